This is an optimization exercise on Yosys and OpenROAD, whose aim is small area, a short achievable clock period and few clock cycles per item, not a production implementation.
RTL that was checked went through simulation tests only; none was proved equivalent to the original.
Order is by start time. A run may have started before the one above it ended, and the first run may already hold edits.
Some runs may be left out. An edit can pass the tests and still lose a function that they never use.
The RTL of run 2 was laid out without a check of its function.

`design.v`:
```
module armature_law (
    input  wire        clk,
    input  wire        rst,
    input  wire        cfg_we,
    input  wire [6:0]  cfg_addr,
    input  wire [31:0] cfg_wdata,
    input  wire        start,
    input  wire [31:0] meas,
    input  wire [31:0] sp,
    input  wire [31:0] inj,
    input  wire        inj_point,
    output wire        ready,
    output reg         done,
    output reg  [31:0] u,
    output reg  [31:0] integ,
    output reg  [15:0] gain,
    output reg  [31:0] err,
    output reg  [2:0]  flags
);
    reg [26:0]        step;
    reg signed [31:0] kp, ki, imin, imax, umin, umax, offset;
    reg signed [15:0] table_q [0:32];
    reg signed [31:0] integ_r;
    localparam S_IDLE   = 3'd0,
               S_ERR    = 3'd1,
               S_DIV    = 3'd2,
               S_INTERP = 3'd3,
               S_MUL1   = 3'd4,
               S_MUL2   = 3'd5,
               S_OUT    = 3'd6;
    reg [2:0]         state;
    reg [4:0]         div_cnt;
    reg signed [31:0] meas_q, sp_q, inj_q;
    reg               inj_point_q;
    reg signed [31:0] e_q;
    reg [27:0]        rem_q;      
    reg [20:0]        dnd_q;      
    reg [20:0]        quo_q;      
    reg signed [15:0] g_q;
    reg signed [47:0] pe_q, ie_q;
    reg signed [51:0] p_q, inc_q;
    reg               x_high_q;
    assign ready = (state == S_IDLE);
    function [31:0] sat32;
        input signed [32:0] v;
        begin
            if (v > 33'sh0_7FFF_FFFF)
                sat32 = 32'h7FFF_FFFF;
            else if (v < -33'sh0_8000_0000)
                sat32 = 32'h8000_0000;
            else
                sat32 = v[31:0];
        end
    endfunction
    wire signed [32:0] sp_sum = {sp_q[31], sp_q} + {inj_q[31], inj_q};
    wire signed [31:0] sp_eff = inj_point_q ? sp_q : sat32(sp_sum);
    wire signed [32:0] e_diff = {sp_eff[31], sp_eff} - {meas_q[31], meas_q};
    wire signed [31:0] e_val  = sat32(e_diff);
    wire signed [34:0] x_val   = {{3{e_val[31]}}, e_val} + $signed({4'd0, step, 4'd0});
    wire signed [34:0] x_top   = $signed({3'd0, step, 5'd0});
    wire               x_low   = (x_val <= 35'sd0);
    wire               x_high  = (x_val >= x_top);
    wire [27:0] div_try = {rem_q[26:0], dnd_q[20]};
    wire        div_ge  = (div_try >= {1'b0, step});
    wire [4:0]         k_idx = quo_q[20:16];
    wire [15:0]        f_val = quo_q[15:0];
    wire signed [15:0] t_k   = table_q[k_idx];
    wire signed [15:0] t_k1  = (k_idx == 5'd31) ? table_q[32] : table_q[k_idx + 5'd1];
    wire signed [16:0] t_dif = {t_k1[15], t_k1} - {t_k[15], t_k};
    wire signed [33:0] t_prd = t_dif * $signed({1'b0, f_val});
    wire signed [17:0] g_sum = {{2{t_k[15]}}, t_k} + t_prd[33:16];
    wire signed [63:0] kpe = kp * e_q;
    wire signed [63:0] kie = ki * e_q;
    wire signed [63:0] pg  = pe_q * g_q;
    wire signed [63:0] ig  = ie_q * g_q;
    wire signed [52:0] i_sum = {{21{integ_r[31]}}, integ_r} + {inc_q[51], inc_q};
    wire               i_lo  = (i_sum < $signed({{21{imin[31]}}, imin}));
    wire               i_hi  = (i_sum > $signed({{21{imax[31]}}, imax}));
    wire signed [31:0] i_new = i_lo ? imin : i_hi ? imax : i_sum[31:0];
    wire signed [31:0] inj_out = inj_point_q ? inj_q : 32'sd0;
    wire signed [53:0] u_sum = {{2{p_q[51]}}, p_q}
                             + {{22{i_new[31]}}, i_new}
                             + {{22{offset[31]}}, offset}
                             + {{22{inj_out[31]}}, inj_out};
    wire               u_lo  = (u_sum < $signed({{22{umin[31]}}, umin}));
    wire               u_hi  = (u_sum > $signed({{22{umax[31]}}, umax}));
    wire signed [31:0] u_new = u_lo ? umin : u_hi ? umax : u_sum[31:0];
    integer i;
    always @(posedge clk) begin
        if (cfg_we) begin
            case (cfg_addr)
                7'h00: step   <= cfg_wdata[26:0];
                7'h01: kp     <= cfg_wdata;
                7'h02: ki     <= cfg_wdata;
                7'h03: imin   <= cfg_wdata;
                7'h04: imax   <= cfg_wdata;
                7'h05: umin   <= cfg_wdata;
                7'h06: umax   <= cfg_wdata;
                7'h07: offset <= cfg_wdata;
                default: ;
            endcase
            for (i = 0; i < 33; i = i + 1)
                if (cfg_addr == 7'h40 + i)
                    table_q[i] <= cfg_wdata[15:0];
        end
    end
    always @(posedge clk) begin
        if (rst) begin
            state   <= S_IDLE;
            done    <= 1'b0;
            integ_r <= 32'sd0;
        end else begin
            done <= 1'b0;
            case (state)
                S_IDLE: begin
                    if (cfg_we && cfg_addr == 7'h08)
                        integ_r <= cfg_wdata;
                    if (start) begin
                        meas_q      <= meas;
                        sp_q        <= sp;
                        inj_q       <= inj;
                        inj_point_q <= inj_point;
                        state       <= S_ERR;
                    end
                end
                S_ERR: begin
                    e_q <= e_val;
                    if (x_low) begin
                        quo_q <= 21'd0;                  
                        state <= S_INTERP;
                    end else if (x_high) begin
                        quo_q <= 21'd0;                  
                        state <= S_INTERP;
                    end else begin
                        rem_q   <= {2'b00, x_val[30:5]};
                        dnd_q   <= {x_val[4:0], 16'd0};
                        div_cnt <= 5'd0;
                        state   <= S_DIV;
                    end
                end
                S_DIV: begin
                    rem_q   <= div_ge ? (div_try - {1'b0, step}) : div_try;
                    quo_q   <= {quo_q[19:0], div_ge};
                    dnd_q   <= {dnd_q[19:0], 1'b0};
                    div_cnt <= div_cnt + 5'd1;
                    if (div_cnt == 5'd20)
                        state <= S_INTERP;
                end
                S_INTERP: begin
                    if (x_high_q)
                        g_q <= table_q[32];
                    else
                        g_q <= g_sum[15:0];
                    state <= S_MUL1;
                end
                S_MUL1: begin
                    pe_q  <= kpe[63:16];
                    ie_q  <= kie[63:16];
                    state <= S_MUL2;
                end
                S_MUL2: begin
                    p_q   <= pg[63:12];
                    inc_q <= ig[63:12];
                    state <= S_OUT;
                end
                S_OUT: begin
                    integ_r <= i_new;
                    u       <= u_new;
                    integ   <= i_new;
                    gain    <= g_q;
                    err     <= e_q;
                    flags   <= {u_lo | u_hi, i_hi, i_lo};
                    done    <= 1'b1;
                    state   <= S_IDLE;
                end
                default: state <= S_IDLE;
            endcase
        end
    end
    always @(posedge clk)
        if (state == S_ERR)
            x_high_q <= !x_low && x_high;
endmodule
```
`run.sh`:
```
#!/bin/bash
# synth_recipe.tcl (not shown) runs the flow's synth.tcl, then flattens the netlist and writes it again
# the make line also repeats each setting of config.mk as NAME=value (left out here)
make -C /OpenROAD-flow-scripts/flow DESIGN_CONFIG=/design/flow/config.mk WORK_HOME=/design/flow/orfs CLKGATE_MAP_FILE= SYNTH_SCRIPT=/design/flow/synth_recipe.tcl finish
```
`config.mk`:
```
export PLATFORM = sky130hd
export DESIGN_NAME = armature_law
export DESIGN_NICKNAME = armature_law
export VERILOG_FILES = /design/flow/design.v
export SDC_FILE = /design/flow/constraint.sdc
export NUM_CORES = 4
export LEC_CHECK = 0
export CAP_MARGIN = 20
export CORE_MARGIN = 2
export CORE_UTILIZATION = 40
export SLEW_MARGIN = 20
```
`constraint.sdc`:
```
create_clock -name core_clock -period 20.0 [get_ports {clk}]
set_input_delay 4.0000 -clock core_clock [delete_from_list [all_inputs] [get_ports {clk}]]
set_output_delay 4.0000 -clock core_clock [all_outputs]
set_load 0.01 [all_outputs]
```
==> summary.txt, run 1 <==
Placed design:
- The post-place setup slack is 4.85 ns.
- The HPWL after detailed placement is 528000 um.
- The count of buffers from port buffering is 256.
- In this run, placement finished with an instance count of 26500.
- The final weighted congestion in routability-driven placement is 0.997.

Critical path:
- The nature of the critical path endpoint is a flop.
- For the worst flop-to-flop path, the logic depth is 52.
- The data required time at the worst endpoint is 20.67 ns.
- The startpoint kind of the worst setup timing path is a flop.
- The worst setup path is of the flop to flop kind.
- The critical-path maximum fanout is 33.
- The largest stage delay on the critical path is 0.65 ns.
- The buffers plus inverters on the worst setup path is 4.
- The end of the worst register-to-register path is u[0].
- The logic depth of the worst setup path including buffers is 52.
- The worst setup slack for register-to-register paths is 4.79 ns.
- The data arrival time of the critical path is 15.88 ns.
- The cell family contributing the most delay on the critical path is compound AO/OA/AOI/OAI gates.
- In this run the critical register-to-register path is launched from inc_q[0].
- The slowest library cell on the worst path is sky130_fd_sc_hd__or4_1.

Timing:
- In this run the tightest slew margin relative to its limit is 9.09%.
- Dividing the final minimum period by the clock period gives 76.0%.
- Setup repair after global routing left no endpoint under its margin.
- The final-report setup violation count is 0.
- Derived from the worst setup path, the maximum achievable clock frequency is 65.7 MHz.
- The sum of negative setup slack is 0 ns.
- The number of hold violations in the final report was 0.
- The tightest hold path in the finished design has a slack of 0.485 ns.
- The setup slack after layout is 4.79 ns.
- The number of pins exceeding their max-slew limit in the final report is 0.
- The worst path needs 15.21 ns of the cycle, external delays included.
- The worst-margin pin slew is 1.36 ns.
- The final clock skew is 0.0935 ns.

Clock network:
- The clock tree root buffer cell is sky130_fd_sc_hd__clkbuf_16.
- The clock passes through at most 4 buffers.
- The total of hold buffers inserted after clock tree synthesis is 0.
- For this design, the sink count on the clock tree is 1334.
- The CTS tree is built.
- The number of post-CTS setup repair buffers is 0.
- The total of cells resized after clock tree synthesis is 0.
- The number of clock buffers added by TritonCTS is 163.
- The clock-pin slew on the worst setup and hold paths is 0.06 ns.
- The maximum level of the CTS H-tree is 4.
- For the worst-skew pair, the clock arrives at the later sink with an insertion delay of 0.92 ns.

Synthesis:
- Synthesis produced a netlist whose cell count is 20100.
- The mean post-synth cell area is 9.97 um^2.
- The dominant synthesized flop cell is sky130_fd_sc_hd__edfxtp_1.
- The combined area of all synthesized cells is 200000 um^2.
- The Yosys step of the flow raised 2 warnings.
- Counting every net in the synthesized netlist gives 25400.
- In this run, synthesis produced a sequential element count of 1334.
- Counting distinct cell types in the post-synthesis netlist gives 86.
- After synthesis, the share of flip-flops with an asynchronous set or reset is 0%.
- The number of enable-type register cells in the synthesized netlist is 1298.
- The register area share after synthesis is 19.8%.

GRT:
- The number of global-route vias before repair is 154000.
- The initial antenna violation count is 84.
- The total grt overflow is 0.
- The first global-routing pass estimated 1020000 um of wire.
- The pin count of the biggest net entering global routing is 89.
- The overall global routing resource usage is 27.2%.

Drt:
- The detailed-route via count is 147000.
- The residual DRC count is 0.
- The detailed-route wire length is 691000 um.
- After the first detailed-routing iteration, the DRC count stood at 15100.
- The average routed wire per standard cell is 25.8 um.
- The first TritonRoute pass finished after 9 iterations.
- The count of nets left with antenna violations once routing finished came out at 0.
- Dividing the detail-routed via count by the number of cells gives 5.49.

Final layout:
- The post-route netlist has 3.82% of its cells at a drive strength greater than 1.
- After the flow finishes, the layout carries non-filler instances totaling 26800.
- Compared with the post-synthesis result, the final layout area differs by 8.21%.
- The final-stage net count is 25300.

Floorplanning:
- The floorplan die width is 711 um.
- The number of placement rows is 259.
- The core region is 498000 um^2.
- The number of placed I/O pins is 257.
- The die is 711 um tall.
- For this configuration, the core starts out at a cell density of 40.2%.
- The die covers 506000 um^2.

Worst hold path:
- The worst hold path begins at e_q[2].
- The worst hold path class is flop to flop.
- The worst hold path endpoint is err[2].
- The worst hold path stage count is 0.

Outcome:
- The flow ran to the end and the layout has no timing, DRC or antenna violations.

Job:
- The max-capacitance violation count is 0.
-- final cells by class --
class,count,area (um^2)
multi-input combinational,13500,141000
fill,48000,281000
clock inverter,102,1230
inverter,4326,16200
antenna,79,198
tap,6655,8330
clock buffer,194,4310
sequential,1334,39700
timing repair buffer,644,5480
-- worst max path at each step --
stage | slack, ns | startpoint | endpoint
2_1_floorplan | 5.21 | rst | ie_q[0]
3_3_place_gp | 4.92 | inc_q[0] | u[0]
3_5_place_dp | 4.85 | inc_q[0] | u[0]
4_1_cts | 4.83 | inc_q[0] | u[0]
5_1_grt | 3.91 | inc_q[0] | u[0]
6_report | 4.79 | inc_q[0] | u[0]
-- per-stage QoR --
step	cell area (um^2)	util (%)
floorplan	200000	-
global placement	211000	42.3
detailed placement	211000	42.3
CTS	216000	43.4
global route	216000	43.5
finish	216000	43.5
-- placed cells by master (no fill, tap or decap), drive strengths merged, types with 23 or more instances in the layout --
| cell type | n |
|---|---|
| a211oi | 76 |
| a21o | 266 |
| a21oi | 485 |
| a221oi | 138 |
| a222oi | 31 |
| a22o | 91 |
| a22oi | 187 |
| a31oi | 48 |
| and2 | 1121 |
| and3 | 53 |
| and4 | 24 |
| buf | 405 |
| bufinv | 23 |
| clkbuf | 194 |
| clkdlybuf4s50 | 239 |
| clkinv | 54 |
| dfxtp | 36 |
| diode | 79 |
| edfxtp | 1298 |
| fa | 3957 |
| ha | 1223 |
| inv | 4337 |
| mux2i | 162 |
| nand2 | 3036 |
| nand2b | 217 |
| nand3 | 143 |
| nand4 | 144 |
| nor2 | 463 |
| nor2b | 113 |
| nor3 | 119 |
| o211a | 24 |
| o211ai | 34 |
| o21a | 97 |
| o21ai | 361 |
| o21bai | 45 |
| o31ai | 28 |
| or3 | 28 |
| xnor2 | 329 |
| xor2 | 121 |
-- sequential cells by signal, indices dropped and copies added, names as in the netlist, 48 cells and up --
| name | cells |
|---|---|
| table_q | 528 |
| p_q | 52 |
| inc_q | 52 |
| pe_q | 48 |
| ie_q | 48 |
-- worst reg2reg max path: cells and delay by family (launching register included) --
family	cells	cell delay, ns
AO/OA/AOI/OAI	23	5.80
adder cells (fa/ha/maj)	8	2.96
AND/OR/NAND/NOR	11	2.86
buffers and inverters	4	1.50
multiplexers	3	1.00
XOR/XNOR	3	0.49
flip-flops	1	0.37
-- synthesized netlist by cell type, types with 97 or more instances --
master,count,area share [%]
sky130_fd_sc_hd__and2_1,1120,3.5
sky130_fd_sc_hd__nor3_1,119,0.30
sky130_fd_sc_hd__fa_1,3957,40
sky130_fd_sc_hd__o21a_1,97,0.36
sky130_fd_sc_hd__inv_1,4321,8.1
sky130_fd_sc_hd__clkbuf_1,811,1.5
sky130_fd_sc_hd__a22oi_1,187,0.70
sky130_fd_sc_hd__a21o_1,266,1.0
sky130_fd_sc_hd__xor2_1,121,0.53
sky130_fd_sc_hd__o21ai_0,278,0.70
sky130_fd_sc_hd__edfxtp_1,1298,19
sky130_fd_sc_hd__ha_1,1223,7.6
sky130_fd_sc_hd__a21oi_1,485,1.2
sky130_fd_sc_hd__nand3_1,143,0.36
sky130_fd_sc_hd__nand2_1,3036,5.7
sky130_fd_sc_hd__nand4_1,144,0.45
sky130_fd_sc_hd__a221oi_1,138,0.60
sky130_fd_sc_hd__xnor2_1,329,1.4
sky130_fd_sc_hd__mux2i_1,162,0.81
sky130_fd_sc_hd__nor2b_1,113,0.35
sky130_fd_sc_hd__nor2_1,463,0.87
sky130_fd_sc_hd__nand2b_1,217,0.68
-- cell families after synthesis --
group | after synthesis | share of synthesized area, %
multiplexers | 177 | 0.895
buffers and inverters | 5238 | 9.84
AND/OR/NAND/NOR | 5555 | 12.9
AO/OA/AOI/OAI | 2134 | 7.27
flip-flops | 1334 | 19.8
XOR/XNOR | 451 | 1.98
adder cells (fa/ha/maj) | 5184 | 47.3
-- per-layer routing --
metal	global-route usage (%)	up-vias	wire length [um]
li1	-	62100	-
met1	36.8	76200	282000
met2	41.4	7440	300000
met3	7.65	1411	77000
met4	10.6	28	32100
met5	0	-	190
Testbench counts, summed over its fixed seeds: cycles 81,717, frames 4,096.
Power of run 1 is not shown: default switching activity piles up to over one toggle a cycle in this logic, so the estimate is an artifact.
==> inputs of run 2 (changes only) <==
==> design.v (replaced) <==
module armature_law (
    input  wire        clk,
    input  wire        rst,
    input  wire        cfg_we,
    input  wire [6:0]  cfg_addr,
    input  wire [31:0] cfg_wdata,
    input  wire        start,
    input  wire [31:0] meas,
    input  wire [31:0] sp,
    input  wire [31:0] inj,
    input  wire        inj_point,
    output wire        ready,
    output reg         done,
    output reg  [31:0] u,
    output reg  [31:0] integ,
    output reg  [15:0] gain,
    output reg  [31:0] err,
    output reg  [2:0]  flags
);
    reg [26:0]        step;
    reg signed [31:0] kp, ki, imin, imax, umin, umax, offset;
    reg [15:0]        tab [0:32];
    integer i;
    always @(posedge clk) begin
        if (cfg_we) begin
            case (cfg_addr)
                7'h00: step   <= cfg_wdata[26:0];
                7'h01: kp     <= cfg_wdata;
                7'h02: ki     <= cfg_wdata;
                7'h03: imin   <= cfg_wdata;
                7'h04: imax   <= cfg_wdata;
                7'h05: umin   <= cfg_wdata;
                7'h06: umax   <= cfg_wdata;
                7'h07: offset <= cfg_wdata;
                default: ;
            endcase
            for (i = 0; i < 33; i = i + 1)
                if (cfg_addr == 7'h40 + i)
                    tab[i] <= cfg_wdata[15:0];
        end
    end
    reg [3:0]         t;
    reg               rdy;
    assign ready = rdy;
    reg [31:0]        m_q, s_q, i_q;
    reg               ip_q;
    reg signed [32:0] c_q;         
    reg [27:0]        s3_q;        
    reg [26:0]        r_q;         
    reg [4:0]         k_q;
    reg [7:0]         fq;          
    reg               xlo_q, xhi_q;
    reg signed [16:0] dt_q;        
    reg signed [32:0] z_q;         
    reg signed [53:0] accp, acci;
    reg [7:0]         shp, shi;
    reg signed [47:0] pe_q, ie_q;
    wire oor = xlo_q | xhi_q;
    function [31:0] sat32;
        input signed [32:0] v;
        begin
            if (v[32] != v[31])
                sat32 = v[32] ? 32'h8000_0000 : 32'h7FFF_FFFF;
            else
                sat32 = v[31:0];
        end
    endfunction
    wire signed [32:0] sp_sum = {s_q[31], s_q} + {i_q[31], i_q};
    wire [31:0]        sp_eff = ip_q ? s_q : sat32(sp_sum);
    wire signed [32:0] e_diff = {sp_eff[31], sp_eff} - {m_q[31], m_q};
    wire [31:0]        e_val  = sat32(e_diff);
    wire signed [32:0] c_val  = {offset[31], offset} + (ip_q ? {i_q[31], i_q} : 33'd0);
    wire [27:0]        s3_val = {1'b0, step} + {step, 1'b0};
    wire               neg = err[31];
    wire signed [31:0] ep  = {{2{err[31]}}, err[31:2]};           
    wire signed [31:0] sS1 = {5'd0, step};
    wire signed [31:0] sS2 = {4'd0, step, 1'b0};
    wire signed [31:0] sS3 = {4'd0, s3_q};
    wire signed [31:0] sS4 = {3'd0, step, 2'b0};
    wire signed [31:0] a0 = ep + (neg ? sS4 : 32'sd0);
    wire signed [31:0] a1 = ep + (neg ? sS3 : -sS1);
    wire signed [31:0] a2 = ep + (neg ? sS2 : -sS2);
    wire signed [31:0] a3 = ep + (neg ? sS1 : -sS3);
    wire [1:0]  da = !a3[31] ? 2'd3 : !a2[31] ? 2'd2 : !a1[31] ? 2'd1 : 2'd0;
    wire [26:0] ra = !a3[31] ? a3[26:0] : !a2[31] ? a2[26:0] : !a1[31] ? a1[26:0] : a0[26:0];
    wire [28:0] tx  = (t == 4'd2) ? {ra, err[1:0]} : {r_q, 2'b00};
    wire signed [29:0] x1 = {1'b0, tx} - {2'b0, step};
    wire signed [29:0] x2 = {1'b0, tx} - {1'b0, step, 1'b0};
    wire signed [29:0] x3 = {1'b0, tx} - {1'b0, s3_q};
    wire [1:0]  dx = !x3[29] ? 2'd3 : !x2[29] ? 2'd2 : !x1[29] ? 2'd1 : 2'd0;
    wire [26:0] rx = !x3[29] ? x3[26:0] : !x2[29] ? x2[26:0] : !x1[29] ? x1[26:0] : tx[26:0];
    wire [28:0] ty  = {rx, 2'b00};
    wire signed [29:0] y1 = {1'b0, ty} - {2'b0, step};
    wire signed [29:0] y2 = {1'b0, ty} - {1'b0, step, 1'b0};
    wire signed [29:0] y3 = {1'b0, ty} - {1'b0, s3_q};
    wire [1:0]  dy = !y3[29] ? 2'd3 : !y2[29] ? 2'd2 : !y1[29] ? 2'd1 : 2'd0;
    wire [26:0] ry = !y3[29] ? y3[26:0] : !y2[29] ? y2[26:0] : !y1[29] ? y1[26:0] : ty[26:0];
    wire signed [34:0] x_full = {{3{err[31]}}, err} + {4'd0, step, 4'd0};
    wire               x_low  = (x_full <= 35'sd0);
    wire               x_high = ($signed({{3{err[31]}}, err}) >= $signed({4'd0, step, 4'd0}));
    wire [5:0]  kk   = xlo_q ? 6'd0 : xhi_q ? 6'd32 : {1'b0, k_q};
    wire [5:0]  ridx = (t == 4'd3) ? kk : ({1'b0, k_q} + 6'd1);
    reg  [15:0] trd;
    integer j;
    always @(*) begin
        trd = 16'd0;
        for (j = 0; j < 33; j = j + 1)
            trd = trd | (tab[j] & {16{ridx == j}});
    end
    wire [7:0]         fch   = (t == 4'd5) ? fq : {4'd0, fq[3:0]};
    wire signed [32:0] z_sh  = (t == 4'd5) ? 33'sd0 : (z_q <<< 4);
    wire signed [32:0] z_nx  = z_sh + dt_q * $signed({1'b0, fch});
    wire signed [16:0] g_nx  = {gain[15], gain} + z_nx[32:16];
    wire        ph1   = (t >= 4'd2) && (t <= 4'd5);
    wire        p2a   = oor ? (t == 4'd6) : (t == 4'd8);
    wire        p2b   = oor ? (t == 4'd7) : (t == 4'd9);
    wire        fin   = oor ? (t == 4'd8) : (t == 4'd10);
    reg  [7:0]  ech;
    always @(*) begin
        case (t)
            4'd2:    ech = err[7:0];
            4'd3:    ech = err[15:8];
            4'd4:    ech = err[23:16];
            default: ech = err[31:24];
        endcase
    end
    wire        chs   = ph1 ? (t == 4'd5) : p2b;             
    wire [7:0]  ch    = ph1 ? ech : (p2a ? gain[7:0] : gain[15:8]);
    wire signed [8:0]  ch9 = {chs & ch[7], ch};
    wire signed [47:0] mcp = ph1 ? {{16{kp[31]}}, kp} : pe_q;
    wire signed [47:0] mci = ph1 ? {{16{ki[31]}}, ki} : ie_q;
    wire signed [53:0] ap  = (t == 4'd2) ? 54'sd0 : accp;
    wire signed [53:0] ai  = (t == 4'd2) ? 54'sd0 : acci;
    wire signed [57:0] sump = ap + mcp * ch9;
    wire signed [57:0] sumi = ai + mci * ch9;
    wire signed [53:0] s_v   = acci;                         
    wire signed [53:0] pp_v  = accp;                         
    wire               i_lo  = (s_v < $signed({{22{imin[31]}}, imin}));
    wire               i_hi  = (s_v > $signed({{22{imax[31]}}, imax}));
    wire signed [31:0] i_new = i_lo ? imin : i_hi ? imax : s_v[31:0];
    wire signed [54:0] v_s   = {pp_v[53], pp_v} + {s_v[53], s_v};
    wire signed [54:0] v_l   = {pp_v[53], pp_v} + {{23{imin[31]}}, imin};
    wire signed [54:0] v_h   = {pp_v[53], pp_v} + {{23{imax[31]}}, imax};
    wire signed [54:0] v     = i_lo ? v_l : i_hi ? v_h : v_s;
    wire               u_lo  = (v < $signed({{23{umin[31]}}, umin}));
    wire               u_hi  = (v > $signed({{23{umax[31]}}, umax}));
    wire signed [31:0] u_new = u_lo ? umin : u_hi ? umax : v[31:0];
    always @(posedge clk) begin
        if (rst) begin
            t     <= 4'd0;
            rdy   <= 1'b1;
            done  <= 1'b0;
            integ <= 32'd0;
        end else begin
            done <= 1'b0;
            if (t == 4'd0) begin
                if (cfg_we && cfg_addr == 7'h08)
                    integ <= cfg_wdata;
                if (start) begin
                    t   <= 4'd1;
                    rdy <= 1'b0;
                end
            end else if (fin) begin
                t     <= 4'd0;
                rdy   <= 1'b1;
                done  <= 1'b1;
                integ <= i_new;
                u     <= u_new;
                flags <= {u_lo | u_hi, i_hi, i_lo};
            end else begin
                t <= t + 4'd1;
            end
        end
    end
    always @(posedge clk) begin
        if (t == 4'd0 && start) begin
            m_q  <= meas;
            s_q  <= sp;
            i_q  <= inj;
            ip_q <= inj_point;
        end
        if (t == 4'd1) begin
            err  <= e_val;
            c_q  <= c_val;
            s3_q <= s3_val;
        end
        if (t == 4'd2) begin
            k_q   <= {~neg, da, dx};
            r_q   <= rx;
            xlo_q <= x_low;
            xhi_q <= !x_low && x_high;
        end
        if (t >= 4'd3 && t <= 4'd6) begin
            r_q <= ry;
            fq  <= {fq[3:0], dx, dy};
        end
        if (t == 4'd3)
            gain <= trd;
        if (t == 4'd4)
            dt_q <= $signed({trd[15], trd}) - $signed({gain[15], gain});
        if (t >= 4'd5 && t <= 4'd7)
            z_q <= z_nx;
        if (t == 4'd7 && !oor)
            gain <= g_nx[15:0];
        if (ph1 && t != 4'd5 || p2a) begin
            accp <= sump >>> 8;
            acci <= sumi >>> 8;
            shp  <= sump[7:0];
            shi  <= sumi[7:0];
        end
        if (t == 4'd5) begin
            pe_q <= {sump[39:0], shp};
            ie_q <= {sumi[39:0], shi};
            accp <= {{9{c_q[32]}}, c_q, 12'd0};
            acci <= {{10{integ[31]}}, integ, 12'd0};
        end
        if (p2b) begin
            accp <= sump >>> 4;
            acci <= sumi >>> 4;
        end
    end
endmodule
==> run 2 against run 1 <==
Effect of this change: count of clock-buffer cells in the layout rose by 9; via count fell by 35%; sequential share of layout area rose by 12 points; sequential cell count rose by 31; wire length fell by 37%; global-route usage rose by 0.32 points; cell count fell by 39%; critical path type unchanged.
==> summary.txt, run 2 <==
Final layout:
- The final-stage net count was 14500 (-43%).
- The flip-flop count of the largest register after layout is 528 (unchanged).
- The fill cell total of the finished layout is 28600 (-40%).
- The area of all sequential standard cells was 40600 um^2 (+2.3%).
- The library cell used most frequently in the layout, excluding fill and tap cells, is sky130_fd_sc_hd__nand2_1.
- The largest registers in the layout are tab (528), acci (54), accp (54).
- The register with the most flip-flops in the final layout is tab.
- The area overhead of the layout relative to synthesis is 10.8%.
- The library cells used most frequently in the layout, excluding fill and tap cells, are sky130_fd_sc_hd__nand2_1 (1392), sky130_fd_sc_hd__edfxtp_1 (1327), sky130_fd_sc_hd__inv_1 (1194).
- The share of post-route cells with drive strength above 1 came to 4.93% (+1.1 points).
- The area occupied by multi-input gates was 74800 um^2 (-47%).

Floorplanning:
- The die span in y was 554 um (-22%).
- The area of the die is 307000 um^2 (-39%).
- The floorplan die width was 554 um (-22%).
- The number of placed I/O pins is 257 (unchanged).
- The starting density of the core is 40.3% (+0.089 points).
- The standard cell core area is 301000 um^2 (-40%).
- The number of placement rows is 201 (-22%).

GRT:
- The pin count of the biggest net entering global routing was 119 (+34%).
- The total grt overflow is 0 (unchanged).
- The met2 layer usage reported by global route came to 41.4% (about the same).
- The initial antenna violation count came to 34 (-60%).
- The overall global routing resource usage is 27.5% (+0.32 points).
- The global-route layer with the greatest usage is met2.
- The global-route wire length before repair is 628000 um (-38%).
- The fraction of met3 tracks used by global routing is 4.61% (-3.0 points).
- The number of global-route vias before repair came to 92400 (-40%).
- The global-route track usage on met1 came to 39.3% (+2.5 points).

Synthesis:
- sky130_fd_sc_hd__edfxtp_1 takes more of the synthesized area than any other cell.
- The top-area cell type share of the netlist area was 32.9% (-6.7 points).
- The register area share after synthesis is 33.5% (+14 points).
- Yosys attributes the largest share of cell area to sky130_fd_sc_hd__edfxtp_1 (33%), sky130_fd_sc_hd__fa_1 (16%), sky130_fd_sc_hd__ha_1 (11%).
- The number of distinct library cell variants in the gate-level netlist after synthesis is 109 (+27%).
- The share of flip-flops with an asynchronous set or reset came to 0% (unchanged).
- Ranked by instance count, the synthesized netlist is headed by sky130_fd_sc_hd__nand2_1 (1396), sky130_fd_sc_hd__edfxtp_1 (1327), sky130_fd_sc_hd__inv_1 (1198).
- The combined area of all synthesized cells is 121000 um^2 (-39%).
- The synthesis-stage register bit count came to 1365 (+2.3%).
- The post-synthesis instance total came to 12100 (-40%).
- The total nets after synthesis is 14300 (-44%).
- The dominant synthesized flop cell is sky130_fd_sc_hd__edfxtp_1.
- The total number of yosys warnings is 2 (unchanged).
- The mean post-synth cell area came to 9.98 um^2 (+0.15%).
- The number of enable-type register cells in the synthesized netlist is 1327 (+2.2%).
- In the post-synthesis netlist, the cell with the most instances is sky130_fd_sc_hd__nand2_1.

Clock network:
- The total of hold buffers inserted after clock tree synthesis is 0 (unchanged).
- The clock tree root buffer cell is sky130_fd_sc_hd__clkbuf_16.
- TritonCTS built the clock tree.
- The maximum clock insertion buffer count is 4 (unchanged).
- The clock-pin slew on the worst setup and hold paths is 0.06 ns (about the same).
- The clock sink count is 1365 (+2.3%).
- The latest clock arrival within the worst-skew pair is 0.85 ns (-0.07 ns).
- The number of clock buffers inserted by TritonCTS is 163 (unchanged).
- The total of cells resized after clock tree synthesis is 0 (unchanged).
- The maximum level of the CTS H-tree was 4 (unchanged).
- The number of post-CTS setup repair buffers is 0 (unchanged).

Critical path:
- The slowest library cell on the worst path is sky130_fd_sc_hd__nor2_1.
- The buffers plus inverters on the worst setup path is 6 (+2).
- The largest stage delay on the critical path is 0.82 ns (+0.17 ns).
- The data arrival time of the critical path is 16.19 ns (+0.31 ns).
- The data required time at the worst endpoint is 20.50 ns (-0.17 ns).
- The critical-path maximum fanout was 49 (+48%).
- The nature of the critical path endpoint is a flop.
- The kind of cell adding the most delay to the critical path is compound AO/OA/AOI/OAI gates.
- By startpoint and endpoint, the worst setup path is classified as flop to flop.
- The path depth of the worst reg2reg path was 53 (+1.9%).
- The worst setup slack for register-to-register paths is 4.31 ns (-0.48 ns).
- STA classifies the critical path startpoint as a flop.
- The end of the worst register-to-register path is r_q[10].
- The worst register-to-register path begins at step[1].

Timing:
- The final critical path time including I/O delays and setup is 15.69 ns (+0.484 ns).
- The peak clock frequency supported by timing was 63.7 MHz (-3.1%).
- The relative slew slack came to 19.1% (+10 points).
- The number of pins exceeding their max-slew limit in the final report is 0 (unchanged).
- The worst-margin pin slew is 1.21 ns (-0.153 ns).
- The sum of negative setup slack is 0 ns (unchanged).
- The final clock period utilization by the worst path was 78.5% (+2.4 points).
- The final clock skew is 0.0856 ns (-0.00784 ns).
- Setup repair after global routing left no endpoint under its margin.
- The final-report setup violation count is 0 (unchanged).
- The number of hold violations in the final report is 0 (unchanged).

Drt:
- The detailed-route vias per instance came to 5.85 (+6.6%).
- The detailed-route via count came to 96300 (-35%).
- The residual DRC count is 0 (unchanged).
- The average routed wire per standard cell is 26.3 um (+1.9%).
- The detailed-route wire length is 432000 um (-37%).
- The number of DRC markers after the initial detailed-route iteration came to 11900 (-22%).
- The final antenna-violating net count is 0 (unchanged).
- The count of TritonRoute iterations in the first routing pass is 9 (unchanged).

Placed design:
- The HPWL after detailed placement is 332000 um (-37%).
- The final weighted congestion in routability-driven placement is 1.01 (+1.1%).
- The count of buffers from port buffering came to 256 (unchanged).

Worst hold path:
- The worst hold path endpoint is ie_q[1].
- The worst hold path class is flop to flop.
- The worst hold path stage count was 0 (unchanged).
- The worst hold path begins at shi[1].

Outcome:
- The flow ran to the end and the layout has no timing, DRC or antenna violations.

Job:
- The max-capacitance violation count is 0 (unchanged).
-- run 2: changes by cell type in the layout (fill, tap and decap cells not counted), moves of 80 or more --
cell                       delta
sky130_fd_sc_hd__ha_1       -132
sky130_fd_sc_hd__nor2_1     +514
sky130_fd_sc_hd__nand2b_1    -80
sky130_fd_sc_hd__a21oi_1    +205
sky130_fd_sc_hd__nand2_1   -1644
sky130_fd_sc_hd__buf_4      -187
sky130_fd_sc_hd__xnor2_1    +108
sky130_fd_sc_hd__inv_1     -3127
sky130_fd_sc_hd__fa_1      -3005
sky130_fd_sc_hd__and2_1     -896
sky130_fd_sc_hd__o21ai_0    +161
-- run 2: worst max path at each step --
stage	startpoint	slack, ns	endpoint	depth (start not counted)
floorplan	t[2]	8.03	gain[15]	39
global placement	step[1]	4.94	r_q[10]	51
detailed placement	step[1]	4.68	r_q[10]	51
CTS	step[1]	4.66	r_q[10]	51
global route	step[1]	3.45	r_q[10]	53
finish	step[1]	4.31	r_q[10]	53
-- run 2: area by class of cell --
class | count | share of cell area, %
multi-input cells | 9167 | 55.8
flip-flops and latches | 1365 | 30.3
well taps | 3958 | 3.69
inverters | 1200 | 3.37
clock buffers | 203 | 3.22
repair buffers | 456 | 3.02
clock inverters | 80 | 0.587
diodes | 29 | 0.0541
-- run 2: cell families (layout without fill, tap and decap cells) --
group	after synthesis	count (layout)	synth area share (%)
AOI/OAI and AO/OA	2629	2629	14.4
xor gates and xnor gates	594	594	4.30
adders and majority gates	2062	2062	27.2
buffers and inverters	1596	1939	5.03
DFF	1365	1365	33.5
muxes	206	206	1.72
other	0	29	0
and+or+nand+nor	3676	3676	13.8
-- run 2: per-stage QoR --
stage | std cells | worst slack (ns) | cell area [um^2] | hold WS, ns | util [%]
floorplan | 12100 | 8.03 | 121000 | 0.400 | -
global placement | 16100 | 4.94 | 129000 | 0.401 | 42.9
detailed placement | 16100 | 4.68 | 129000 | 0.405 | 42.9
CTS | 16400 | 4.66 | 134000 | 0.422 | 44.6
global route | 16400 | 3.45 | 134000 | 0.429 | 44.6
finish | 16500 | 4.31 | 134000 | 0.419 | 44.6
-- run 2: layer usage --
layer	vias to the layer above	routed length, um
met4	16	19700
li1	43200	-
met1	47600	185000
met3	749	41700
met5	-	123
met2	4754	186000
Power of run 2 is left out for the same reason.
==> inputs of run 3 (changes only) <==
--- a/design.v
+++ b/design.v
@@ -97,5 +97,4 @@
     wire [26:0] ry = !y3[29] ? y3[26:0] : !y2[29] ? y2[26:0] : !y1[29] ? y1[26:0] : ty[26:0];
-    wire signed [34:0] x_full = {{3{err[31]}}, err} + {4'd0, step, 4'd0};
-    wire               x_low  = (x_full <= 35'sd0);
-    wire               x_high = ($signed({{3{err[31]}}, err}) >= $signed({4'd0, step, 4'd0}));
+    wire               x_low  = neg && (a0[31] || (a0 == 32'sd0 && err[1:0] == 2'd0));
+    wire               x_high = !neg && (ep >= sS4);
     wire [5:0]  kk   = xlo_q ? 6'd0 : xhi_q ? 6'd32 : {1'b0, k_q};
@@ -131,17 +130,19 @@
     wire signed [47:0] mci = ph1 ? {{16{ki[31]}}, ki} : ie_q;
-    wire signed [53:0] ap  = (t == 4'd2) ? 54'sd0 : accp;
-    wire signed [53:0] ai  = (t == 4'd2) ? 54'sd0 : acci;
+    wire signed [53:0] ap  = (t == 4'd2) ? 54'sd0 : p2a ? {{9{c_q[32]}}, c_q, 12'd0} : accp;
+    wire signed [53:0] ai  = (t == 4'd2) ? 54'sd0 : p2a ? {{10{integ[31]}}, integ, 12'd0} : acci;
     wire signed [57:0] sump = ap + mcp * ch9;
     wire signed [57:0] sumi = ai + mci * ch9;
-    wire signed [53:0] s_v   = acci;                         
-    wire signed [53:0] pp_v  = accp;                         
-    wire               i_lo  = (s_v < $signed({{22{imin[31]}}, imin}));
-    wire               i_hi  = (s_v > $signed({{22{imax[31]}}, imax}));
+    wire               s_ov  = !(&acci[53:33] | ~|acci[53:33]);
+    wire               p_ov  = !(&accp[53:34] | ~|accp[53:34]);
+    wire signed [33:0] s_v   = s_ov ? {acci[53], {33{~acci[53]}}} : acci[33:0];
+    wire signed [34:0] pp_v  = p_ov ? {accp[53], {34{~accp[53]}}} : accp[34:0];
+    wire               i_lo  = (s_v < $signed({{2{imin[31]}}, imin}));
+    wire               i_hi  = (s_v > $signed({{2{imax[31]}}, imax}));
     wire signed [31:0] i_new = i_lo ? imin : i_hi ? imax : s_v[31:0];
-    wire signed [54:0] v_s   = {pp_v[53], pp_v} + {s_v[53], s_v};
-    wire signed [54:0] v_l   = {pp_v[53], pp_v} + {{23{imin[31]}}, imin};
-    wire signed [54:0] v_h   = {pp_v[53], pp_v} + {{23{imax[31]}}, imax};
-    wire signed [54:0] v     = i_lo ? v_l : i_hi ? v_h : v_s;
-    wire               u_lo  = (v < $signed({{23{umin[31]}}, umin}));
-    wire               u_hi  = (v > $signed({{23{umax[31]}}, umax}));
+    wire signed [35:0] v_s   = {pp_v[34], pp_v} + {{2{s_v[33]}}, s_v};
+    wire signed [35:0] v_l   = {pp_v[34], pp_v} + {{4{imin[31]}}, imin};
+    wire signed [35:0] v_h   = {pp_v[34], pp_v} + {{4{imax[31]}}, imax};
+    wire signed [35:0] v     = i_lo ? v_l : i_hi ? v_h : v_s;
+    wire               u_lo  = (v < $signed({{4{umin[31]}}, umin}));
+    wire               u_hi  = (v > $signed({{4{umax[31]}}, umax}));
     wire signed [31:0] u_new = u_lo ? umin : u_hi ? umax : v[31:0];
@@ -167,4 +168,2 @@
                 integ <= i_new;
-                u     <= u_new;
-                flags <= {u_lo | u_hi, i_hi, i_lo};
             end else begin
@@ -175,8 +174,18 @@
     always @(posedge clk) begin
-        if (t == 4'd0 && start) begin
-            m_q  <= meas;
-            s_q  <= sp;
-            i_q  <= inj;
-            ip_q <= inj_point;
-        end
+        m_q   <= meas;
+        s_q   <= sp;
+        i_q   <= inj;
+        ip_q  <= inj_point;
+        s3_q  <= s3_val;
+        r_q   <= (t == 4'd2) ? rx : ry;
+        fq    <= {fq[3:0], dx, dy};
+        z_q   <= z_nx;
+        accp  <= p2b ? (sump >>> 4) : (sump >>> 8);
+        acci  <= p2b ? (sumi >>> 4) : (sumi >>> 8);
+        shp   <= sump[7:0];
+        shi   <= sumi[7:0];
+        u     <= u_new;
+        flags <= {u_lo | u_hi, i_hi, i_lo};
+    end
+    always @(posedge clk) begin
         if (t == 4'd1) begin
@@ -184,3 +193,2 @@
             c_q  <= c_val;
-            s3_q <= s3_val;
         end
@@ -188,9 +196,4 @@
             k_q   <= {~neg, da, dx};
-            r_q   <= rx;
             xlo_q <= x_low;
-            xhi_q <= !x_low && x_high;
-        end
-        if (t >= 4'd3 && t <= 4'd6) begin
-            r_q <= ry;
-            fq  <= {fq[3:0], dx, dy};
+            xhi_q <= x_high;
         end
@@ -200,12 +203,4 @@
             dt_q <= $signed({trd[15], trd}) - $signed({gain[15], gain});
-        if (t >= 4'd5 && t <= 4'd7)
-            z_q <= z_nx;
         if (t == 4'd7 && !oor)
             gain <= g_nx[15:0];
-        if (ph1 && t != 4'd5 || p2a) begin
-            accp <= sump >>> 8;
-            acci <= sumi >>> 8;
-            shp  <= sump[7:0];
-            shi  <= sumi[7:0];
-        end
         if (t == 4'd5) begin
@@ -213,8 +208,2 @@
             ie_q <= {sumi[39:0], shi};
-            accp <= {{9{c_q[32]}}, c_q, 12'd0};
-            acci <= {{10{integ[31]}}, integ, 12'd0};
-        end
-        if (p2b) begin
-            accp <= sump >>> 4;
-            acci <= sumi >>> 4;
         end
==> flow/run.sh (new file) <==
#!/bin/bash
# Standard layout, with timing repair aiming at a shorter period than the
# 20 ns clock (the constraints themselves are unchanged).
set -euo pipefail
bash standard.sh SETUP_SLACK_MARGIN=10 finish > standard.log 2>&1
==> standard.sh (new file) <==
#!/bin/bash
# synth_recipe.tcl (not shown) runs the flow's synth.tcl, then flattens the netlist and writes it again
# the make line also repeats each setting of config.mk as NAME=value (left out here)
make -C /OpenROAD-flow-scripts/flow DESIGN_CONFIG=/design/flow/config.mk WORK_HOME=/design/flow/orfs CLKGATE_MAP_FILE= SYNTH_SCRIPT=/design/flow/synth_recipe.tcl "${@:-finish}"
removed: run.sh
==> run 3 against run 2 <==
Effect of this change: clock skew is 0.037 ns lower; cell count decreased by 0.51%; still clean; via count down 0.22%; die area shrank 5.4%; synthesized area down 5.4%.
==> summary.txt, run 3 <==
Placed design:
- The final weighted congestion in routability-driven placement is 0.969 (-3.9%).
- The count of buffers from port buffering came to 256 (unchanged).
- The HPWL after detailed placement was 333000 um (+0.46%).

Critical path:
- The path depth of the worst reg2reg path is 53 (unchanged).
- The slowest library cell on the worst path is sky130_fd_sc_hd__edfxtp_1.
- The critical-path maximum fanout is 6 (-88%).
- The nature of the critical path endpoint is a flop.
- The data required time at the worst endpoint came to 20.73 ns (+0.23 ns).
- The critical path is of the flop to flop type.
- The data arrival time of the critical path was 11.49 ns (-4.70 ns).
- The startpoint of the worst register-to-register path is step[5].
- The largest stage delay on the critical path is 0.43 ns (-0.39 ns).
- In this run the critical register-to-register path is captured at r_q[25].
- The worst setup slack for register-to-register paths is 9.24 ns (+4.93 ns).
- The worst setup path is launched from a flop.
- The launching element of the worst setup path is step[5].

Clock network:
- The clock tree root buffer cell is sky130_fd_sc_hd__clkbuf_16.
- The number of clock buffers inserted by TritonCTS is 169 (+3.7%).
- TritonCTS built the clock tree.
- The maximum clock insertion buffer count is 4 (unchanged).
- The latest clock arrival within the worst-skew pair was 0.88 ns (+0.03 ns).
- The clock sink count is 1365 (unchanged).
- The maximum level of the CTS H-tree is 4 (unchanged).
- The clock-pin slew on the worst setup and hold paths is 0.06 ns (about the same).
- The total of hold buffers inserted after clock tree synthesis is 0 (unchanged).

Timing:
- The worst-margin pin slew is 1.16 ns (-0.0488 ns).
- The final clock skew was 0.0490 ns (-0.0366 ns).
- The number of pins exceeding their max-slew limit in the final report is 0 (unchanged).
- The peak clock frequency supported by timing is 92.9 MHz (+46%).
- Setup repair after global routing could not meet its margin everywhere.
- The number of hold violations in the final report is 0 (unchanged).
- The final-report setup violation count came to 0 (unchanged).
- The relative slew slack is 20.7% (+1.5 points).
- The final critical path time including I/O delays and setup is 10.76 ns (-4.93 ns).
- The sum of negative setup slack is 0 ns (unchanged).
- The final clock period utilization by the worst path was 53.8% (-25 points).

Worst hold path:
- The path with the worst hold slack has its endpoint at ie_q[5].
- The worst hold path stage count is 0 (unchanged).
- In this run the most critical hold path is launched from shi[5].
- The min-delay analysis places its worst path in the category flop to flop.

Synthesis:
- The post-synthesis instance total is 11800 (-2.9%).
- The share of flip-flops with an asynchronous set or reset is 0% (unchanged).
- The mean post-synth cell area is 9.72 um^2 (-2.6%).
- The most common cell in the netlist is sky130_fd_sc_hd__nand2_1.
- The synthesis-stage register bit count is 1365 (unchanged).
- The most area-hungry cell type in the Yosys netlist is sky130_fd_sc_hd__edfxtp_1.
- The register area share after synthesis came to 32.4% (-1.1 points).
- The total number of yosys warnings came to 2 (unchanged).
- The number of distinct library cell variants in the gate-level netlist after synthesis is 111 (+1.8%).
- The total nets after synthesis is 13800 (-3.3%).
- In the post-synthesis netlist, the biggest area contributors are sky130_fd_sc_hd__edfxtp_1 (26%), sky130_fd_sc_hd__fa_1 (17%), sky130_fd_sc_hd__ha_1 (11%).
- The number of enable-type register cells in the synthesized netlist came to 980 (-26%).
- The top-area cell type share of the netlist area is 25.7% (-7.2 points).
- The combined area of all synthesized cells was 115000 um^2 (-5.4%).
- By count the netlist is led by sky130_fd_sc_hd__nand2_1 (1470), sky130_fd_sc_hd__inv_1 (1262), sky130_fd_sc_hd__edfxtp_1 (980).
- For this run, the leading register cell type out of synthesis is sky130_fd_sc_hd__edfxtp_1.

Floorplanning:
- The number of placed I/O pins is 257 (unchanged).
- The floorplan die width was 539 um (-2.7%).
- The starting density of the core was 40.2% (-0.10 points).
- The number of placement rows is 196 (-2.5%).
- The area of the die is 291000 um^2 (-5.4%).
- The die span in y came to 539 um (-2.7%).
- The standard cell core area came to 285000 um^2 (-5.2%).

Final layout:
- The top register by number of flip-flops is tab.
- The final-stage net count was 14500 (-0.30%).
- The share of post-route cells with drive strength above 1 came to 12.2% (+7.3 points).
- The area overhead of the layout relative to synthesis is 18.3%.
- The fill cell total of the finished layout came to 26500 (-7.3%).
- In the final layout, the registers with the most flip-flops are tab (528), acci (54), accp (54).
- The most common cell after layout, fill and taps aside is sky130_fd_sc_hd__nand2_1.
- The top cell types in the final layout, fill and taps aside, are sky130_fd_sc_hd__nand2_1 (1450), sky130_fd_sc_hd__inv_1 (1227), sky130_fd_sc_hd__edfxtp_1 (980).
- The flip-flop count of the largest register after layout came to 528 (unchanged).

Drt:
- The count of TritonRoute iterations in the first routing pass is 9 (unchanged).
- The detailed-route via count is 96100 (-0.22%).
- The routed metal-1 wire length was 183000 um (-1.1%).
- The detailed-route wire length came to 462000 um (+7.0%).
- The number of DRC markers after the initial detailed-route iteration is 10700 (-10%).
- The routed wire length on met3 was 45000 um (+7.8%).
- The average routed wire per standard cell is 28.2 um (+7.5%).
- The final antenna-violating net count is 0 (unchanged).
- The residual DRC count is 0 (unchanged).
- The met2 layer wire length in the routed design is 208000 um (+12%).
- The detailed-route vias per instance is 5.87 (+0.29%).
- The highest metal layer carrying signal wires in the routed design is met5.

GRT:
- The total grt overflow is 0 (unchanged).
- The pin count of the biggest net entering global routing is 97 (-18%).
- The initial antenna violation count is 45 (+32%).
- The number of global-route vias before repair is 95800 (+3.7%).
- The overall global routing resource usage came to 30.8% (+3.3 points).
- The global-route wire length before repair is 661000 um (+5.3%).

Outcome:
- The run finished with no timing, DRC or antenna violations.

Job:
- The max-capacitance violation count is 0 (unchanged).
## run 3: layer usage
metal | vias to the layer above | track usage [%]
met5 | - | 0.197
met4 | 16 | 15.4
met3 | 1064 | 6.63
met2 | 5061 | 48.9
met1 | 47600 | 39.7
li1 | 42300 | -
## run 3: worst max-delay path: cells and delay by family, from the launching register on
kind / cells / cell delay [ns]
buf+inv: 7 / 1.05
simple gates: 14 / 2.31
compound gates: 26 / 5.27
flops: 1 / 0.43
fa+ha+maj: 4 / 1.13
mux: 1 / 0.17
xor+xnor: 1 / 0.16
## run 3: repair_timing
item / CTS / global route
setup endpoints to repair: 195 / 137
pin swaps: 164 / 159
gates resized for setup: 531 / 228
setup buffers: 279 / 121
cloned: 27 / 14
## run 3: how the worst max path moves through the flow
stage               depth (start not counted)  slack, ns       to
detailed placement                         50       6.44  r_q[11]
finish                                     53       9.24  r_q[25]
CTS                                        49       9.64  r_q[25]
global placement                           50       6.47  r_q[11]
global route                               53       8.97  r_q[10]
floorplan                                  48      10.00  r_q[25]
## run 3: area by class of cell
| class | count | area, um^2 | share of cell area, % |
|---|---|---|---|
| diodes | 43 | 108 | 0.0794 |
| clock buffers | 224 | 4740 | 3.50 |
| clock inverters | 85 | 947 | 0.699 |
| inverters | 1266 | 4860 | 3.58 |
| multi-input cells | 8768 | 74900 | 55.3 |
| flip-flops and latches | 1365 | 37200 | 27.4 |
| well taps | 3762 | 4710 | 3.47 |
| repair buffers | 860 | 8100 | 5.98 |
| repair inverters | 1 | 8.76 | 0.00646 |
## run 3: kinds of logic (layout without fill, tap and decap cells)
kind of cell | after synthesis | after routing | synth area share [%]
AND/OR/NAND/NOR | 3431 | 3445 | 13.6
XOR/XNOR | 562 | 562 | 4.30
other | 0 | 43 | 0
flip-flops | 1365 | 1365 | 32.4
adder cells (fa/ha/maj) | 1935 | 1935 | 27.3
buffers and inverters | 1662 | 2436 | 5.51
AO/OA/AOI/OAI | 2599 | 2603 | 14.9
multiplexers | 223 | 223 | 1.98
## run 3: stage by stage
stage	std cells	worst slack (ns)	area, um^2	hold slack [ns]	utilization (%)
final	16400	9.24	135000	0.404	47.5
after global routing	16300	8.97	135000	0.411	47.5
after CTS	16200	9.64	133000	0.402	46.7
after detailed placement	15600	6.44	122000	0.389	42.9
after global placement	15600	6.47	122000	0.386	42.9
after floorplan	11800	10.00	115000	0.329	-
Testbench counts for the RTL of run 3, summed over its fixed seeds: cycles 42,306, frames 4,096.
Power of run 3 is left out for the same reason.
==> inputs of run 4 (changes only) <==
==> run.sh (new file) <==
#!/bin/bash
# synth_recipe.tcl (not shown) runs the flow's synth.tcl, then flattens the netlist and writes it again
# the make line also repeats each setting of config.mk as NAME=value (left out here)
make -C /OpenROAD-flow-scripts/flow DESIGN_CONFIG=/design/flow/config.mk WORK_HOME=/design/flow/orfs CLKGATE_MAP_FILE= SYNTH_SCRIPT=/design/flow/synth_recipe.tcl finish
removed: flow/run.sh
removed: standard.sh
==> run 4 against run 3 <==
Effect of this change: global-route usage decreased by 1.6 points; count of clock-buffer cells in the layout decreased by 18; first-iteration DRC count increased by 2.5%; non-clock buffer count decreased by 409; sequential cell count unchanged; design area decreased by 5.7%; largest cell class unchanged; still clean; worst setup slack got worse by 5.1 ns; die area unchanged; via count decreased by 3.3%; clock skew increased by 0.041 ns; wire length decreased by 6.2%; core utilization decreased by 2.7 points; highest routed layer unchanged.
==> summary.txt, run 4 <==
Outcome:
- The flow ran to the end and the layout has no timing, DRC or antenna violations.

Critical path:
- The largest stage delay on the critical path was 0.88 ns (+0.45 ns).
- The data required time at the worst endpoint came to 20.70 ns (-0.03 ns).
- The data arrival time of the critical path came to 16.56 ns (+5.07 ns).
- The worst setup path is captured at a flop.
- The critical-path maximum fanout was 20 (+14).
- The slowest library cell on the worst path is sky130_fd_sc_hd__a2111oi_0.
- By startpoint and endpoint, the worst setup path is classified as flop to flop.
- The worst setup path is launched from a flop.

Synthesis:
- The post-synthesis instance total came to 11800 (unchanged).
- Summed over all instances, the cell type with the most area after synthesis is sky130_fd_sc_hd__edfxtp_1.
- The top-area cell type share of the netlist area was 25.7% (unchanged).
- The number of enable-type register cells in the synthesized netlist is 980 (unchanged).
- Among all flip-flop cells after synthesis, the most frequent one is sky130_fd_sc_hd__edfxtp_1.
- Counting instances in the post-synthesis netlist gives the leading cell types as sky130_fd_sc_hd__nand2_1 (1470), sky130_fd_sc_hd__inv_1 (1262), sky130_fd_sc_hd__edfxtp_1 (980).
- The most common cell in the netlist is sky130_fd_sc_hd__nand2_1.
- The synthesis-stage register bit count is 1365 (unchanged).
- The total nets after synthesis is 13800 (unchanged).
- The register area share after synthesis is 32.4% (unchanged).
- The combined area of all synthesized cells came to 115000 um^2 (unchanged).
- The mean post-synth cell area is 9.72 um^2 (unchanged).
- After synthesis, the cell types taking the most area are sky130_fd_sc_hd__edfxtp_1 (26%), sky130_fd_sc_hd__fa_1 (17%), sky130_fd_sc_hd__ha_1 (11%).
- The total number of yosys warnings is 2 (unchanged).
- The share of flip-flops with an asynchronous set or reset is 0% (unchanged).
- The number of distinct library cell variants in the gate-level netlist after synthesis is 111 (unchanged).

Final layout:
- More flip-flops sit in one register than any other, and that register is tab.
- The flip-flop count of the largest register after layout is 528 (unchanged).
- Leaving out fill and tap cells, the most frequent cell in the layout is sky130_fd_sc_hd__nand2_1.
- The final-stage net count was 14100 (-3.0%).
- The top cell types in the final layout, fill and taps aside, are sky130_fd_sc_hd__nand2_1 (1469), sky130_fd_sc_hd__inv_1 (1261), sky130_fd_sc_hd__edfxtp_1 (980).
- The post-route standard cell area excluding fillers is 128000 um^2 (-5.7%).
- In the final layout, the registers with the most flip-flops are tab (528), acci (54), accp (54).
- From synthesis to final layout, the design area changed by 11.6%.
- The share of post-route cells with drive strength above 1 came to 5.53% (-6.7 points).
- The final standard cell utilization of the core is 44.8% (-2.7 points).

Clock network:
- The clock sink count is 1365 (unchanged).
- The total of cells resized after clock tree synthesis is 0 (-100%).
- The maximum clock insertion buffer count is 4 (unchanged).
- The clock-pin slew on the worst setup and hold paths is 0.07 ns (about the same).
- The number of clock buffers inserted by TritonCTS is 167 (-1.2%).
- The latest clock arrival within the worst-skew pair came to 0.90 ns (+0.02 ns).
- The CTS tree is built.
- CTS placed an instance of sky130_fd_sc_hd__clkbuf_16 at the clock tree root.
- The number of post-CTS setup repair buffers was 0 (-100%).
- The total of hold buffers inserted after clock tree synthesis is 0 (unchanged).
- The maximum level of the CTS H-tree was 4 (unchanged).

Drt:
- The detailed-route vias per instance is 5.83 (-0.54%).
- The final antenna-violating net count is 0 (unchanged).
- The residual DRC count is 0 (unchanged).
- The average routed wire per standard cell is 27.2 um (-3.5%).
- The count of TritonRoute iterations in the first routing pass is 10 (+1).
- The detailed-route via count is 92900 (-3.3%).
- The number of DRC markers after the initial detailed-route iteration is 10900 (+2.5%).
- The detailed-route wire length is 434000 um (-6.2%).

Placed design:
- The count of buffers from port buffering is 256 (unchanged).
- The HPWL after detailed placement is 332000 um (-0.43%).
- The placed standard-cell area is 122000 um^2 (-0.15%).
- The final weighted congestion in routability-driven placement is 0.971 (+0.15%).

Floorplanning:
- The die span in y is 539 um (unchanged).
- The standard cell core area was 285000 um^2 (unchanged).
- The area of the die is 291000 um^2 (unchanged).
- The floorplan die width is 539 um (unchanged).
- The number of placed I/O pins is 257 (unchanged).
- The starting density of the core was 40.2% (unchanged).
- The number of placement rows is 196 (unchanged).

Timing:
- The worst-margin pin slew is 1.29 ns (+0.138 ns).
- The number of hold violations in the final report came to 0 (unchanged).
- The number of pins exceeding their max-slew limit in the final report is 0 (unchanged).
- Setup repair after global routing left no endpoint under its margin.
- The final clock period utilization by the worst path is 79.3% (+25 points).
- The sum of negative setup slack was 0 ns (unchanged).
- The relative slew slack is 11.2% (-9.4 points).
- The final hold slack is 0.403 ns (-0.00102 ns).
- The final-report setup violation count is 0 (unchanged).
- The final clock skew was 0.0896 ns (+0.0406 ns).
- The final critical path time including I/O delays and setup is 15.86 ns (+5.10 ns).
- The peak clock frequency supported by timing was 63.1 MHz (-32%).

GRT:
- The pin count of the biggest net entering global routing was 97 (unchanged).
- The global-route wire length before repair is 631000 um (-4.6%).
- The number of global-route vias before repair is 92600 (-3.3%).
- The overall global routing resource usage is 29.3% (-1.6 points).
- The total grt overflow came to 0 (unchanged).
- The initial antenna violation count is 39 (-13%).

Worst hold path:
- The worst hold path class is flop to flop.

Job:
- The max-capacitance violation count came to 0 (unchanged).
run 4: cell counts after synthesis:
Identical to the previous run, type by type.
run 4: critical path, delay by kind of cell (launching register included):
family | cells | cell delay (ns)
XOR/XNOR | 1 | 0.15
buffers and inverters | 4 | 1.35
adder cells (fa/ha/maj) | 4 | 1.86
flip-flops | 1 | 0.51
AO/OA/AOI/OAI | 19 | 6.77
AND/OR/NAND/NOR | 20 | 5.01
run 4: routing by layer:
metal / global-route usage [%] / share of wire, % / up-vias
li1: - / - / 41400
met1: 38.7 / 41 / 46000
met2: 46.1 / 45 / 4565
met3: 5.50 / 9.3 / 881
met4: 14.0 / 5.3 / 10
met5: 0 / 0.015 / -
run 4: final timing paths:
path / from / endpoint / slack, ns / cells after the start
max reg2reg: step[1] / r_q[6] / 4.14 / 48
min: shp[2] / pe_q[2] / 0.40 / 0
max: step[1] / r_q[6] / 4.14 / 48
min reg2reg: shp[2] / pe_q[2] / 0.40 / 0
run 4: final cells by class:
cell class	instances	area, um^2
antenna	31	77.6
clock buffer	206	4520
clock inverter	92	1070
fill	27100	157000
inverter	1266	4760
multi-input combinational	8750	71600
sequential	1365	37100
tap	3762	4710
timing repair buffer	451	3960
run 4: logic make-up after synthesis:
family / synth area share (%)
simple gates: 13.6
xor+xnor: 4.30
flops: 32.4
fa+ha+maj: 27.3
mux: 1.98
compound gates: 14.9
buf+inv: 5.51
run 4: per-stage QoR:
step           worst slack, ns  std cells
6_report                  4.14      15900
5_1_grt                   3.31      15900
4_1_cts                   4.57      15900
3_5_place_dp              4.64      15600
3_3_place_gp              4.70      15600
2_1_floorplan             8.31      11800
Power of run 4 is left out for the same reason.
==> inputs of run 5 (changes only) <==
==> design.v (replaced) <==
module armature_law (
    input  wire        clk,
    input  wire        rst,
    input  wire        cfg_we,
    input  wire [6:0]  cfg_addr,
    input  wire [31:0] cfg_wdata,
    input  wire        start,
    input  wire [31:0] meas,
    input  wire [31:0] sp,
    input  wire [31:0] inj,
    input  wire        inj_point,
    output wire        ready,
    output reg         done,
    output reg  [31:0] u,
    output reg  [31:0] integ,
    output reg  [15:0] gain,
    output reg  [31:0] err,
    output reg  [2:0]  flags
);
    reg [26:0]        step;
    reg signed [31:0] kp, ki, imin, imax, umin, umax, offset;
    reg [15:0]        tab [0:32];
    integer i;
    always @(posedge clk) begin
        if (cfg_we) begin
            case (cfg_addr)
                7'h00: step   <= cfg_wdata[26:0];
                7'h01: kp     <= cfg_wdata;
                7'h02: ki     <= cfg_wdata;
                7'h03: imin   <= cfg_wdata;
                7'h04: imax   <= cfg_wdata;
                7'h05: umin   <= cfg_wdata;
                7'h06: umax   <= cfg_wdata;
                7'h07: offset <= cfg_wdata;
                default: ;
            endcase
            for (i = 0; i < 33; i = i + 1)
                if (cfg_addr == 7'h40 + i)
                    tab[i] <= cfg_wdata[15:0];
        end
    end
    reg [12:0]        st;
    reg               ph1, p2a, p2b, fin;    
    assign ready = st[0];
    reg [47:0]        m_q, s_q;    
    reg [32:0]        i_q;         
    reg               ip_q;
    reg [31:0]        r_q;         
    reg [31:0]        ndv_q;       
    reg [4:0]         k_q;
    reg [11:0]        fq;          
    reg               xlo_q, xhi_q;
    reg signed [16:0] dt_q;        
    reg signed [32:0] z_q;         
    reg signed [53:0] accp, acci;
    reg [7:0]         shp, shi;
    wire signed [47:0] pe_q = m_q;
    wire signed [47:0] ie_q = s_q;
    wire signed [32:0] c_q  = i_q;
    wire oor = xlo_q | xhi_q;
    function [31:0] sat32;
        input signed [32:0] v;
        begin
            if (v[32] != v[31])
                sat32 = v[32] ? 32'h8000_0000 : 32'h7FFF_FFFF;
            else
                sat32 = v[31:0];
        end
    endfunction
    wire [32:0] sp_sum, e_diff, c_val;
    wire [31:0] mi = m_q[31:0], si = s_q[31:0], ii = i_q[31:0];
    wire        nc0, nc1, nc2, nc3;
    al_add #(33) u_sps (.a({si[31], si}), .b({ii[31], ii}), .cin(1'b0), .s(sp_sum), .cout(nc0));
    wire [31:0] sp_eff = ip_q ? si : sat32(sp_sum);
    al_add #(33) u_ed  (.a({sp_eff[31], sp_eff}), .b(~{mi[31], mi}), .cin(1'b1), .s(e_diff), .cout(nc1));
    wire [31:0] e_val  = sat32(e_diff);
    al_add #(33) u_c   (.a({offset[31], offset}), .b(ip_q ? {ii[31], ii} : 33'd0), .cin(1'b0), .s(c_val), .cout(nc2));
    wire               neg = err[31];
    wire [31:0]        dv  = {1'b0, step, 4'd0};                     
    wire [31:0]        rn0 = st[2] ? err : r_q;
    wire [31:0]        rn1, rn2, rn3;
    assign rn1 = {rn0[30:0], 1'b0} + (rn0[31] ? dv : ndv_q);
    assign rn2 = {rn1[30:0], 1'b0} + (rn1[31] ? dv : ndv_q);
    assign rn3 = {rn2[30:0], 1'b0} + (rn2[31] ? dv : ndv_q);
    wire [2:0]         qn  = {~rn1[31], ~rn2[31], ~rn3[31]};
    wire [32:0] xl, xh;
    wire        nxl, nxh;
    al_add #(33) u_xl (.a({err[31], err}), .b({1'b0, dv}), .cin(1'b0), .s(xl), .cout(nxl));
    al_add #(33) u_xh (.a({err[31], err}), .b(~{1'b0, dv}), .cin(1'b1), .s(xh), .cout(nxh));
    wire               x_low  = xl[32] || (xl == 33'd0);
    wire               x_high = !xh[32];
    wire [5:0]  kk   = xlo_q ? 6'd0 : xhi_q ? 6'd32 : {1'b0, k_q};
    wire [5:0]  ridx = st[4] ? kk : ({1'b0, k_q} + 6'd1);
    reg  [15:0] trd;
    integer j;
    always @(*) begin
        trd = 16'd0;
        for (j = 0; j < 33; j = j + 1)
            trd = trd | (tab[j] & {16{ridx == j}});
    end
    wire [16:0] dt_v;
    wire        ndt;
    al_add #(17) u_dt (.a({trd[15], trd}), .b(~{gain[15], gain}), .cin(1'b1), .s(dt_v), .cout(ndt));
    wire [7:0]         fch   = st[6] ? fq[7:0] : st[9] ? {6'd0, fq[2:1]} : {5'd0, fq[2:0]};
    wire signed [32:0] z_sh  = st[6] ? 33'sd0 : st[9] ? (z_q <<< 2) : (z_q <<< 3);
    wire [32:0] z_nx;
    wire [16:0] g_nx;
    wire        ng0;
    al_bmac #(17, 33) u_z (.a(dt_q), .b({1'b0, fch}), .acc(z_sh), .y(z_nx));
    al_add  #(17) u_g (.a({gain[15], gain}), .b(z_nx[32:16]), .cin(1'b0), .s(g_nx), .cout(ng0));
    wire [7:0]  ech   = ({8{st[2]}} & err[7:0])   | ({8{st[3]}} & err[15:8]) |
                        ({8{st[4]}} & err[23:16]) | ({8{st[5]}} & err[31:24]);
    wire        chs   = st[5] | p2b;                         
    wire [7:0]  ch    = ph1 ? ech : (p2a ? gain[7:0] : gain[15:8]);
    wire signed [8:0]  ch9 = {chs & ch[7], ch};
    wire signed [47:0] mcp = ph1 ? {{16{kp[31]}}, kp} : pe_q;
    wire signed [47:0] mci = ph1 ? {{16{ki[31]}}, ki} : ie_q;
    wire signed [53:0] ap  = st[2] ? 54'sd0 : p2a ? {{9{c_q[32]}}, c_q, 12'd0} : accp;
    wire signed [53:0] ai  = st[2] ? 54'sd0 : p2a ? {{10{integ[31]}}, integ, 12'd0} : acci;
    wire signed [57:0] sump, sumi;
    al_bmac #(48, 58) u_mp (.a(mcp), .b(ch9), .acc({{4{ap[53]}}, ap}), .y(sump));
    al_bmac #(48, 58) u_mi (.a(mci), .b(ch9), .acc({{4{ai[53]}}, ai}), .y(sumi));
    wire               s_ov  = !(&acci[53:33] | ~|acci[53:33]);
    wire               p_ov  = !(&accp[53:34] | ~|accp[53:34]);
    wire signed [33:0] s_v   = s_ov ? {acci[53], {33{~acci[53]}}} : acci[33:0];
    wire signed [34:0] pp_v  = p_ov ? {accp[53], {34{~accp[53]}}} : accp[34:0];
    wire [34:0] d_il, d_ih;
    wire        n_il, n_ih;
    al_add #(35) u_il (.a({s_v[33], s_v}), .b(~{{3{imin[31]}}, imin}), .cin(1'b1), .s(d_il), .cout(n_il));
    al_add #(35) u_ih (.a({{3{imax[31]}}, imax}), .b(~{s_v[33], s_v}), .cin(1'b1), .s(d_ih), .cout(n_ih));
    wire               i_lo  = d_il[34];
    wire               i_hi  = d_ih[34];
    wire signed [31:0] i_new = i_lo ? imin : i_hi ? imax : s_v[31:0];
    wire [35:0] v;
    wire        n_v;
    al_add #(36) u_v (.a({pp_v[34], pp_v}), .b({{4{i_new[31]}}, i_new}), .cin(1'b0), .s(v), .cout(n_v));
    wire [36:0] d_ul, d_uh;
    wire        n_ul, n_uh;
    al_add #(37) u_ul (.a({v[35], v}), .b(~{{5{umin[31]}}, umin}), .cin(1'b1), .s(d_ul), .cout(n_ul));
    al_add #(37) u_uh (.a({{5{umax[31]}}, umax}), .b(~{v[35], v}), .cin(1'b1), .s(d_uh), .cout(n_uh));
    wire               u_lo  = d_ul[36];
    wire               u_hi  = d_uh[36];
    wire signed [31:0] u_new = u_lo ? umin : u_hi ? umax : v[31:0];
    always @(posedge clk) begin
        if (rst) begin
            st    <= 13'd1;
            ph1   <= 1'b0;
            p2a   <= 1'b0;
            p2b   <= 1'b0;
            fin   <= 1'b0;
            done  <= 1'b0;
            integ <= 32'd0;
        end else begin
            done <= 1'b0;
            ph1  <= st[1] | st[2] | st[3] | st[4];
            p2a  <= oor ? st[5] : st[9];
            p2b  <= oor ? st[6] : st[10];
            fin  <= oor ? st[7] : st[11];
            if (st[0]) begin
                if (cfg_we && cfg_addr == 7'h08)
                    integ <= cfg_wdata;
                if (start)
                    st <= 13'd2;
            end else if (fin) begin
                st    <= 13'd1;
                done  <= 1'b1;
                integ <= i_new;
            end else begin
                st <= {st[11:0], 1'b0};
            end
        end
    end
    always @(posedge clk) begin
        if (st[5]) begin
            m_q <= {sump[39:0], shp};
            s_q <= {sumi[39:0], shi};
        end else if (|st[4:0]) begin
            m_q <= {16'd0, meas};
            s_q <= {16'd0, sp};
        end
        if (st[1])
            i_q <= c_val;
        else if (st[0])
            i_q <= {1'b0, inj};
        ip_q  <= inj_point;
        r_q   <= rn3;
        ndv_q <= 32'd0 - {1'b0, step, 4'd0};
        fq    <= {fq[8:0], qn};
        z_q   <= z_nx;
        accp  <= p2b ? (sump >>> 4) : (sump >>> 8);
        acci  <= p2b ? (sumi >>> 4) : (sumi >>> 8);
        shp   <= sump[7:0];
        shi   <= sumi[7:0];
        u     <= u_new;
        flags <= {u_lo | u_hi, i_hi, i_lo};
    end
    always @(posedge clk) begin
        if (st[1])
            err  <= e_val;
        if (st[2]) begin
            xlo_q <= x_low;
            xhi_q <= x_high;
        end
        if (st[3])
            k_q   <= {~neg, fq[2:0], qn[2]};
        if (st[4])
            gain <= trd;
        if (st[5])
            dt_q <= dt_v;
        if (st[9] && !oor)
            gain <= g_nx[15:0];
    end
endmodule
module al_add #(parameter W = 32) (
    input  wire [W-1:0] a,
    input  wire [W-1:0] b,
    input  wire         cin,
    output wire [W-1:0] s,
    output wire         cout
);
    localparam L = (W <= 2) ? 1 : (W <= 4) ? 2 : (W <= 8) ? 3 : (W <= 16) ? 4 :
                   (W <= 32) ? 5 : (W <= 64) ? 6 : 7;
    wire [W-1:0] p0 = a ^ b;
    wire [W-1:0] g0 = a & b;
    reg  [W-1:0] g, p;
    integer l, i;
    always @(*) begin
        g = g0;
        p = p0;
        g[0] = g0[0] | (p0[0] & cin);
        for (l = 0; l < L; l = l + 1)
            for (i = (2 << l) - 1; i < W; i = i + (2 << l)) begin
                g[i] = g[i] | (p[i] & g[i - (1 << l)]);
                p[i] = p[i] & p[i - (1 << l)];
            end
        for (l = L - 1; l >= 1; l = l - 1)
            for (i = (3 << (l - 1)) - 1; i < W; i = i + (1 << l)) begin
                g[i] = g[i] | (p[i] & g[i - (1 << (l - 1))]);
                p[i] = p[i] & p[i - (1 << (l - 1))];
            end
    end
    assign s    = p0 ^ {g, cin};
    assign cout = g[W-1];
endmodule
module al_bmac #(parameter W = 48, parameter OW = 58) (
    input  wire [W-1:0]  a,
    input  wire [8:0]    b,
    input  wire [OW-1:0] acc,
    output wire [OW-1:0] y
);
    localparam X = W + 1;
    localparam [OW-1:0] KC = -((({{OW{1'b0}}, 1'b1} << X) * 341) & {OW{1'b1}});
    wire [10:0]  bb  = {b[8], b, 1'b0};
    wire [X:0]   ax  = {a[W-1], a[W-1], a};
    wire [X+1:0] ax2 = {ax, 1'b0};
    reg  [OW-1:0] r0, r1, r2, r3, r4, kn;
    reg  [X:0]    pp;
    reg  [2:0]    d;
    reg           s1, s2, ng;
    integer gi;
    always @(*) begin
        kn = KC;
        r0 = 0; r1 = 0; r2 = 0; r3 = 0; r4 = 0;
        for (gi = 0; gi < 5; gi = gi + 1) begin
            d  = bb[2*gi +: 3];
            s1 = d[0] ^ d[1];
            s2 = (d == 3'b011) || (d == 3'b100);
            ng = d[2];
            pp = (({(X+1){s1}} & ax) | ({(X+1){s2}} & ax2[X:0])) ^ {(X+1){ng}};
            kn[2*gi] = ng;
            case (gi)
                0: r0 = {{OW{1'b0}}, ~pp[X], pp[X-1:0]};
                1: r1 = {{OW{1'b0}}, ~pp[X], pp[X-1:0]} << 2;
                2: r2 = {{OW{1'b0}}, ~pp[X], pp[X-1:0]} << 4;
                3: r3 = {{OW{1'b0}}, ~pp[X], pp[X-1:0]} << 6;
                default: r4 = {{OW{1'b0}}, ~pp[X], pp[X-1:0]} << 8;
            endcase
        end
    end
    wire [OW-1:0] o0 = acc, o1 = r0, o2 = r1, o3 = r2, o4 = r3, o5 = r4, o6 = kn;
    wire [OW-1:0] s_1 = o0 ^ o1 ^ o2;
    wire [OW-1:0] c_1 = {((o0 & o1) | (o0 & o2) | (o1 & o2)), 1'b0};
    wire [OW-1:0] s_2 = o3 ^ o4 ^ o5;
    wire [OW-1:0] c_2 = {((o3 & o4) | (o3 & o5) | (o4 & o5)), 1'b0};
    wire [OW-1:0] s_3 = s_1 ^ c_1 ^ s_2;
    wire [OW-1:0] c_3 = {((s_1 & c_1) | (s_1 & s_2) | (c_1 & s_2)), 1'b0};
    wire [OW-1:0] s_4 = c_2 ^ o6 ^ s_3;
    wire [OW-1:0] c_4 = {((c_2 & o6) | (c_2 & s_3) | (o6 & s_3)), 1'b0};
    wire [OW-1:0] s_5 = s_4 ^ c_4 ^ c_3;
    wire [OW-1:0] c_5 = {((s_4 & c_4) | (s_4 & c_3) | (c_4 & c_3)), 1'b0};
    wire co;
    al_add #(OW) fin (.a(s_5), .b(c_5), .cin(1'b0), .s(y), .cout(co));
endmodule
==> flow/run.sh (new file) <==
#!/bin/bash
# Standard layout, with timing repair aiming at a shorter period than the
# 20 ns clock (the constraints themselves are unchanged).
set -euo pipefail
bash standard.sh SETUP_SLACK_MARGIN=11 finish > standard.log 2>&1
==> standard.sh (new file) <==
#!/bin/bash
# synth_recipe.tcl (not shown) runs the flow's synth.tcl, then flattens the netlist and writes it again
# the make line also repeats each setting of config.mk as NAME=value (left out here)
make -C /OpenROAD-flow-scripts/flow DESIGN_CONFIG=/design/flow/config.mk WORK_HOME=/design/flow/orfs CLKGATE_MAP_FILE= SYNTH_SCRIPT=/design/flow/synth_recipe.tcl "${@:-finish}"
--- a/config.mk
+++ b/config.mk
@@ -9,3 +9,3 @@
 export CORE_MARGIN = 2
-export CORE_UTILIZATION = 40
+export CORE_UTILIZATION = 55
 export SLEW_MARGIN = 20
removed: run.sh
==> run 5 against run 4 <==
Effect of this change: critical path type unchanged; clock skew is 0.026 ns lower; core utilization rose by 19 points; synthesized area down 16%; synthesized cell count shrank 24%; sequential cell count fell by 81.
==> summary.txt, run 5 <==
Outcome:
- The run finished with no timing, DRC or antenna violations.

Placed design:
- The count of buffers from port buffering is 256 (unchanged).
- The HPWL after detailed placement is 249000 um (-25%).
- The final weighted congestion in routability-driven placement is 0.952 (-1.9%).
- The cell count after placement is 11200 (-28%).
- The post-place setup slack is 8.15 ns (+3.51 ns).

Critical path:
- The data required time at the worst endpoint is 20.73 ns (+0.03 ns).
- In this run the critical register-to-register path is captured at fq[0].
- The slowest stage of the critical path belongs to the cell sky130_fd_sc_hd__a2111o_1.
- The kind of cell adding the most delay to the critical path is compound AO/OA/AOI/OAI gates.
- The data arrival time of the critical path is 10.34 ns (-6.22 ns).
- The path depth of the worst reg2reg path was 44 (-8.3%).
- The worst setup slack for register-to-register paths is 10.39 ns (+6.25 ns).
- By instance count, the cell type seen most on the critical path is sky130_fd_sc_hd__buf_12.
- The path type of the worst setup path is flop to flop.
- The nature of the critical path endpoint is a flop.
- The startpoint kind of the worst setup timing path is a flop.
- The buffers plus inverters on the worst setup path is 8 (+4).
- The critical-path maximum fanout is 7 (-65%).
- The worst register-to-register path begins at st[2].
- The largest stage delay on the critical path is 0.50 ns (-0.38 ns).

Clock network:
- The clock tree root buffer cell is sky130_fd_sc_hd__clkbuf_16.
- The maximum level of the CTS H-tree was 4 (unchanged).
- The clock sink count is 1284 (-5.9%).
- The clock-pin slew on the worst setup and hold paths is 0.06 ns (about the same).
- The maximum clock insertion buffer count was 3 (-1).
- The number of clock buffers inserted by TritonCTS is 150 (-10%).
- The CTS tree is built.
- The total of hold buffers inserted after clock tree synthesis came to 0 (unchanged).
- The latest clock arrival within the worst-skew pair is 0.84 ns (-0.06 ns).

Final layout:
- The flip-flop count of the largest register after layout was 528 (unchanged).
- The share of post-route cells with drive strength above 1 is 13.4% (+7.8 points).
- Compared with the post-synthesis result, the final layout area differs by 16.3%.
- In the final layout, the registers with the most flip-flops are tab (528), acci (54), accp (54).
- In the layout the commonest cells are sky130_fd_sc_hd__inv_1 (1000), sky130_fd_sc_hd__edfxtp_1 (980), sky130_fd_sc_hd__ha_1 (709).
- Leaving out fill and tap cells, the most frequent cell in the layout is sky130_fd_sc_hd__inv_1.
- The post-route non-filler standard cell count is 11700 (-26%).
- Counting flops per register, the top entry is tab.
- The final standard cell utilization of the core is 64.2% (+19 points).
- The final-stage net count is 10800 (-23%).
- The fill cell total of the finished layout is 14000 (-48%).

Timing:
- The relative slew slack was 11.8% (+0.58 points).
- The number of hold violations in the final report was 0 (unchanged).
- The final clock skew was 0.0641 ns (-0.0255 ns).
- The final-report setup violation count is 0 (unchanged).
- The peak clock frequency supported by timing is 104 MHz (+65%).
- The sum of negative setup slack is 0 ns (unchanged).
- The worst-margin pin slew is 1.31 ns (+0.0182 ns).
- The setup slack after layout is 10.39 ns (+6.25 ns).
- The number of pins exceeding their max-slew limit in the final report is 0 (unchanged).
- Setup repair after global routing could not meet its margin everywhere.
- The final critical path time including I/O delays and setup is 9.61 ns (-6.25 ns).
- The final clock period utilization by the worst path is 48.1% (-31 points).

Floorplanning:
- The starting density of the core is 55.2% (+15 points).
- The number of placed I/O pins came to 257 (unchanged).
- The die span in y is 421 um (-22%).
- The area of the die is 177000 um^2 (-39%).
- The standard cell core area is 173000 um^2 (-39%).
- The floorplan die width was 421 um (-22%).
- The number of placement rows is 153 (-22%).

Synthesis:
- The post-synthesis instance total is 8902 (-24%).
- The register area share after synthesis came to 37.1% (+4.7 points).
- The most area-hungry cell type in the Yosys netlist is sky130_fd_sc_hd__edfxtp_1.
- The combined area of all synthesized cells came to 95700 um^2 (-16%).
- The total nets after synthesis was 10400 (-25%).
- The synthesis-stage register bit count is 1284 (-5.9%).
- The mean post-synth cell area is 10.8 um^2 (+11%).
- The total number of yosys warnings came to 10 (+8).
- Ranked by total cell area, the synthesized netlist is headed by sky130_fd_sc_hd__edfxtp_1 (31%), sky130_fd_sc_hd__fa_1 (13%), sky130_fd_sc_hd__ha_1 (9.9%).
- The number of enable-type register cells in the synthesized netlist is 980 (unchanged).
- The largest family of logic cells by synthesized area is adder cells.
- The top-area cell type share of the netlist area is 30.7% (+5.0 points).
- The dominant synthesized flop cell is sky130_fd_sc_hd__edfxtp_1.
- The simple-gate portion of the synthesized area came to 7.73% (-5.8 points).
- The share of cell area taken by muxes after synthesis came to 5.34% (+3.4 points).
- The most common cell in the netlist is sky130_fd_sc_hd__inv_1.
- The synthesized-area fraction occupied by ao, oa, aoi and oai cells is 15.0% (+0.082 points).
- The xor and xnor area share after synthesis is 5.58% (+1.3 points).
- The share of flip-flops with an asynchronous set or reset is 0% (unchanged).
- By count the netlist is led by sky130_fd_sc_hd__inv_1 (1011), sky130_fd_sc_hd__edfxtp_1 (980), sky130_fd_sc_hd__ha_1 (761).
- The number of distinct library cell variants in the gate-level netlist after synthesis was 101 (-9.0%).
- The post-synthesis adder-cell area fraction was 23.4% (-3.9 points).

Drt:
- The detailed-route via count is 75300 (-19%).
- The final antenna-violating net count is 0 (unchanged).
- The detailed-route wire length is 357000 um (-18%).
- The detailed-route vias per instance is 6.41 (+9.9%).
- The average routed wire per standard cell is 30.4 um (+12%).
- The number of DRC markers after the initial detailed-route iteration is 10200 (-6.7%).
- The count of TritonRoute iterations in the first routing pass is 10 (unchanged).
- The residual DRC count is 0 (unchanged).

Job:
- The max-capacitance violation count is 0 (unchanged).

GRT:
- The initial antenna violation count is 31 (-21%).
- The overall global routing resource usage is 39.4% (+10 points).
- The total grt overflow is 0 (unchanged).
- The global-route wire length before repair is 513000 um (-19%).
- The pin count of the biggest net entering global routing is 79 (-19%).
- The number of global-route vias before repair is 73600 (-21%).

Worst hold path:
- The worst hold path endpoint is fq[7].
- The startpoint identified for the worst hold timing path is fq[4].
- The worst hold path stage count is 0 (unchanged).
- The worst hold path class is flop to flop.
run 5: cell count changes in the layout (fill, tap and decap cells not counted), moves of 97 or more:
| cell | change |
|---|---|
| sky130_fd_sc_hd__a21oi_1 | -337 |
| sky130_fd_sc_hd__and3_1 | -143 |
| sky130_fd_sc_hd__mux2_2 | +163 |
| sky130_fd_sc_hd__xnor2_1 | +103 |
| sky130_fd_sc_hd__nand3_1 | -97 |
| sky130_fd_sc_hd__fa_1 | -329 |
| sky130_fd_sc_hd__inv_1 | -261 |
| sky130_fd_sc_hd__nand2_1 | -1071 |
| sky130_fd_sc_hd__buf_4 | +115 |
| sky130_fd_sc_hd__o21ai_0 | -238 |
| sky130_fd_sc_hd__nor2_1 | -334 |
| sky130_fd_sc_hd__a22oi_1 | +285 |
| sky130_fd_sc_hd__ha_1 | -259 |
run 5: worst max path at each step:
stage / from / to / slack, ns / cells past startpoint
6_report: st[2] / fq[0] / 10.39 / 44
3_5_place_dp: acci[45] / u[13] / 8.15 / 41
5_1_grt: st[2] / fq[0] / 10.12 / 44
4_1_cts: st[2] / fq[0] / 10.57 / 44
3_3_place_gp: acci[46] / u[23] / 8.08 / 41
2_1_floorplan: st[9] / gain[15] / 10.95 / 45
run 5: layout make-up:
class	count	area [um^2]	share of cell area [%]
Clock inverter	90	1150	1.03
Clock buffer	188	4010	3.60
Timing Repair Buffer	668	6860	6.16
Sequential cell	1284	35500	31.9
Inverter	1019	3850	3.46
Tap cell	2325	2910	2.61
Multi-Input combinational cell	6152	57000	51.2
Antenna cell	17	42.5	0.0382
run 5: cell families after synthesis:
| logic type | Yosys count |
|---|---|
| xor gates and xnor gates | 610 |
| DFF | 1284 |
| buffers and inverters | 1471 |
| adders and majority gates | 1420 |
| and+or+nand+nor | 1544 |
| muxes | 479 |
| AOI/OAI and AO/OA | 2094 |
run 5: what timing repair did:
item,4_1_cts,5_1_grt
endpoints found under the setup margin,231,131
pin swaps,174,115
setup buffers,141,60
gates cloned,28,7
gates resized for setup,315,204
run 5: per-layer routing:
layer / part of all wire, % / global-route usage (%) / vias to the layer above / routed length [um]
li1: - / - / 32300 / -
met5: 0.026 / 0 / - / 94
met1: 39 / 54.3 / 37600 / 141000
met3: 12 / 8.93 / 843 / 41100
met2: 44 / 59.3 / 4514 / 156000
met4: 5.4 / 17.8 / 12 / 19500
run 5: metrics by stage:
stage | instance area (um^2) | hold slack (ns)
floorplan | 95900 | 0.331
global placement | 101000 | 0.341
detailed placement | 101000 | 0.343
CTS | 110000 | 0.355
global route | 111000 | 0.366
finish | 111000 | 0.344
Testbench counts for the RTL of run 5, summed over its fixed seeds: cycles 47,748, frames 4,096.
Power of run 5 is left out for the same reason.
==> inputs of run 6 (changes only) <==
--- a/design.v
+++ b/design.v
@@ -71,3 +71,3 @@
     wire [31:0] mi = m_q[31:0], si = s_q[31:0], ii = i_q[31:0];
-    wire        nc0, nc1, nc2, nc3;
+    wire        nc0, nc1, nc2;
     al_add #(33) u_sps (.a({si[31], si}), .b({ii[31], ii}), .cin(1'b0), .s(sp_sum), .cout(nc0));
@@ -103,4 +103,4 @@
     al_add #(17) u_dt (.a({trd[15], trd}), .b(~{gain[15], gain}), .cin(1'b1), .s(dt_v), .cout(ndt));
-    wire [7:0]         fch   = st[6] ? fq[7:0] : st[9] ? {6'd0, fq[2:1]} : {5'd0, fq[2:0]};
-    wire signed [32:0] z_sh  = st[6] ? 33'sd0 : st[9] ? (z_q <<< 2) : (z_q <<< 3);
+    wire [4:0]         fch   = st[6] ? fq[7:3] : st[7] ? fq[5:1] : st[8] ? {1'b0, fq[3:0]} : {3'd0, fq[2:1]};
+    wire signed [32:0] z_sh  = st[6] ? 33'sd0 : st[7] ? (z_q <<< 5) : st[8] ? (z_q <<< 4) : (z_q <<< 2);
     wire [32:0] z_nx;
@@ -108,3 +108,3 @@
     wire        ng0;
-    al_bmac #(17, 33) u_z (.a(dt_q), .b({1'b0, fch}), .acc(z_sh), .y(z_nx));
+    al_bmac3 #(17, 33) u_z (.a(dt_q), .b({1'b0, fch}), .acc(z_sh), .y(z_nx));
     al_add  #(17) u_g (.a({gain[15], gain}), .b(z_nx[32:16]), .cin(1'b0), .s(g_nx), .cout(ng0));
@@ -244,2 +244,44 @@
 endmodule
+module al_bmac3 #(parameter W = 17, parameter OW = 33) (
+    input  wire [W-1:0]  a,
+    input  wire [5:0]    b,
+    input  wire [OW-1:0] acc,
+    output wire [OW-1:0] y
+);
+    localparam X = W + 1;
+    localparam [OW-1:0] KC = -((({{OW{1'b0}}, 1'b1} << X) * 21) & {OW{1'b1}});
+    wire [6:0]   bb  = {b, 1'b0};
+    wire [X:0]   ax  = {a[W-1], a[W-1], a};
+    wire [X+1:0] ax2 = {ax, 1'b0};
+    reg  [OW-1:0] r0, r1, r2, kn;
+    reg  [X:0]    pp;
+    reg  [2:0]    d;
+    reg           s1, s2, ng;
+    integer gi;
+    always @(*) begin
+        kn = KC;
+        r0 = 0; r1 = 0; r2 = 0;
+        for (gi = 0; gi < 3; gi = gi + 1) begin
+            d  = bb[2*gi +: 3];
+            s1 = d[0] ^ d[1];
+            s2 = (d == 3'b011) || (d == 3'b100);
+            ng = d[2];
+            pp = (({(X+1){s1}} & ax) | ({(X+1){s2}} & ax2[X:0])) ^ {(X+1){ng}};
+            kn[2*gi] = ng;
+            case (gi)
+                0: r0 = {{OW{1'b0}}, ~pp[X], pp[X-1:0]};
+                1: r1 = {{OW{1'b0}}, ~pp[X], pp[X-1:0]} << 2;
+                default: r2 = {{OW{1'b0}}, ~pp[X], pp[X-1:0]} << 4;
+            endcase
+        end
+    end
+    wire [OW-1:0] s_1 = acc ^ r0 ^ r1;
+    wire [OW-1:0] c_1 = {((acc & r0) | (acc & r1) | (r0 & r1)), 1'b0};
+    wire [OW-1:0] s_2 = r2 ^ kn ^ s_1;
+    wire [OW-1:0] c_2 = {((r2 & kn) | (r2 & s_1) | (kn & s_1)), 1'b0};
+    wire [OW-1:0] s_3 = c_1 ^ s_2 ^ c_2;
+    wire [OW-1:0] c_3 = {((c_1 & s_2) | (c_1 & c_2) | (s_2 & c_2)), 1'b0};
+    wire co;
+    al_add #(OW) fin (.a(s_3), .b(c_3), .cin(1'b0), .s(y), .cout(co));
+endmodule
 module al_bmac #(parameter W = 48, parameter OW = 58) (
--- a/flow/run.sh
+++ b/flow/run.sh
@@ -4,2 +4,2 @@
 set -euo pipefail
-bash standard.sh SETUP_SLACK_MARGIN=11 finish > standard.log 2>&1
+bash standard.sh SETUP_SLACK_MARGIN=13 finish > standard.log 2>&1
==> run 6 against run 5 <==
Effect of this change: synthesized area decreased by 1.4%; synthesized cell count decreased by 1.4%; core utilization increased by 5.1 points; critical endpoint is now u[14].
==> summary.txt, run 6 <==
Critical path:
- The largest stage delay on the critical path is 0.46 ns (-0.04 ns).
- The most frequent cell on the critical path is sky130_fd_sc_hd__buf_6.
- The data arrival time of the critical path is 10.08 ns (-0.26 ns).
- The path depth of the worst reg2reg path is 43 (-2.3%).
- STA classifies the critical path endpoint as a flop.
- The critical-path maximum fanout is 7 (unchanged).
- The buffers plus inverters on the worst setup path was 7 (-1).
- The slowest library cell on the worst path is sky130_fd_sc_hd__fa_1.
- The critical path in this run is classified as flop to flop.
- The data required time at the worst endpoint is 20.74 ns (about the same).
- The end of the worst register-to-register path is u[14].
- The startpoint of the worst register-to-register path is acci[33].
- The startpoint kind of the worst setup timing path is a flop.
- The kind of cell adding the most delay to the critical path is compound AO/OA/AOI/OAI gates.
- The worst setup slack for register-to-register paths was 10.65 ns (+0.26 ns).

GRT:
- The total grt overflow is 0 (unchanged).
- The initial antenna violation count is 35 (+13%).
- The overall global routing resource usage is 41.6% (+2.3 points).
- The pin count of the biggest net entering global routing is 69 (-13%).
- The number of global-route vias before repair came to 76000 (+3.2%).
- The global-route wire length before repair was 527000 um (+2.8%).

Floorplanning:
- The floorplan die width came to 418 um (-0.72%).
- The number of placed I/O pins is 257 (unchanged).
- The standard cell core area came to 170000 um^2 (-2.1%).
- The starting density of the core is 55.5% (+0.35 points).
- The die span in y is 418 um (-0.72%).
- The number of placement rows is 151 (-1.3%).
- The area of the die was 175000 um^2 (-1.4%).

Synthesis:
- The number of distinct library cell variants in the gate-level netlist after synthesis is 84 (-17%).
- The top-area cell type share of the netlist area is 31.2% (+0.45 points).
- The total nets after synthesis is 10300 (-1.6%).
- The synthesis-stage register bit count is 1284 (unchanged).
- sky130_fd_sc_hd__edfxtp_1 takes more of the synthesized area than any other cell.
- The total number of yosys warnings is 10 (unchanged).
- The share of flip-flops with an asynchronous set or reset was 0% (unchanged).
- The combined area of all synthesized cells came to 94300 um^2 (-1.4%).
- The register area share after synthesis came to 37.6% (+0.54 points).
- The commonest cells after synthesis are sky130_fd_sc_hd__edfxtp_1 (980), sky130_fd_sc_hd__inv_1 (939), sky130_fd_sc_hd__ha_1 (749).
- The number of enable-type register cells in the synthesized netlist is 980 (unchanged).
- Ranked by total cell area, the synthesized netlist is headed by sky130_fd_sc_hd__edfxtp_1 (31%), sky130_fd_sc_hd__fa_1 (13%), sky130_fd_sc_hd__ha_1 (9.9%).
- The mean post-synth cell area is 10.7 um^2 (about the same).
- The dominant synthesized flop cell is sky130_fd_sc_hd__edfxtp_1.
- The post-synthesis instance total is 8780 (-1.4%).
- In the post-synthesis netlist, the cell with the most instances is sky130_fd_sc_hd__edfxtp_1.

Worst hold path:
- The path with the worst hold slack has its endpoint at fq[7].
- The worst hold path stage count is 0 (unchanged).
- The worst hold path class is flop to flop.
- The critical hold path startpoint is fq[4].

Timing:
- The final critical path time including I/O delays and setup is 9.35 ns (-0.262 ns).
- The relative slew slack is 16.8% (+5.0 points).
- The final-report setup violation count is 0 (unchanged).
- The final clock skew was 0.0739 ns (+0.00986 ns).
- The final clock period utilization by the worst path is 46.7% (-1.3 points).
- The worst-margin pin slew is 1.23 ns (-0.0785 ns).
- The sum of negative setup slack was 0 ns (unchanged).
- The number of hold violations in the final report was 0 (unchanged).
- Setup repair after global routing could not meet its margin everywhere.
- The final hold slack is 0.390 ns (+0.0458 ns).
- The number of pins exceeding their max-slew limit in the final report is 0 (unchanged).
- The peak clock frequency supported by timing is 107 MHz (+2.8%).

Placed design:
- The count of buffers from port buffering was 256 (unchanged).
- The HPWL after detailed placement is 249000 um (-0.38%).
- The final weighted congestion in routability-driven placement was 0.983 (+3.3%).

Outcome:
- The flow ran to the end and the layout has no timing, DRC or antenna violations.

Final layout:
- The area overhead of the layout relative to synthesis is 24.7%.
- The top cell types in the final layout, fill and taps aside, are sky130_fd_sc_hd__edfxtp_1 (980), sky130_fd_sc_hd__inv_1 (909), sky130_fd_sc_hd__ha_1 (631).
- The final-stage net count is 11000 (+1.9%).
- The fill cell total of the finished layout is 12300 (-12%).
- The share of post-route cells with drive strength above 1 is 22.2% (+8.8 points).
- In the final layout, the registers with the most flip-flops are tab (528), acci (54), accp (54).
- tab holds more flip-flops than any other register.
- The library cell used most frequently in the layout, excluding fill and tap cells, is sky130_fd_sc_hd__edfxtp_1.
- The flip-flop count of the largest register after layout is 528 (unchanged).

Job:
- The max-capacitance violation count is 0 (unchanged).

Clock network:
- The clock sink count is 1284 (unchanged).
- In this run the clock root is driven by a sky130_fd_sc_hd__clkbuf_16.
- The maximum clock insertion buffer count came to 3 (unchanged).
- The maximum level of the CTS H-tree is 4 (unchanged).
- The CTS tree is built.
- The latest clock arrival within the worst-skew pair is 0.84 ns (about the same).
- The clock-pin slew on the worst setup and hold paths is 0.06 ns (about the same).
- The number of clock buffers inserted by TritonCTS was 146 (-2.7%).

Drt:
- The detailed-route wire length came to 374000 um (+4.8%).
- The average routed wire per standard cell is 31.5 um (+3.5%).
- The final antenna-violating net count is 0 (unchanged).
- The detailed-route vias per instance is 6.53 (+1.9%).
- The count of TritonRoute iterations in the first routing pass was 6 (-4).
- The residual DRC count is 0 (unchanged).
- The number of DRC markers after the initial detailed-route iteration came to 10200 (-0.50%).
- The detailed-route via count is 77600 (+3.1%).
-- run 6: cell count changes after synthesis, sizes merged, moves of 24 or more --
cell | previous run | this run
fa | 632 | 596
nor2 | 479 | 452
o211ai | 18 | 43
a22o | 125 | 168
nand3b | 4 | 36
a211o | 41 | 15
nand2 | 413 | 462
a21o | 313 | 289
maj3 | 27 | 0
buf | 116 | 86
o21ai | 324 | 298
or4 | 43 | 7
inv | 1015 | 941
-- run 6: how the worst max path moves through the flow --
stage,start,endpoint,slack (ns),cells after the start
global placement,acci[36],u[0],8.90,37
detailed placement,acci[53],u[0],8.70,36
CTS,err[31],fq[0],10.83,43
finish,acci[33],u[14],10.65,43
global route,acci[33],u[19],10.41,43
floorplan,acci[34],u[0],11.61,38
-- run 6: final cells by class --
type	instances	area (um^2)	share of cell area (%)
Antenna cell	18	45.0	0.0383
Tap cell	2218	2780	2.36
Clock inverter	91	1260	1.07
Timing Repair inverter	4	38.8	0.0330
Sequential cell	1284	35600	30.2
Clock buffer	178	3940	3.35
Multi-Input combinational cell	6131	59800	50.9
Timing Repair Buffer	1015	10600	9.00
Inverter	945	3610	3.07
-- run 6: cell families (layout without fill, tap and decap cells) --
logic type / after synthesis / in the layout / synth area share [%]
mux: 496 / 501 / 5.54
simple gates: 1587 / 1596 / 8.03
flops: 1284 / 1284 / 37.6
fa+ha+maj: 1345 / 1345 / 22.6
compound gates: 2119 / 2121 / 15.4
buf+inv: 1381 / 2233 / 5.53
xor+xnor: 568 / 568 / 5.27
other cells: 0 / 18 / 0
-- run 6: what timing repair did --
item | in CTS | in global routing
pin swaps | 402 | 422
setup endpoints to repair | 317 | 278
cloned | 56 | 8
setup buffers | 363 | 161
hold buffers | 0 | 0
resized for setup | 811 | 492
-- run 6: per-stage QoR --
step	utilization (%)	cell area [um^2]	worst slack, ns	std cells
final	69.3	118000	10.65	11900
after global routing	69.3	118000	10.41	11900
after CTS	67.0	114000	10.83	11700
after detailed placement	59.2	101000	8.70	11000
after global placement	59.2	101000	8.90	11000
after floorplan	-	95700	11.61	8780
-- run 6: routing by layer --
layer / track usage (%) / share of wire, % / vias to the layer above
met1: 52.7 / 36 / 38500
met3: 9.43 / 11 / 1266
met4: 28.3 / 8.3 / 14
li1: - / - / 32900
met5: 0 / 0.028 / -
met2: 63.8 / 45 / 4910
Testbench counts for the RTL of run 6, summed over its fixed seeds: cycles 47,748, frames 4,096.
Power of run 6 is left out for the same reason.
==> inputs of run 7 (changes only) <==
--- a/flow/run.sh
+++ b/flow/run.sh
@@ -4,2 +4,2 @@
 set -euo pipefail
-bash standard.sh SETUP_SLACK_MARGIN=13 finish > standard.log 2>&1
+bash standard.sh SETUP_SLACK_MARGIN=12 finish > standard.log 2>&1
--- a/config.mk
+++ b/config.mk
@@ -9,3 +9,3 @@
 export CORE_MARGIN = 2
-export CORE_UTILIZATION = 55
+export CORE_UTILIZATION = 65
 export SLEW_MARGIN = 20
==> run 7 against run 6 <==
Effect of this change: worst setup slack improved by 0.018 ns; register-to-register slack improved by 0.02 ns; global-route usage increased by 6.5 points; wire length decreased by 2.5%; critical path depth unchanged; still clean on timing, DRC and antenna; hold slack got worse by 0.0015 ns; design area decreased by 4.8%.
==> summary.txt, run 7 <==
Synthesis:
- The total nets after synthesis was 10300 (unchanged).
- The synthesized-area fraction occupied by ao, oa, aoi and oai cells is 15.4% (unchanged).
- The total number of yosys warnings is 10 (unchanged).
- The register area share after synthesis came to 37.6% (unchanged).
- The commonest cells after synthesis are sky130_fd_sc_hd__edfxtp_1 (980), sky130_fd_sc_hd__inv_1 (939), sky130_fd_sc_hd__ha_1 (749).
- Among all cell types in the netlist, the one instantiated most often is sky130_fd_sc_hd__edfxtp_1.
- The synthesis-stage register bit count is 1284 (unchanged).
- The post-synthesis adder-cell area fraction is 22.6% (unchanged).
- The simple-gate portion of the synthesized area is 8.03% (unchanged).
- The share of cell area taken by muxes after synthesis came to 5.54% (unchanged).
- The post-synthesis instance total was 8780 (unchanged).
- Yosys attributes the largest share of cell area to sky130_fd_sc_hd__edfxtp_1 (31%), sky130_fd_sc_hd__fa_1 (13%), sky130_fd_sc_hd__ha_1 (9.9%).
- The combined area of all synthesized cells is 94300 um^2 (unchanged).
- By area, the combinational part of the netlist is dominated by adder cells.
- The mean post-synth cell area was 10.7 um^2 (unchanged).
- The most area-hungry cell type in the Yosys netlist is sky130_fd_sc_hd__edfxtp_1.
- The number of distinct library cell variants in the gate-level netlist after synthesis is 84 (unchanged).
- The xor and xnor area share after synthesis is 5.27% (unchanged).
- The dominant synthesized flop cell is sky130_fd_sc_hd__edfxtp_1.
- The number of enable-type register cells in the synthesized netlist is 980 (unchanged).
- The share of flip-flops with an asynchronous set or reset is 0% (unchanged).
- The top-area cell type share of the netlist area is 31.2% (unchanged).

Clock network:
- The maximum level of the CTS H-tree is 4 (unchanged).
- The clock sink count is 1284 (unchanged).
- The CTS tree is built.
- The clock tree root buffer cell is sky130_fd_sc_hd__clkbuf_16.
- The maximum clock insertion buffer count is 3 (unchanged).
- The clock-pin slew on the worst setup and hold paths is 0.06 ns (about the same).
- The number of clock buffers inserted by TritonCTS was 138 (-5.5%).
- The latest clock arrival within the worst-skew pair is 0.88 ns (+0.04 ns).

Timing:
- The setup slack after layout is 10.67 ns (+0.0178 ns).
- The final clock skew is 0.0750 ns (+0.00106 ns).
- The sum of negative setup slack is 0 ns (unchanged).
- The peak clock frequency supported by timing is 107 MHz (+0.19%).
- The worst-margin pin slew is 1.25 ns (+0.0162 ns).
- The number of hold violations in the final report is 0 (unchanged).
- The number of pins exceeding their max-slew limit in the final report was 0 (unchanged).
- The final clock period utilization by the worst path is 46.7% (-0.089 points).
- The final-report setup violation count is 0 (unchanged).
- The final critical path time including I/O delays and setup is 9.33 ns (-0.0178 ns).
- Setup repair after global routing could not meet its margin everywhere.
- The relative slew slack is 14.5% (-2.4 points).

GRT:
- The number of global-route vias before repair is 76800 (+1.1%).
- The global-route wire length before repair is 516000 um (-2.0%).
- The global-route layer with the greatest usage is met2.
- The fraction of met3 tracks used by global routing is 16.5% (+7.1 points).
- The total grt overflow is 0 (unchanged).
- The overall global routing resource usage is 48.2% (+6.5 points).
- The global-route track usage on met1 came to 61.2% (+8.5 points).
- The initial antenna violation count is 45 (+29%).
- The pin count of the biggest net entering global routing is 80 (+16%).
- The met2 layer usage reported by global route is 69.0% (+5.2 points).

Final layout:
- Leaving out fill and tap cells, the most frequent cell in the layout is sky130_fd_sc_hd__edfxtp_1.
- The flip-flop count of the largest register after layout is 528 (unchanged).
- The final-stage net count is 10800 (-2.0%).
- The largest registers in the layout are tab (528), acci (54), accp (54).
- The share of post-route cells with drive strength above 1 is 16.2% (-6.0 points).
- Leaving out fill and tap cells, the most frequent cells in the layout are sky130_fd_sc_hd__edfxtp_1 (980), sky130_fd_sc_hd__inv_1 (930), sky130_fd_sc_hd__ha_1 (673).
- The area growth from synthesis to layout is 18.8%.
- The post-route standard cell area excluding fillers is 112000 um^2 (-4.8%).
- The top register by number of flip-flops is tab.

Critical path:
- The data arrival time of the critical path is 10.05 ns (-0.03 ns).
- The path type of the worst setup path is flop to flop.
- The critical-path maximum fanout is 7 (unchanged).
- The worst setup path is launched from a flop.
- The slowest library cell on the worst path is sky130_fd_sc_hd__edfxtp_1.
- The data required time at the worst endpoint is 20.72 ns (-0.02 ns).
- The nature of the critical path endpoint is a flop.
- The largest stage delay on the critical path is 0.54 ns (+0.08 ns).
- The path depth of the worst reg2reg path is 43 (unchanged).

Placed design:
- The final weighted congestion in routability-driven placement is 1.04 (+5.7%).
- The count of buffers from port buffering is 256 (unchanged).
- The post-place setup slack is 9.08 ns (+0.377 ns).
- The placed standard-cell area is 99600 um^2 (-0.87%).
- The HPWL after detailed placement is 245000 um (-1.3%).

Drt:
- The detailed-route vias per instance is 6.97 (+6.7%).
- The number of DRC markers after the initial detailed-route iteration was 12400 (+22%).
- The residual DRC count is 0 (unchanged).
- The count of TritonRoute iterations in the first routing pass is 10 (+4).
- The final antenna-violating net count is 0 (unchanged).
- The detailed-route via count is 79000 (+1.9%).
- The detailed-route wire length is 365000 um (-2.5%).
- The average routed wire per standard cell is 32.2 um (+2.1%).

Floorplanning:
- The area of the die came to 148000 um^2 (-15%).
- The number of placed I/O pins came to 257 (unchanged).
- The die span in y came to 385 um (-7.9%).
- The floorplan die width came to 385 um (-7.9%).
- The number of placement rows is 139 (-7.9%).
- The standard cell core area is 144000 um^2 (-15%).
- The starting density of the core is 65.6% (+10 points).

Outcome:
- The flow ran to the end and the layout has no timing, DRC or antenna violations.

Worst hold path:
- The worst hold path class is flop to flop.
- The worst hold path stage count is 0 (unchanged).

Job:
- The max-capacitance violation count was 0 (unchanged).
-- run 7: final cells by class --
type | instances | area [um^2]
Antenna cell | 28 | 70.1
Clock buffer | 163 | 3650
Clock inverter | 92 | 1460
Fill cell | 9045 | 31800
Inverter | 945 | 3600
Multi-Input combinational cell | 6128 | 57100
Sequential cell | 1284 | 35600
Tap cell | 1903 | 2380
Timing Repair Buffer | 803 | 8240
Timing Repair inverter | 3 | 25.0
-- run 7: what timing repair did --
item / in CTS / in global routing
gates resized for setup: 454 / 263
pin swaps: 154 / 166
setup buffers: 222 / 107
endpoints found under the setup margin: 281 / 175
hold buffers: 0 / 0
cloned: 39 / 14
-- run 7: cells by family after synthesis --
group,Yosys count
buffers and inverters,1381
flip-flops,1284
AO/OA/AOI/OAI,2119
adder cells (fa/ha/maj),1345
multiplexers,496
XOR/XNOR,568
AND/OR/NAND/NOR,1587
-- run 7: per-layer routing --
layer  part of all wire (%)  vias up
met4                    8.9       24
li1                       -    32500
met2                     42     6540
met1                     34    38400
met3                     15     1620
met5                  0.041        -
-- run 7: worst paths after layout --
check | endpoint | from | slack, ns
hold / removal | fq[7] | fq[4] | 0.39
hold reg to reg | fq[7] | fq[4] | 0.39
setup / recovery | fq[0] | err[31] | 10.67
setup reg to reg | fq[0] | err[31] | 10.67
-- run 7: stage by stage --
step	util, %	hold WS (ns)	instances
after floorplan	-	0.346	8780
after global placement	69.3	0.365	10700
after detailed placement	69.3	0.371	10700
after CTS	76.1	0.376	11200
after global routing	77.9	0.397	11300
final	77.9	0.388	11300
-- run 7: critical path: cells and delay by family, from the launching register on --
family	cells	cell delay, ns
multiplexers	3	0.90
buffers and inverters	6	1.03
AND/OR/NAND/NOR	6	1.35
flip-flops	1	0.54
adder cells (fa/ha/maj)	3	0.61
AO/OA/AOI/OAI	21	4.00
XOR/XNOR	4	0.75
Power of run 7 is left out for the same reason.
==> inputs of run 8 (changes only) <==
--- a/design.v
+++ b/design.v
@@ -41,3 +41,3 @@
     end
-    reg [12:0]        st;
+    reg [11:0]        st;
     reg               ph1, p2a, p2b, fin;    
@@ -103,9 +103,9 @@
     al_add #(17) u_dt (.a({trd[15], trd}), .b(~{gain[15], gain}), .cin(1'b1), .s(dt_v), .cout(ndt));
-    wire [4:0]         fch   = st[6] ? fq[7:3] : st[7] ? fq[5:1] : st[8] ? {1'b0, fq[3:0]} : {3'd0, fq[2:1]};
-    wire signed [32:0] z_sh  = st[6] ? 33'sd0 : st[7] ? (z_q <<< 5) : st[8] ? (z_q <<< 4) : (z_q <<< 2);
+    wire [7:0]         fch   = st[6] ? fq[7:0] : st[7] ? {5'd0, fq[2:0]} : {3'd0, fq[2:0], 2'd0};
+    wire signed [32:0] z_sh  = st[6] ? 33'sd0 : st[7] ? (z_q <<< 3) : (z_q <<< 5);
     wire [32:0] z_nx;
-    wire [16:0] g_nx;
-    wire        ng0;
-    al_bmac3 #(17, 33) u_z (.a(dt_q), .b({1'b0, fch}), .acc(z_sh), .y(z_nx));
-    al_add  #(17) u_g (.a({gain[15], gain}), .b(z_nx[32:16]), .cin(1'b0), .s(g_nx), .cout(ng0));
+    al_zmac u_z (.a(dt_q), .b({1'b0, fch}), .acc(z_sh),
+                 .g(st[8] ? {gain[15], gain, 16'd0} : 33'd0),
+                 .f1(st[8] & qn[2]), .f0(st[8] & qn[1]), .y(z_nx));
+    wire [16:0] g_nx = z_nx[32:16];
     wire [7:0]  ech   = ({8{st[2]}} & err[7:0])   | ({8{st[3]}} & err[15:8]) |
@@ -145,3 +145,3 @@
         if (rst) begin
-            st    <= 13'd1;
+            st    <= 12'd1;
             ph1   <= 1'b0;
@@ -155,5 +155,5 @@
             ph1  <= st[1] | st[2] | st[3] | st[4];
-            p2a  <= oor ? st[5] : st[9];
-            p2b  <= oor ? st[6] : st[10];
-            fin  <= oor ? st[7] : st[11];
+            p2a  <= oor ? st[5] : st[8];
+            p2b  <= oor ? st[6] : st[9];
+            fin  <= oor ? st[7] : st[10];
             if (st[0]) begin
@@ -162,5 +162,5 @@
                 if (start)
-                    st <= 13'd2;
+                    st <= 12'd2;
             end else if (fin) begin
-                st    <= 13'd1;
+                st    <= 12'd1;
                 done  <= 1'b1;
@@ -168,3 +168,3 @@
             end else begin
-                st <= {st[11:0], 1'b0};
+                st <= {st[10:0], 1'b0};
             end
@@ -209,3 +209,3 @@
             dt_q <= dt_v;
-        if (st[9] && !oor)
+        if (st[8] && !oor)
             gain <= g_nx[15:0];
@@ -244,14 +244,17 @@
 endmodule
-module al_bmac3 #(parameter W = 17, parameter OW = 33) (
-    input  wire [W-1:0]  a,
-    input  wire [5:0]    b,
-    input  wire [OW-1:0] acc,
-    output wire [OW-1:0] y
+module al_zmac (
+    input  wire [16:0] a,
+    input  wire [8:0]  b,
+    input  wire [32:0] acc,
+    input  wire [32:0] g,
+    input  wire        f1,
+    input  wire        f0,
+    output wire [32:0] y
 );
-    localparam X = W + 1;
-    localparam [OW-1:0] KC = -((({{OW{1'b0}}, 1'b1} << X) * 21) & {OW{1'b1}});
-    wire [6:0]   bb  = {b, 1'b0};
+    localparam W = 17, OW = 33, X = W + 1;
+    localparam [OW-1:0] KC = -((({{OW{1'b0}}, 1'b1} << X) * 341) & {OW{1'b1}});
+    wire [10:0]  bb  = {b[8], b, 1'b0};
     wire [X:0]   ax  = {a[W-1], a[W-1], a};
     wire [X+1:0] ax2 = {ax, 1'b0};
-    reg  [OW-1:0] r0, r1, r2, kn;
+    reg  [OW-1:0] r0, r1, r2, r3, r4, kn;
     reg  [X:0]    pp;
@@ -262,4 +265,4 @@
         kn = KC;
-        r0 = 0; r1 = 0; r2 = 0;
-        for (gi = 0; gi < 3; gi = gi + 1) begin
+        r0 = 0; r1 = 0; r2 = 0; r3 = 0; r4 = 0;
+        for (gi = 0; gi < 5; gi = gi + 1) begin
             d  = bb[2*gi +: 3];
@@ -273,3 +276,5 @@
                 1: r1 = {{OW{1'b0}}, ~pp[X], pp[X-1:0]} << 2;
-                default: r2 = {{OW{1'b0}}, ~pp[X], pp[X-1:0]} << 4;
+                2: r2 = {{OW{1'b0}}, ~pp[X], pp[X-1:0]} << 4;
+                3: r3 = {{OW{1'b0}}, ~pp[X], pp[X-1:0]} << 6;
+                default: r4 = {{OW{1'b0}}, ~pp[X], pp[X-1:0]} << 8;
             endcase
@@ -279,8 +284,19 @@
     wire [OW-1:0] c_1 = {((acc & r0) | (acc & r1) | (r0 & r1)), 1'b0};
-    wire [OW-1:0] s_2 = r2 ^ kn ^ s_1;
-    wire [OW-1:0] c_2 = {((r2 & kn) | (r2 & s_1) | (kn & s_1)), 1'b0};
-    wire [OW-1:0] s_3 = c_1 ^ s_2 ^ c_2;
-    wire [OW-1:0] c_3 = {((c_1 & s_2) | (c_1 & c_2) | (s_2 & c_2)), 1'b0};
-    wire co;
-    al_add #(OW) fin (.a(s_3), .b(c_3), .cin(1'b0), .s(y), .cout(co));
+    wire [OW-1:0] s_2 = r2 ^ r3 ^ r4;
+    wire [OW-1:0] c_2 = {((r2 & r3) | (r2 & r4) | (r3 & r4)), 1'b0};
+    wire [OW-1:0] s_3 = kn ^ g ^ s_1;
+    wire [OW-1:0] c_3 = {((kn & g) | (kn & s_1) | (g & s_1)), 1'b0};
+    wire [OW-1:0] s_4 = c_1 ^ s_2 ^ c_2;
+    wire [OW-1:0] c_4 = {((c_1 & s_2) | (c_1 & c_2) | (s_2 & c_2)), 1'b0};
+    wire [OW-1:0] s_5 = s_3 ^ c_3 ^ s_4;
+    wire [OW-1:0] c_5 = {((s_3 & c_3) | (s_3 & s_4) | (c_3 & s_4)), 1'b0};
+    wire [OW-1:0] s_6 = s_5 ^ c_5 ^ c_4;
+    wire [OW-1:0] c_6 = {((s_5 & c_5) | (s_5 & c_4) | (c_5 & c_4)), 1'b0};
+    wire [OW-1:0] l1 = {{(OW-W-1){a[W-1]}}, a, 1'b0} & {OW{f1}};
+    wire [OW-1:0] l0 = {{(OW-W){a[W-1]}}, a} & {OW{f0}};
+    wire [OW-1:0] s_7 = s_6 ^ c_6 ^ l1;
+    wire [OW-1:0] c_7 = {((s_6 & c_6) | (s_6 & l1) | (c_6 & l1)), 1'b0};
+    wire [OW-1:0] s_8 = s_7 ^ c_7 ^ l0;
+    wire [OW-1:0] c_8 = {((s_7 & c_7) | (s_7 & l0) | (c_7 & l0)), 1'b0};
+    assign y = s_8 + c_8;
 endmodule
--- a/flow/run.sh
+++ b/flow/run.sh
@@ -4,2 +4,2 @@
 set -euo pipefail
-bash standard.sh SETUP_SLACK_MARGIN=12 finish > standard.log 2>&1
+bash standard.sh SETUP_SLACK_MARGIN=11 finish > standard.log 2>&1
--- a/config.mk
+++ b/config.mk
@@ -9,3 +9,3 @@
 export CORE_MARGIN = 2
-export CORE_UTILIZATION = 65
+export CORE_UTILIZATION = 55
 export SLEW_MARGIN = 20
==> run 8 against run 7 <==
Effect of this change: via count is 2.3% lower; design area rose by 1.7%; maximum frequency down 3.2%; worst setup slack worse by 0.30 ns; largest cell class unchanged; highest routed layer unchanged.
==> summary.txt, run 8 <==
Job:
- The max-capacitance violation count is 0 (unchanged).

GRT:
- The global-route wire length before repair is 524000 um (+1.6%).
- The pin count of the biggest net entering global routing is 101 (+26%).
- The number of global-route vias before repair was 75100 (-2.2%).
- The total grt overflow was 0 (unchanged).
- The initial antenna violation count is 38 (-16%).
- The overall global routing resource usage was 40.3% (-7.9 points).

Synthesis:
- The top-area cell type share of the netlist area is 30.3% (-0.93 points).
- The total nets after synthesis is 10600 (+3.6%).
- By count the netlist is led by sky130_fd_sc_hd__inv_1 (1116), sky130_fd_sc_hd__edfxtp_1 (980), sky130_fd_sc_hd__ha_1 (767).
- Yosys attributes the largest share of cell area to sky130_fd_sc_hd__edfxtp_1 (30%), sky130_fd_sc_hd__fa_1 (14%), sky130_fd_sc_hd__ha_1 (9.9%).
- The post-synthesis instance total was 9049 (+3.1%).
- The share of flip-flops with an asynchronous set or reset is 0% (unchanged).
- The synthesis-stage register bit count came to 1282 (-0.16%).
- The mean post-synth cell area is 10.7 um^2 (about the same).
- Of all cell types, the one taking the most synthesized area is sky130_fd_sc_hd__edfxtp_1.
- The most common cell in the netlist is sky130_fd_sc_hd__inv_1.
- The register area share after synthesis is 36.5% (-1.2 points).
- The number of distinct library cell variants in the gate-level netlist after synthesis came to 99 (+18%).
- The total number of yosys warnings was 10 (unchanged).
- The combined area of all synthesized cells came to 97200 um^2 (+3.1%).
- Among all flip-flop cells after synthesis, the most frequent one is sky130_fd_sc_hd__edfxtp_1.
- The number of enable-type register cells in the synthesized netlist was 980 (unchanged).

Critical path:
- In this run the critical register-to-register path is captured at u[15].
- The worst setup slack for register-to-register paths is 10.36 ns (-0.30 ns).
- The end of the critical path is u[15].
- The data required time at the worst endpoint was 20.73 ns (about the same).
- The nature of the critical path endpoint is a flop.
- The largest stage delay on the critical path came to 0.54 ns (about the same).
- The path depth of the worst reg2reg path is 49 (+14%).
- The startpoint kind of the worst setup timing path is a flop.
- The critical path is of the flop to flop type.
- For this design, the slowest cell found on the critical path is sky130_fd_sc_hd__or4_4.
- In this run the critical register-to-register path is launched from acci[45].
- The data arrival time of the critical path was 10.36 ns (+0.31 ns).
- The launching element of the worst setup path is acci[45].
- The critical-path maximum fanout is 15 (+8).
- The most frequent cell on the critical path is sky130_fd_sc_hd__buf_4.

Clock network:
- The root buffer cell chosen for the clock tree is sky130_fd_sc_hd__clkbuf_16.
- The number of clock buffers inserted by TritonCTS is 147 (+6.5%).
- The clock-pin slew on the worst setup and hold paths is 0.07 ns (about the same).
- The total of hold buffers inserted after clock tree synthesis is 0 (unchanged).
- The maximum clock insertion buffer count is 3 (unchanged).
- The clock sink count is 1282 (-0.16%).
- The maximum level of the CTS H-tree is 4 (unchanged).
- The latest clock arrival within the worst-skew pair was 0.85 ns (-0.03 ns).
- The CTS tree is built.

Timing:
- Setup repair after global routing could not meet its margin everywhere.
- The number of pins exceeding their max-slew limit in the final report is 0 (unchanged).
- The relative slew slack is 17.0% (+2.5 points).
- The sum of negative setup slack is 0 ns (unchanged).
- The final clock skew was 0.0558 ns (-0.0192 ns).
- The final critical path time including I/O delays and setup is 9.64 ns (+0.305 ns).
- The number of hold violations in the final report is 0 (unchanged).
- The final-report setup violation count is 0 (unchanged).
- The final clock period utilization by the worst path was 48.2% (+1.5 points).
- The worst-margin pin slew came to 1.24 ns (-0.00894 ns).
- The final hold slack is 0.318 ns (-0.0697 ns).
- The peak clock frequency supported by timing is 104 MHz (-3.2%).

Worst hold path:
- The worst hold path class is flop to flop.

Final layout:
- The library cell used most frequently in the layout, excluding fill and tap cells, is sky130_fd_sc_hd__inv_1.
- The final-stage net count is 11100 (+2.8%).
- The area occupied by multi-input gates is 58500 um^2 (+2.5%).
- The fill cell total of the finished layout was 13900 (+54%).
- Leaving out fill and tap cells, the most frequent cells in the layout are sky130_fd_sc_hd__inv_1 (1101), sky130_fd_sc_hd__edfxtp_1 (980), sky130_fd_sc_hd__ha_1 (716).
- The flip-flop count of the largest register after layout came to 528 (unchanged).
- More flip-flops sit in one register than any other, and that register is tab.
- The largest registers in the layout are tab (528), acci (54), accp (54).
- The share of post-route cells with drive strength above 1 was 14.4% (-1.8 points).
- The area overhead of the layout relative to synthesis is 17.3%.
- The area of all sequential standard cells is 35500 um^2 (-0.11%).

Floorplanning:
- The standard cell core area came to 176000 um^2 (+22%).
- The die span in y was 424 um (+10%).
- The starting density of the core is 55.3% (-10 points).
- The number of placement rows came to 154 (+11%).
- The area of the die is 180000 um^2 (+22%).
- The floorplan die width is 424 um (+10%).
- The number of placed I/O pins was 257 (unchanged).

Drt:
- The residual DRC count is 0 (unchanged).
- The average routed wire per standard cell was 31.1 um (-3.3%).
- The number of DRC markers after the initial detailed-route iteration is 9811 (-21%).
- The final antenna-violating net count is 0 (unchanged).
- The detailed-route via count is 77200 (-2.3%).
- The count of TritonRoute iterations in the first routing pass is 8 (-2).
- The detailed-route vias per instance is 6.45 (-7.5%).
- The detailed-route wire length is 372000 um (+2.0%).

Placed design:
- The count of buffers from port buffering was 256 (unchanged).
- The final weighted congestion in routability-driven placement is 0.981 (-5.6%).
- The HPWL after detailed placement is 259000 um (+5.4%).

Outcome:
- The flow ran to the end and the layout has no timing, DRC or antenna violations.
-- run 8: cell type report --
cell class,instances,share of cell area [%]
multi-input cells,6196,51.3
well taps,2340,2.57
inverters,1128,3.75
diodes,17,0.0373
flip-flops and latches,1282,31.2
clock buffers,192,3.47
clock inverters,77,0.906
repair buffers,747,6.82
-- run 8: critical path: cells and delay by family, from the launching register on --
family / cells / cell delay [ns]
and+or+nand+nor: 4 / 0.96
buffers and inverters: 20 / 2.83
muxes: 2 / 0.36
AOI/OAI and AO/OA: 19 / 3.74
adders and majority gates: 4 / 1.30
DFF: 1 / 0.32
-- run 8: routing by layer --
layer / global-route usage, % / vias up / wire, um
met4: 23.4 / 24 / 25500
met1: 53.9 / 38400 / 142000
met5: 0 / - / 177
li1: - / 32900 / -
met2: 60.1 / 4825 / 161000
met3: 9.17 / 994 / 44300
-- run 8: cells by family after synthesis --
family | Yosys count | synth area share (%)
AOI/OAI and AO/OA | 2145 | 15.6
xor gates and xnor gates | 638 | 5.81
adders and majority gates | 1444 | 23.8
buffers and inverters | 1582 | 6.19
DFF | 1282 | 36.5
muxes | 445 | 4.82
and+or+nand+nor | 1513 | 7.32
-- run 8: repair_timing --
item                                    in CTS  in global routing
pin swaps                                  150                173
endpoints found under the setup margin     292                143
gates resized for setup                    321                272
setup buffers                              171                122
gates cloned                                31                 15
-- run 8: how the worst min path moves through the flow --
stage / slack, ns / cells after the start / startpoint / endpoint
4_1_cts: 0.31 / 0 / fq[3] / fq[6]
6_report: 0.32 / 0 / fq[3] / fq[6]
2_1_floorplan: 0.33 / 0 / fq[3] / fq[6]
3_3_place_gp: 0.34 / 0 / fq[3] / fq[6]
5_1_grt: 0.33 / 0 / fq[3] / fq[6]
3_5_place_dp: 0.34 / 0 / fq[3] / fq[6]
-- run 8: through the flow --
step                cell area, um^2  setup WS [ns]  instances  utilization [%]
finish                       114000          10.36      12000             64.8
global route                 114000          10.15      12000             64.8
CTS                          111000          10.60      11800             63.4
detailed placement           103000           8.13      11400             58.4
global placement             103000           8.30      11400             58.4
floorplan                     97700          11.00       9049                -
Testbench counts for the RTL of run 8, summed over its fixed seeds: cycles 45,027, frames 4,096.
Power of run 8 is left out for the same reason.
==> inputs of run 9 (changes only) <==
==> design.v: back to that of run 6 <==
==> run 9 against run 8 <==
Effect of this change: design area fell by 4.2%; die area fell by 2.9%; maximum frequency rose by 4.9%; cell count fell by 3.8%; first-iteration DRC count rose by 0.63%; count of clock-buffer cells in the layout fell by 4; non-clock buffer count fell by 114; sequential share of layout area rose by 1.4 points; critical path type unchanged.
==> summary.txt, run 9 <==
Outcome:
- The flow ran to the end and the layout has no timing, DRC or antenna violations.

Floorplanning:
- The standard cell core area is 170000 um^2 (-3.5%).
- The floorplan die width is 418 um (-1.5%).
- The number of placement rows is 151 (-1.9%).
- The number of placed I/O pins is 257 (unchanged).
- The die span in y came to 418 um (-1.5%).
- The area of the die was 175000 um^2 (-2.9%).
- The starting density of the core is 55.5% (+0.27 points).

Critical path:
- The nature of the critical path endpoint is a flop.
- The data required time at the worst endpoint is 20.72 ns (about the same).
- The critical-path maximum fanout came to 8 (-7).
- The data arrival time of the critical path is 9.91 ns (-0.45 ns).
- The largest stage delay on the critical path is 0.57 ns (+0.03 ns).
- The slowest stage of the critical path is the sky130_fd_sc_hd__fa_2 cell.
- The worst setup slack for register-to-register paths came to 10.81 ns (+0.45 ns).
- The worst setup path is of the flop to flop kind.
- The worst setup path is launched from a flop.
- Among the stages of the critical path, the cell type that occurs most often is sky130_fd_sc_hd__o21ai_2.

Clock network:
- The maximum clock insertion buffer count is 3 (unchanged).
- TritonCTS built the clock tree.
- The number of clock buffers inserted by TritonCTS is 149 (+1.4%).
- The clock-pin slew on the worst setup and hold paths is 0.06 ns (about the same).
- The total of hold buffers inserted after clock tree synthesis is 0 (unchanged).
- The latest clock arrival within the worst-skew pair is 0.84 ns (about the same).
- The maximum level of the CTS H-tree is 4 (unchanged).
- The clock tree root buffer cell is sky130_fd_sc_hd__clkbuf_16.
- The clock sink count is 1284 (+0.16%).

Synthesis:
- The total number of yosys warnings is 10 (unchanged).
- The number of enable-type register cells in the synthesized netlist is 980 (unchanged).
- The synthesis-stage register bit count is 1284 (+0.16%).
- The combined area of all synthesized cells is 94300 um^2 (-3.0%).
- The number of distinct library cell variants in the gate-level netlist after synthesis was 84 (-15%).
- The top-area cell type share of the netlist area is 31.2% (+0.93 points).
- In the synthesized netlist, the cells that appear most often are sky130_fd_sc_hd__edfxtp_1 (980), sky130_fd_sc_hd__inv_1 (939), sky130_fd_sc_hd__ha_1 (749).
- Summed over all instances, the cell type with the most area after synthesis is sky130_fd_sc_hd__edfxtp_1.
- The most common cell in the netlist is sky130_fd_sc_hd__edfxtp_1.
- Sorting the synthesized cells by area gives the leading types as sky130_fd_sc_hd__edfxtp_1 (31%), sky130_fd_sc_hd__fa_1 (13%), sky130_fd_sc_hd__ha_1 (9.9%).
- The total nets after synthesis is 10300 (-3.5%).
- The post-synthesis instance total is 8780 (-3.0%).
- The dominant synthesized flop cell is sky130_fd_sc_hd__edfxtp_1.
- The share of flip-flops with an asynchronous set or reset is 0% (unchanged).
- The register area share after synthesis was 37.6% (+1.2 points).
- The mean post-synth cell area came to 10.7 um^2 (about the same).

Worst hold path:
- In this run the worst hold path is classified as flop to flop.

Drt:
- The detailed-route via count is 74900 (-3.0%).
- The detailed-route wire length is 358000 um (-4.0%).
- The routed metal-1 wire length is 138000 um (-2.8%).
- The highest routed metal layer is met5.
- The count of TritonRoute iterations in the first routing pass is 8 (unchanged).
- The average routed wire per standard cell came to 31.0 um (-0.15%).
- The detailed-route vias per instance is 6.50 (+0.85%).
- The number of DRC markers after the initial detailed-route iteration is 9873 (+0.63%).
- The residual DRC count came to 0 (unchanged).
- The final antenna-violating net count is 0 (unchanged).
- The met2 layer wire length in the routed design is 153000 um (-4.6%).
- The routed wire length on met3 is 45600 um (+3.1%).

Timing:
- The final clock period utilization by the worst path was 45.9% (-2.3 points).
- The sum of negative setup slack is 0 ns (unchanged).
- Setup repair after global routing could not meet its margin everywhere.
- The worst-margin pin slew is 1.30 ns (+0.0576 ns).
- The number of pins exceeding their max-slew limit in the final report was 0 (unchanged).
- The final-report setup violation count is 0 (unchanged).
- The final critical path time including I/O delays and setup was 9.19 ns (-0.450 ns).
- The peak clock frequency supported by timing is 109 MHz (+4.9%).
- The final clock skew is 0.0869 ns (+0.0310 ns).
- The relative slew slack is 13.2% (-3.8 points).
- The number of hold violations in the final report is 0 (unchanged).

Final layout:
- From synthesis to final layout, the design area changed by 15.8%.
- The share of post-route cells with drive strength above 1 is 12.7% (-1.7 points).
- The top register by number of flip-flops is tab.
- The flip-flop count of the largest register after layout came to 528 (unchanged).
- The final-stage net count came to 10600 (-4.2%).
- The largest registers in the layout are tab (528), acci (54), accp (54).
- The most common cell after layout, fill and taps aside is sky130_fd_sc_hd__edfxtp_1.
- The library cells used most frequently in the layout, excluding fill and tap cells, are sky130_fd_sc_hd__edfxtp_1 (980), sky130_fd_sc_hd__inv_1 (934), sky130_fd_sc_hd__ha_1 (713).

Job:
- The max-capacitance violation count is 0 (unchanged).

GRT:
- The global-route wire length before repair was 507000 um (-3.2%).
- The initial antenna violation count was 40 (+5.3%).
- The total grt overflow is 0 (unchanged).
- The pin count of the biggest net entering global routing came to 71 (-30%).
- The overall global routing resource usage is 40.1% (-0.12 points).
- The number of global-route vias before repair came to 72400 (-3.6%).

Placed design:
- The count of buffers from port buffering is 256 (unchanged).
- The HPWL after detailed placement is 256000 um (-1.1%).
- The final weighted congestion in routability-driven placement is 1.00 (+2.0%).
[run 9: cell count changes after synthesis, sizes merged, moves of 32 or more]
| cell | previous run | this run |
|---|---|---|
| o21ai | 262 | 298 |
| nor2 | 502 | 452 |
| mux2i | 263 | 295 |
| inv | 1124 | 941 |
| nand2 | 408 | 462 |
| nand3b | 4 | 36 |
| xnor2 | 546 | 510 |
| o31ai | 47 | 8 |
| fa | 677 | 596 |
[run 9: path summary, 6_finish.rpt]
check / startpoint / end / cells past startpoint
max: acci[42] / u[0] / 40
min: fq[4] / fq[7] / 0
max reg2reg: acci[42] / u[0] / 40
min reg2reg: fq[4] / fq[7] / 0
[run 9: cell type report]
type / instances / area, um^2
Antenna cell: 43 / 108
Fill cell: 13500 / 60600
Sequential cell: 1284 / 35600
Tap cell: 2218 / 2780
Multi-Input combinational cell: 6121 / 55900
Clock inverter: 88 / 1070
Timing Repair Buffer: 633 / 6310
Clock buffer: 188 / 3970
Inverter: 945 / 3600
[run 9: cell families (layout without fill, tap and decap cells)]
| family | Yosys count | in the layout | share of synthesized area, % |
|---|---|---|---|
| flip-flops | 1284 | 1284 | 37.6 |
| adder cells (fa/ha/maj) | 1345 | 1345 | 22.6 |
| AO/OA/AOI/OAI | 2119 | 2121 | 15.4 |
| buffers and inverters | 1381 | 1854 | 5.53 |
| multiplexers | 496 | 498 | 5.54 |
| XOR/XNOR | 568 | 568 | 5.27 |
| AND/OR/NAND/NOR | 1587 | 1589 | 8.03 |
| other | 0 | 43 | 0 |
[run 9: what timing repair did]
| action | 4_1_cts | 5_1_grt |
|---|---|---|
| setup endpoints to repair | 258 | 127 |
| gates cloned | 18 | 8 |
| setup buffers | 86 | 66 |
| gates resized for setup | 287 | 223 |
| pin swaps | 74 | 92 |
[run 9: critical path, delay by kind of cell, from the launching register on]
family                     cells  cell delay (ns)
AOI/OAI and AO/OA             21             4.84
and+or+nand+nor                8             1.41
adders and majority gates      5             1.34
muxes                          3             0.72
buffers and inverters          3             0.41
DFF                            1             0.34
[run 9: metrics by stage]
step | utilization (%) | instance area, um^2 | setup slack [ns] | cells | hold WS [ns]
floorplan | - | 94400 | 11.03 | 8780 | 0.346
global placement | 58.8 | 99900 | 8.21 | 11000 | 0.361
detailed placement | 58.8 | 99900 | 8.11 | 11000 | 0.362
CTS | 63.2 | 107000 | 10.79 | 11400 | 0.370
global route | 64.3 | 109000 | 10.48 | 11500 | 0.382
finish | 64.3 | 109000 | 10.81 | 11500 | 0.375
[run 9: metal layers]
| metal | vias up | GRT usage, % |
|---|---|---|
| li1 | 32100 | - |
| met1 | 37300 | 54.0 |
| met2 | 4584 | 59.5 |
| met3 | 868 | 11.6 |
| met4 | 28 | 19.5 |
| met5 | - | 0 |
Testbench counts for the RTL of run 9, summed over its fixed seeds: cycles 47,748, frames 4,096.
Power of run 9 is left out for the same reason.

[static timing again, ports no longer ideal]
How much do the figures lean on ideal ports? The routed layouts below were timed once more, with nothing changed but the port constraints.
Step 1 assumes that a clkbuf_16 drives the clock port and a buf_2 every other input.
Step 2 times the ports against the registers' clock, not the clock port: input delays grow and output delays shrink by t, the midpoint of the rising clock arrivals with the driver on.
Three values: ideal ports, drivers, drivers and shift; two values: the first two.
run	shift t [ns]	setup WS [ns]	latest minus earliest clock arrival (ns)	cell pins on the clock port's net
run 1	0.969	4.790 / 4.790 / 4.790	0.096 / 0.096	1
run 2	0.915	4.307 / 4.307 / 4.307	0.112 / 0.113	1
run 3	0.955	9.239 / 9.239 / 9.239	0.058 / 0.058	1
run 4	0.967	4.140 / 4.140 / 4.140	0.092 / 0.092	1
run 5	0.903	10.390 / 10.390 / 10.390	0.067 / 0.067	1
run 6	0.885	10.651 / 10.651 / 10.651	0.076 / 0.076	1
run 7	0.904	10.669 / 10.669 / 10.669	0.129 / 0.129	1
run 8	0.914	10.364 / 10.364 / 10.364	0.064 / 0.064	1
run 9	0.897	10.815 / 10.815 / 10.815	0.087 / 0.087	1
After both steps setup and hold are still met in every run listed.
